Context: an optimization exercise on an open-source flow, tuned for small area, a short achievable clock period and few clock cycles per item. The choices shown serve that exercise and are no tape-out recipe. At most, simulation tests tie the RTL to the original design; equivalence was not proved. The runs stand in the order in which they began. Some may have run side by side, so a run need not build on the results above it, and the first need not be the original design. Not every run is shown, and edits may drop behaviour that the tests do not exercise. Only the layout flow was run in run 2; the RTL was not checked for function there.

--- config.mk ---
export PLATFORM = sky130hd
export DESIGN_NAME = freq_regress
export DESIGN_NICKNAME = freq_regress
export VERILOG_FILES = /design/flow/design.v
export SDC_FILE = /design/flow/constraint.sdc
export NUM_CORES = 4
export LEC_CHECK = 0
export CAP_MARGIN = 20
export CORE_MARGIN = 2
export CORE_UTILIZATION = 40
export SLEW_MARGIN = 20
--- constraint.sdc ---
create_clock -name core_clock -period 14.0 [get_ports {clk}]
set_input_delay 2.8000 -clock core_clock [delete_from_list [all_inputs] [get_ports {clk}]]
set_output_delay 2.8000 -clock core_clock [all_outputs]
set_load 0.01 [all_outputs]
--- design.v ---
module fr_div #(
    parameter NW = 84,           
    parameter DW = 54            
) (
    input  wire          clk,
    input  wire          rst,
    input  wire          go,
    input  wire [NW-1:0] num,
    input  wire [DW-1:0] den,
    output reg           done,
    output wire [NW-1:0] quo
);
    reg [NW-1:0] q;
    reg [DW:0]   rem;
    reg [DW-1:0] d;
    reg [7:0]    cnt;
    reg          run;
    wire [DW:0] rem_sh = {rem[DW-1:0], q[NW-1]};
    wire        fits   = rem_sh >= {1'b0, d};
    assign quo = q;
    always @(posedge clk) begin
        if (rst) begin
            run  <= 1'b0;
            done <= 1'b0;
        end else begin
            done <= 1'b0;
            if (go) begin
                q   <= num;
                d   <= den;
                rem <= {(DW+1){1'b0}};
                cnt <= NW[7:0];
                run <= 1'b1;
            end else if (run) begin
                rem <= fits ? rem_sh - {1'b0, d} : rem_sh;
                q   <= {q[NW-2:0], fits};
                cnt <= cnt - 8'd1;
                if (cnt == 8'd1) begin
                    run  <= 1'b0;
                    done <= 1'b1;
                end
            end
        end
    end
endmodule
module freq_regress (
    input  wire        clk,
    input  wire        rst,           
    input  wire        start,         
    input  wire [29:0] p_nom,         
    input  wire        stamp_valid,
    input  wire [39:0] stamp,         
    input  wire        stamp_last,    
    output wire        stamp_ready,
    output wire        busy,
    output reg         done,          
    output reg         ok,            
    output reg  [5:0]  kept,          
    output reg  [47:0] period_q,      
    output reg  [55:0] anchor_q,      
    output reg  [31:0] freq           
);
    localparam [3:0] S_IDLE = 4'd0, S_WAIT = 4'd1, S_KDIV = 4'd2,
                     S_CHECK = 4'd3, S_FIN = 4'd4, S_GOP = 4'd5,
                     S_DIVP = 4'd6, S_DIVA = 4'd7, S_DIVF = 4'd8;
    localparam [52:0] F_CONST = 53'd6553600000000000;
    reg  [3:0]  state;
    reg  [29:0] p;
    reg  [5:0]  nrecv;          
    reg         last_q;
    reg  [39:0] s_in;
    reg  [39:0] s0;             
    reg  [39:0] prev;           
    reg  [9:0]  n_prev;         
    reg  [5:0]  sum_k;
    reg  [14:0] sum_n;
    reg  [23:0] sum_nn;
    reg  [36:0] sum_s;
    reg  [46:0] sum_ns;
    reg  [28:0] den_d;          
    reg  [51:0] num_p;          
    reg  [62:0] num_a;          
    reg         a_neg;
    assign busy        = (state != S_IDLE);
    assign stamp_ready = (state == S_WAIT);
    wire [31:0] d_step = s_in[31:0] - prev[31:0];
    wire        kdiv_done;
    wire [33:0] kdiv_q;
    reg         kdiv_go;
    fr_div #(.NW(34), .DW(32)) u_kdiv (
        .clk(clk), .rst(rst), .go(kdiv_go),
        .num({1'b0, d_step, 1'b0} + {4'd0, p}),
        .den({1'b0, p, 1'b0}),
        .done(kdiv_done), .quo(kdiv_q)
    );
    wire [9:0]  k      = kdiv_q[9:0];
    wire [39:0] kp     = k * p;
    wire [40:0] e      = {9'd0, d_step} - {1'b0, kp};    
    wire [40:0] e_abs  = e[40] ? -e : e;
    wire        k_bad  = (k == 10'd0) || ({e_abs, 2'b00} > {13'd0, p});
    wire [9:0]  n_new  = n_prev + k;
    wire [31:0] s_rel  = s_in[31:0] - s0[31:0];
    wire [40:0] s_diff = {1'b0, s_in} - {1'b0, s0};    
    wire [40:0] s_back = {1'b0, s_in} - {1'b0, prev};  
    wire [19:0] n_sq   = n_new * n_new;
    wire [41:0] n_s    = n_new * s_rel;
    wire        s_excl = s_diff[40] || (s_diff[39:32] != 8'd0) ||
                         s_back[40] || (s_back == 41'd0);
    wire [29:0] f_kn   = sum_k * sum_nn;
    wire [29:0] f_nn   = sum_n * sum_n;
    wire [52:0] f_kns  = sum_k * sum_ns;
    wire [51:0] f_ns   = sum_n * sum_s;
    wire [60:0] f_snn  = sum_s * sum_nn;
    wire [61:0] f_nns  = sum_n * sum_ns;
    reg          div_go;
    reg  [83:0]  div_num;
    reg  [53:0]  div_den;
    wire         div_done;
    wire [83:0]  div_q;
    fr_div #(.NW(84), .DW(54)) u_div (
        .clk(clk), .rst(rst), .go(div_go),
        .num(div_num), .den(div_den),
        .done(div_done), .quo(div_q)
    );
    wire [62:0] a_abs    = num_a[62] ? -num_a : num_a;
    wire [83:0] a_mag    = {a_abs[61:0], 17'd0};         
    wire [83:0] p_numer  = {15'd0, num_p, 17'd0} + {55'd0, den_d};
    wire [82:0] f_cd     = F_CONST * den_d;
    wire [83:0] f_numer  = {f_cd, 1'b0} + {32'd0, num_p};
    wire [55:0] s0_q     = {s0, 16'd0};
    always @(posedge clk) begin
        if (rst) begin
            state   <= S_IDLE;
            done    <= 1'b0;
            kdiv_go <= 1'b0;
            div_go  <= 1'b0;
        end else begin
            done    <= 1'b0;
            kdiv_go <= 1'b0;
            div_go  <= 1'b0;
            case (state)
            S_IDLE: begin
                if (start) begin
                    p      <= p_nom;
                    nrecv  <= 6'd0;
                    sum_k  <= 6'd0;
                    sum_n  <= 15'd0;
                    sum_nn <= 24'd0;
                    sum_s  <= 37'd0;
                    sum_ns <= 47'd0;
                    n_prev <= 10'd0;
                    state  <= S_WAIT;
                end
            end
            S_WAIT: begin
                if (stamp_valid) begin
                    s_in   <= stamp;
                    last_q <= stamp_last;
                    if (nrecv == 6'd32) begin
                        state <= stamp_last ? S_FIN : S_WAIT;
                    end else begin
                        nrecv <= nrecv + 6'd1;
                        if (sum_k == 6'd0) begin
                            s0     <= stamp;
                            prev   <= stamp;
                            sum_k  <= 6'd1;
                            state  <= stamp_last ? S_FIN : S_WAIT;
                        end else begin
                            state <= S_KDIV;
                        end
                    end
                end
            end
            S_KDIV: begin
                if (s_excl) begin
                    state <= last_q ? S_FIN : S_WAIT;
                end else begin
                    kdiv_go <= 1'b1;
                    state   <= S_CHECK;
                end
            end
            S_CHECK: begin
                if (kdiv_done) begin
                    if (!k_bad) begin
                        sum_k  <= sum_k + 6'd1;
                        sum_n  <= sum_n + {5'd0, n_new};
                        sum_nn <= sum_nn + {4'd0, n_sq};
                        sum_s  <= sum_s + {5'd0, s_rel};
                        sum_ns <= sum_ns + {5'd0, n_s};
                        n_prev <= n_new;
                        prev   <= s_in;
                    end
                    state <= last_q ? S_FIN : S_WAIT;
                end
            end
            S_FIN: begin
                if (sum_k < 6'd2) begin
                    ok       <= 1'b0;
                    kept     <= sum_k;
                    period_q <= 48'd0;
                    anchor_q <= 56'd0;
                    freq     <= 32'd0;
                    done     <= 1'b1;
                    state    <= S_IDLE;
                end else begin
                    den_d   <= f_kn[28:0] - f_nn[28:0];
                    num_p   <= f_kns[51:0] - f_ns;
                    num_a   <= {2'b00, f_snn} - {1'b0, f_nns};
                    ok      <= 1'b1;
                    kept    <= sum_k;
                    state   <= S_GOP;
                end
            end
            S_GOP: begin
                div_num <= p_numer;
                div_den <= {24'd0, den_d, 1'b0};
                div_go  <= 1'b1;
                state   <= S_DIVP;
            end
            S_DIVP: begin
                if (div_done) begin
                    period_q <= div_q[47:0];
                    a_neg    <= num_a[62];
                    if (num_a[62])
                        div_num <= a_mag + {55'd0, den_d} - 84'd1;
                    else
                        div_num <= a_mag + {55'd0, den_d};
                    div_den <= {24'd0, den_d, 1'b0};
                    div_go  <= 1'b1;
                    state   <= S_DIVA;
                end
            end
            S_DIVA: begin
                if (div_done) begin
                    anchor_q <= a_neg ? s0_q - div_q[55:0] : s0_q + div_q[55:0];
                    div_num  <= f_numer;
                    div_den  <= {1'b0, num_p, 1'b0};
                    div_go   <= 1'b1;
                    state    <= S_DIVF;
                end
            end
            S_DIVF: begin
                if (div_done) begin
                    freq  <= (div_q[83:32] != 52'd0) ? 32'hFFFF_FFFF : div_q[31:0];
                    done  <= 1'b1;
                    state <= S_IDLE;
                end
            end
            default: state <= S_IDLE;
            endcase
        end
    end
endmodule
--- run.sh ---
#!/bin/bash
# synth_recipe.tcl (not shown) runs the flow's synth.tcl, then flattens the netlist and writes it again
# the make line also repeats each setting of config.mk as NAME=value (left out here)
make -C /OpenROAD-flow-scripts/flow DESIGN_CONFIG=/design/flow/config.mk WORK_HOME=/design/flow/orfs CLKGATE_MAP_FILE= SYNTH_SCRIPT=/design/flow/synth_recipe.tcl finish
==> flow_metrics.tcl, run 1 <==
set metrics [dict create \
    area.growth.synth_to_final_pct 7.23 \
    finClkSkew_ns 0.110 \
    ys_seq_area_frac 0.163 \
    clk_pin_slew_ns 0.06 \
    coreArea_mm2 0.474 \
    die_h_um 693 \
    multi_input_area_mm2 0.141 \
    nNetsFinal 24877 \
    worstSetupPathType "reg2reg" \
    synth_area_mm2 0.190 \
    met2WireLength_mm 277 \
    avgViaCountPerCell 5.39 \
    antenna_found_initial 40 \
    rsz0062_at_grt "no" \
    maxCapViolCount 0 \
    yosysTopAreaCell "fa_1" \
    end_kind "flop" \
    fp.dieW_um 693 \
    cp_slowest_cell "o21ai_0" \
    nFillCells 46165 \
    die-area_mm2 0.480 \
    ys_ff_latch 1033 \
    grt_pass1_wl_mm 919 \
    start_kind "flop" \
    area.sequential_mm2 0.0309 \
    worstPathMaxFanout 40 \
    worst_slew_pin_slew_ns 1.19 \
    yosysTopAreaCellShare 0.363 \
    cts-root-buf "clkbuf_16" \
    period_minus_slack_ns 12.95 \
    wl_met3_mm 47.3 \
    worstPathArrival_ns 13.42 \
    grt_start_max_net_pins 137 \
    place.gp.congestion 0.955 \
    synthCells 20152 \
    ctsHtreeMaxLevel 4 \
    synth_compound_gate_area_share 0.0788 \
    timing.fmax_ghz 0.0772 \
    grt_pass1_vias 146253 \
    r2r_cells 44 \
    ys.warnings.count 3 \
    setup_viol 0 \
    regToRegEndpoint "prev[3]$_DFFE_PP_" \
    critPathMostFrequentCell "o21ai_0" \
    syn_nets 25134 \
    status "no timing/DRC/antenna violations" \
    num_rows 253 \
    period_share 0.925 \
    cts_hold_buffers 0 \
    r2r_slack_ns 1.05 \
    insertion_delay_ns 0.91 \
    hold_path.class "reg2reg" \
    worst_path_largest_cell_delay_ns 0.55 \
    fin_tns_setup_ns 0 \
    met1_length_mm 253 \
    vias 141626 \
    syn_area_per_cell_um2 9.43 \
    required_ns 14.47 \
    r2r_start "s_in[1]$_DFFE_PP_" \
    drc 0 \
    synth_adder_area_share 0.459 \
    grt_overflow 0 \
    synthXorXnorAreaFrac 0.0372 \
    synthFlopType "edfxtp_1" \
    relSlewSlack 0.198 \
    synthSimpleGateAreaFrac 0.158 \
    hold_path_end "u_div.d[17]$_DFFE_PP_" \
    cts_tree "built" \
    synth_async_sr_flop_share 0 \
    start_util 0.401 \
    wire_per_inst_um 22.9 \
    maxSlewViolCount 0 \
    synth_edf_count 1022 \
    drive_above_1_share 0.0409 \
    dr.pass1.iters 9 \
    numCtsBuffers 137 \
    cts_max_path_buffers 4 \
    synth_comb_area_leader "adder cells" \
    synthMuxAreaShare 0.00877 \
    io_buffers 220 \
    hp-start "div_den[17]$_DFFE_PP_" \
    whs_path_depth 0 \
    track_usage 0.252 \
    wl_mm 603 \
    drtIter0Drc 11947 \
    route.top_layer_used "met5" \
    io_pins 221 \
    dp_hpwl_mm 473 \
    synth_area_leaders "fa_1 36%, edfxtp_1 16%, ha_1 9.7%" \
    hold_viol_final 0 \
    antenna_left 0 \
    clkSinkCount 1033 \
    synthDistinctLibCells 116 \
]
-- kinds of logic (layout without fill, tap and decap cells) --
family | count (synthesis) | in the layout
AO/OA/AOI/OAI | 2292 | 2292
XOR/XNOR | 805 | 805
adder cells (fa/ha/maj) | 4907 | 4907
buffers and inverters | 4809 | 4652
flip-flops | 1033 | 1033
multiplexers | 157 | 157
other | 0 | 14
AND/OR/NAND/NOR | 6149 | 6149
-- Yosys cell counts (all sizes together), types with 129 or more instances --
library cell,instances
nand2,2488
a21oi,629
xnor2,516
nor3,227
edfxtp,1022
ha,1466
xor2,289
fa,3441
clkbuf,901
nand3,193
inv,3848
o21a,129
o21ai,479
nor2,921
and2,1476
a21o,279
-- cells in the final DEF (no fill, tap or decap), types with 88 or more instances in the layout --
cell / instances
a21oi_1: 626
nand2_1: 2484
o21a_1: 129
buf_4: 329
xnor2_1: 509
a31oi_1: 92
a211oi_1: 91
and2_1: 1475
o21ai_0: 466
nand3_1: 192
fa_1: 3440
clkbuf_16: 141
or3_1: 91
ha_1: 1466
nand2b_1: 105
nor3_1: 221
nand4_1: 88
inv_1: 3843
and3_1: 127
nor2_1: 909
a21o_1: 279
edfxtp_1: 1022
xor2_1: 287
nor2b_1: 105
clkdlybuf4s50_1: 219
-- worst max-delay path, delay by kind of cell (launching register included) --
family / cells / cell delay [ns]
AO/OA/AOI/OAI: 24 / 6.28
buffers and inverters: 3 / 0.64
XOR/XNOR: 2 / 0.58
AND/OR/NAND/NOR: 8 / 1.76
flip-flops: 1 / 0.46
adder cells (fa/ha/maj): 6 / 2.57
multiplexers: 1 / 0.25
-- cell type report --
cell class	count	share of cell area
Antenna cell	14	0.000172
Clock buffer	161	0.0177
Clock inverter	78	0.00399
Inverter	3856	0.0711
Multi-Input combinational cell	14310	0.693
Sequential cell	1033	0.152
Tap cell	6247	0.0384
Timing Repair Buffer	557	0.0236
-- how the worst max path moves through the flow --
stage | from | endpoint | slack, ns | cells after the start
after floorplan | s_in[8]$_DFFE_PP_ | n_prev[0]$_SDFFCE_PN0P_ | 0.07 | 47
after global placement | s_in[1]$_DFFE_PP_ | prev[9]$_DFFE_PP_ | 1.20 | 44
after detailed placement | s_in[1]$_DFFE_PP_ | prev[9]$_DFFE_PP_ | 1.22 | 43
after CTS | s_in[1]$_DFFE_PP_ | prev[3]$_DFFE_PP_ | 1.18 | 43
after global routing | s_in[1]$_DFFE_PP_ | prev[9]$_DFFE_PP_ | 0.03 | 45
final | s_in[1]$_DFFE_PP_ | prev[3]$_DFFE_PP_ | 1.05 | 44
-- timing repair --
action | CTS | global route
setup endpoints to repair | 0 | 17
setup buffers | 0 | 0
resized for setup | 0 | 1
-- sequential cells by signal, summed over array words and instances, names as in the netlist, 34 cells and up --
name,cells
u_kdiv.q,34
sum_ns,47
sum_s,37
num_a,63
period_q,48
s0,40
u_div.d,52
prev,40
num_p,52
div_num,84
u_div.rem,54
u_div.q,84
div_den,52
anchor_q,56
s_in,40
-- routing by layer --
metal | global-route usage | vias to the layer above
li1 | - | 62666
met2 | 0.406 | 5260
met4 | 0.0888 | 6
met5 | 0 | -
met1 | 0.343 | 72705
met3 | 0.0410 | 989
-- through the flow --
| stage | setup slack (ns) | std cells | hold WS, ns | util | instance area, µm² |
|---|---|---|---|---|---|
| detailed placement | 1.22 | 26002 | 0.405 | 0.420 | 199000 |
| CTS | 1.18 | 26241 | 0.414 | 0.430 | 204000 |
| global route | 0.0343 | 26246 | 0.411 | 0.430 | 204000 |
| finish | 1.05 | 26256 | 0.412 | 0.430 | 204000 |
| floorplan | 0.0701 | 20152 | 0.400 | - | 190000 |
| global placement | 1.20 | 26000 | 0.402 | 0.420 | 199000 |
Testbench counts, summed over its fixed seeds: cycles 400,600, gates 720.
Power of run 1 is left out: the tool's default activity adds up to more than one toggle a clock period on the data nets, which glitch-free logic cannot reach.
==> inputs of run 2 (changes only) <==
==> design.v (replaced) <==
module fr_div #(
    parameter W = 29             
) (
    input  wire [W-1:0] rem,
    input  wire         b,
    input  wire [W-1:0] dv,
    output wire [W-1:0] rem_o,
    output wire         q
);
    wire [W:0]   sh = {rem, b};
    wire [W+1:0] df = {1'b0, sh} - {2'b00, dv};
    assign q     = ~df[W+1];
    assign rem_o = q ? df[W-1:0] : sh[W-1:0];
endmodule
module freq_regress (
    input  wire        clk,
    input  wire        rst,           
    input  wire        start,         
    input  wire [29:0] p_nom,         
    input  wire        stamp_valid,
    input  wire [39:0] stamp,         
    input  wire        stamp_last,    
    output wire        stamp_ready,
    output wire        busy,
    output wire        done,          
    output wire        ok,            
    output wire [5:0]  kept,          
    output wire [47:0] period_q,      
    output wire [55:0] anchor_q,      
    output wire [31:0] freq           
);
    localparam [1:0] I_IDLE = 2'd0, I_RUN = 2'd1, I_PROD = 2'd2, I_HAND = 2'd3;
    localparam [1:0] M_NORM = 2'd0, M_SLOW = 2'd1, M_ADV = 2'd2;
    localparam [1:0] D_IDLE = 2'd0, D_RUN = 2'd1, D_FIN = 2'd2, D_DONE = 2'd3;
    reg  [1:0]  ist;
    reg         busy_r, rdy_r;
    reg  [29:0] p;
    reg  [31:0] p3;             
    reg  [32:0] p5;             
    reg  [5:0]  nrecv;          
    reg         got_last;
    reg         hv, tv;         
    reg  [39:0] hs, ts;
    reg  [1:0]  mode;
    reg  [9:0]  mcnt;
    reg  [39:0] s0;             
    reg  [39:0] prev;           
    reg  [39:0] pv;             
    reg  [5:0]  K;
    reg  [9:0]  nc;
    reg  [14:0] Sn, A1;
    reg  [21:0] Gp;
    reg  [37:0] Ssk;
    reg  [47:0] B1k;
    reg  [4:0]  j;
    reg  [28:0] accD;
    reg  [51:0] accP;
    reg  [61:0] accA;
    assign busy        = busy_r;
    assign stamp_ready = rdy_r;
    wire [40:0] sdiff = {1'b0, hs} - {1'b0, s0};
    wire [40:0] sbm1  = {1'b0, hs} + {1'b1, ~prev};       
    wire        excl  = sdiff[40] | (|sdiff[39:32]) | sbm1[40];
    wire [33:0] dv    = hs[33:0] - pv[33:0];
    wire [35:0] wlo   = {dv, 2'b00} - {4'd0, p3};
    wire [35:0] whi   = {dv, 2'b00} - {3'd0, p5};
    wire        lo_ok = ~wlo[35];
    wire        hi_ok = whi[35];
    wire ev     = (ist == I_RUN) & hv;
    wire first  = (K == 6'd0);
    wire n_excl = (mode == M_NORM) & (excl | ~lo_ok);
    wire n_keep = (mode == M_NORM) & ~excl & lo_ok & hi_ok;
    wire n_slow = (mode == M_NORM) & ~excl & lo_ok & ~hi_ok;
    wire s_excl = (mode == M_SLOW) & ~lo_ok;
    wire s_adv  = (mode == M_SLOW) & lo_ok & hi_ok;
    wire s_more = (mode == M_SLOW) & lo_ok & ~hi_ok;
    wire a_step = (mode == M_ADV) & (mcnt != 10'd0);
    wire a_keep = (mode == M_ADV) & (mcnt == 10'd0);
    wire do_first = ev & first;
    wire do_keep  = ev & ~first & (n_keep | a_keep);
    wire do_step  = ev & ~first & (n_keep | a_keep | a_step);
    wire pop      = ev & (first | n_excl | n_keep | s_excl | a_keep);
    wire take     = rdy_r & stamp_valid;
    wire push     = take & (nrecv != 6'd32);
    wire last_n   = got_last | (take & stamp_last);
    wire hv_n     = pop ? (tv | push) : (hv | push);
    wire tv_n     = pop ? (tv & push) : (tv | (hv & push));
    wire run_end  = (ist == I_RUN) & got_last & ~hv & ~tv;
    wire go       = (ist == I_IDLE) & start;
    wire div_free;
    wire hand     = (ist == I_HAND) & div_free;
    wire [31:0] Sn_x = {17'd0, Sn};
    wire [31:0] A1_x = {17'd0, A1};
    wire [31:0] Gp_x = {10'd0, Gp};
    wire [31:0] K_x  = {26'd0, K};
    wire        b_sn = Sn_x[j];
    wire        b_a1 = A1_x[j];
    wire        b_gp = Gp_x[j];
    wire        b_k  = K_x[j];
    always @(posedge clk) begin
        p3 <= {1'b0, p, 1'b0} + {2'b00, p};
        p5 <= {1'b0, p, 2'b00} + {3'b000, p} + 33'd1;
        if (rst) begin
            ist      <= I_IDLE;
            busy_r   <= 1'b0;
            rdy_r    <= 1'b0;
            hv       <= 1'b0;
            tv       <= 1'b0;
            got_last <= 1'b0;
            mode     <= M_NORM;
        end else begin
            case (ist)
            I_IDLE: if (start) begin
                p        <= p_nom;
                nrecv    <= 6'd0;
                got_last <= 1'b0;
                K        <= 6'd0;
                mode     <= M_NORM;
                busy_r   <= 1'b1;
                ist      <= I_RUN;
            end
            I_RUN: if (run_end) begin
                accD <= 29'd0;
                accP <= 52'd0;
                accA <= 62'd0;
                j    <= 5'd21;
                ist  <= I_PROD;
            end
            I_PROD: begin
                accD <= {accD[27:0], 1'b0} + (b_sn ? {14'd0, A1} : 29'd0)
                        - (b_gp ? {23'd0, K} : 29'd0);
                accP <= {accP[50:0], 1'b0} + (b_a1 ? {14'd0, Ssk} : 52'd0)
                        - (b_k ? {4'd0, B1k} : 52'd0);
                accA <= {accA[60:0], 1'b0} + (b_sn ? {14'd0, B1k} : 62'd0)
                        - (b_gp ? {24'd0, Ssk} : 62'd0);
                j    <= j - 5'd1;
                if (j == 5'd0) ist <= I_HAND;
            end
            I_HAND: if (div_free) begin
                busy_r <= 1'b0;
                ist    <= I_IDLE;
            end
            endcase
            rdy_r    <= (go | ((ist == I_RUN) & ~run_end)) & ~last_n &
                        ~(hv_n & tv_n);
            got_last <= go ? 1'b0 : last_n;
            if (take && nrecv != 6'd32) nrecv <= nrecv + 6'd1;
            hv <= hv_n;
            tv <= tv_n;
            if (pop) begin
                if (tv) hs <= ts;
                else if (push) hs <= stamp;
                if (push) ts <= stamp;
            end else begin
                if (!hv && push) hs <= stamp;
                if (push) ts <= stamp;
            end
            if (ev) begin
                if (first) begin
                    s0   <= hs;
                    prev <= hs;
                    pv   <= hs;
                    K    <= 6'd1;
                    nc   <= 10'd0;
                    Sn   <= 15'd0;
                    A1   <= 15'd0;
                    Gp   <= 22'd0;
                    Ssk  <= 38'h1_0000_0000;
                    B1k  <= 48'd0;
                end else begin
                    if (n_slow) begin
                        pv   <= pv + {10'd0, p};
                        mcnt <= 10'd1;
                        mode <= M_SLOW;
                    end
                    if (s_more) begin
                        pv   <= pv + {10'd0, p};
                        mcnt <= mcnt + 10'd1;
                    end
                    if (s_excl) begin
                        pv   <= prev;
                        mode <= M_NORM;
                    end
                    if (s_adv) mode <= M_ADV;
                    if (a_step) mcnt <= mcnt - 10'd1;
                    if (a_keep) mode <= M_NORM;
                    if (do_step) begin
                        B1k <= B1k + {10'd0, Ssk};
                        Gp  <= Gp + {7'd0, Sn};
                        A1  <= A1 + {9'd0, K};
                        nc  <= nc + 10'd1;
                    end
                    if (do_keep) begin
                        K    <= K + 6'd1;
                        Sn   <= Sn + {5'd0, nc} + 15'd1;
                        Ssk  <= Ssk + {5'd0, 1'b1, sdiff[31:0]};
                        prev <= hs;
                        pv   <= hs;
                    end
                end
            end
        end
    end
    reg  [1:0]  dst;
    reg  [4:0]  dcnt;
    reg  [28:0] dD;
    reg  [51:0] dNp;
    reg  [78:0] RP, RA;         
    reg  [83:0] RF;             
    reg  [39:0] s0d;
    reg  [5:0]  keptd;
    reg         okd, donr;
    assign div_free = (dst == D_IDLE) | (dst == D_DONE);
    assign done     = donr;
    assign ok       = okd;
    assign kept     = keptd;
    assign period_q = RP[47:0];
    assign anchor_q = RA[55:0];
    assign freq     = RF[31:0];
    wire [28:0] rp1, rp2, ra1, ra2;
    wire        qp1, qp2, qa1, qa2;
    fr_div #(.W(29)) u_p1 (.rem(RP[78:50]), .b(RP[49]), .dv(dD), .rem_o(rp1), .q(qp1));
    fr_div #(.W(29)) u_p2 (.rem(rp1),       .b(RP[48]), .dv(dD), .rem_o(rp2), .q(qp2));
    fr_div #(.W(29)) u_a1 (.rem(RA[78:50]), .b(RA[49]), .dv(dD), .rem_o(ra1), .q(qa1));
    fr_div #(.W(29)) u_a2 (.rem(ra1),       .b(RA[48]), .dv(dD), .rem_o(ra2), .q(qa2));
    wire [51:0] rf1, rf2;
    wire        qf1, qf2;
    fr_div #(.W(52)) u_f1 (.rem(RF[83:32]), .b(RF[31]), .dv(dNp), .rem_o(rf1), .q(qf1));
    fr_div #(.W(52)) u_f2 (.rem(rf1),       .b(RF[30]), .dv(dNp), .rem_o(rf2), .q(qf2));
    wire [54:0] fv    = RF[83:29];
    wire [54:0] fv25  = fv + {fv[51:0], 3'b000} + {fv[50:0], 4'b0000};
    wire [54:0] fv5   = fv + {fv[52:0], 2'b00};
    wire [46:0] per_r = RP[49:3] + {46'd0, RP[2]};
    wire [55:0] anc_r = {s0d, 16'd0} + {{8{~RA[49]}}, RA[48:1]} + {55'd0, RA[0]};
    wire [29:0] frq_r = RF[31:2] + {29'd0, RF[1]};
    always @(posedge clk) begin
        if (rst) begin
            dst  <= D_IDLE;
            donr <= 1'b0;
        end else begin
            donr <= 1'b0;
            if (hand) begin
                dD    <= accD;
                dNp   <= accP;
                RP    <= {8'd0, accP, 19'd0};
                RA    <= {accA, 17'd0};
                RF    <= {26'd0, accD, 29'd0};
                s0d   <= s0;
                keptd <= K;
                okd   <= (K >= 6'd2);
                dcnt  <= 5'd0;
                dst   <= D_RUN;
            end else begin
                case (dst)
                D_RUN: begin
                    RP   <= {rp2, RP[47:0], qp1, qp2};
                    RA   <= {ra2, RA[47:0], qa1, qa2};
                    if (dcnt < 5'd5)
                        RF[83:29] <= fv25;
                    else if (dcnt == 5'd5)
                        RF[83:29] <= fv5;
                    else if (dcnt < 5'd22)
                        RF <= {rf2, RF[29:0], qf1, qf2};
                    dcnt <= dcnt + 5'd1;
                    if (dcnt == 5'd24) dst <= D_FIN;
                end
                D_FIN: begin
                    RP[47:0] <= okd ? {1'b0, per_r} : 48'd0;
                    RA[55:0] <= okd ? anc_r : 56'd0;
                    RF[31:0] <= okd ? {2'b00, frq_r} : 32'd0;
                    donr     <= 1'b1;
                    dst      <= D_DONE;
                end
                D_DONE: dst <= D_IDLE;
                default: ;
                endcase
            end
        end
    end
endmodule
==> flow_metrics.tcl, run 2 <==
set metrics [dict create \
    area.growth.synth_to_final_pct 9.87 \
    die-area_mm2 0.222 \
    grt_start_max_net_pins 91 \
    synth_area_leaders "edfxtp_1 32%, ha_1 13%, xnor2_1 4.6%" \
    timing.fmax_ghz 0.110 \
    start_kind "flop" \
    ys_seq_area_frac 0.333 \
    end_kind "flop" \
    cts_max_path_buffers 3 \
    cts_hold_buffers 0 \
    worstSetupPathType "reg2reg" \
    synth_common_cells "921 x ha_1, 917 x edfxtp_1, 826 x inv_1" \
    ys.warnings.count 1 \
    grt_pass1_vias 70374 \
    cts-root-buf "clkbuf_16" \
    cp_slowest_cell "buf_4" \
    grt_util_met2 0.420 \
    required_ns 14.51 \
    layout_commonest_cell "ha_1" \
    reg_top3 "RF x84, RA x79, RP x79" \
    synth_edf_count 917 \
    synth_async_sr_flop_share 0 \
    relSlewSlack 0.199 \
    drc 0 \
    syn_nets 10630 \
    start_util 0.402 \
    nNetsFinal 10668 \
    synthDistinctLibCells 109 \
    place.gp.congestion 0.968 \
    antenna_found_initial 10 \
    synthCells 9485 \
    busiest_layer "met2" \
    synthFlopType "edfxtp_1" \
    post_cts_buffers 0 \
    wire_per_inst_um 21.7 \
    die_h_um 471 \
    cts_resized 0 \
    hold_viol_final 0 \
    vias 70807 \
    rsz0062_at_grt "no" \
    syn_area_per_cell_um2 9.20 \
    yosysTopAreaCell "edfxtp_1" \
    worstPathMaxFanout 53 \
    period_minus_slack_ns 9.07 \
    grt_pass1_wl_mm 413 \
    worstPathArrival_ns 9.58 \
    coreArea_mm2 0.217 \
    maxSlewViolCount 0 \
    worst_path_largest_cell_delay_ns 0.63 \
    cp_top_family "compound AO/OA/AOI/OAI gates" \
    largest_reg_flops 84 \
    final_cell_mix "920 x ha_1, 917 x edfxtp_1, 825 x inv_1" \
    worst_slew_pin_slew_ns 1.20 \
    maxCapViolCount 0 \
    insertion_delay_ns 0.81 \
    grt_overflow 0 \
    wl_mm 271 \
    globalRouteMet3Util 0.0281 \
    cts_tree "built" \
    setup_viol 0 \
    met1_usage 0.291 \
    clkSinkCount 993 \
    dr.pass1.iters 8 \
    critPathMostFrequentCell "a21oi_1" \
    yosysMostFrequentCell "ha_1" \
    ctsHtreeMaxLevel 4 \
    ys_ff_latch 993 \
    fin_tns_setup_ns 0 \
    avgViaCountPerCell 5.67 \
    hold_path.class "reg2reg" \
    yosysTopAreaCellShare 0.315 \
    drtIter0Drc 5405 \
    fp.dieW_um 471 \
    numCtsBuffers 130 \
    io_buffers 220 \
    period_share 0.648 \
    synth_area_mm2 0.0873 \
    drive_above_1_share 0.0520 \
    status "no timing/DRC/antenna violations" \
    clk_pin_slew_ns 0.06 \
    finClkSkew_ns 0.0475 \
    cp_num_buf_inv 4 \
    io_pins 221 \
    antenna_left 0 \
    num_rows 171 \
    dp_hpwl_mm 212 \
    track_usage 0.238 \
    registers.top_by_ff_count "RF" \
]
-- run 2: final cells by class --
class | count | area [µm²]
repair buffers | 291 | 2740
multi-input cells | 7280 | 53300
inverters | 827 | 3110
clock inverters | 74 | 688
clock buffers | 163 | 3490
well taps | 2854 | 3570
fillers | 20934 | 121000
diodes | 2 | 5.00
flip-flops and latches | 993 | 29100
-- run 2: per-layer routing --
layer | vias to the layer above | wire, µm | part of all wire
li1 | 34268 | - | -
met1 | 34179 | 113000 | 0.42
met3 | 490 | 12400 | 0.046
met2 | 1868 | 133000 | 0.49
met5 | - | 18 | 0.000066
met4 | 2 | 12000 | 0.044
-- run 2: logic make-up (layout without fill, tap and decap cells) --
kind of cell | Yosys count | count (layout) | synth area share
compound gates | 2603 | 2603 | 0.190
buf+inv | 1212 | 1355 | 0.0599
simple gates | 2622 | 2622 | 0.143
fa+ha+maj | 1070 | 1070 | 0.166
mux | 235 | 235 | 0.0326
flops | 993 | 993 | 0.333
xor+xnor | 750 | 750 | 0.0752
other cells | 0 | 2 | 0
-- run 2: stage by stage --
stage / area (µm²) / cells / hold WS, ns / setup WS (ns) / utilization
4_1_cts: 95900 / 12482 / 0.447 / 4.97 / 0.442
6_report: 95900 / 12484 / 0.449 / 4.93 / 0.442
5_1_grt: 95900 / 12483 / 0.454 / 4.11 / 0.442
3_3_place_gp: 91700 / 12245 / 0.433 / 5.12 / 0.423
2_1_floorplan: 87300 / 9485 / 0.426 / 1.84 / -
3_5_place_dp: 91700 / 12245 / 0.434 / 4.99 / 0.423
-- run 2: path summary, 6_finish.rpt --
kind / cells past startpoint / from / endpoint / slack, ns
min: 0 / s0[8]$_DFFE_PP_ / s0d[8]$_DFFE_PP_ / 0.45
min reg2reg: 0 / s0[8]$_DFFE_PP_ / s0d[8]$_DFFE_PP_ / 0.45
max reg2reg: 28 / RF[34]$_DFFE_PP_ / RF[35]$_DFFE_PP_ / 4.93
max: 28 / RF[34]$_DFFE_PP_ / RF[35]$_DFFE_PP_ / 4.93
Power of run 2 is not shown: the default activity estimate is doubtful for this run.
==> inputs of run 3 (changes only) <==
==> design.v (replaced) <==
module fr_div #(
    parameter W = 29             
) (
    input  wire [W-1:0] rem,
    input  wire         b1,
    input  wire         b0,
    input  wire [W-1:0] dv,
    input  wire [W+1:0] dv3,     
    output wire [W-1:0] rem_o,
    output wire [1:0]   q
);
    wire [W+1:0] sh = {rem, b1, b0};
    wire [W+2:0] t1 = {1'b0, sh} - {3'b000, dv};
    wire [W+2:0] t2 = {1'b0, sh} - {2'b00, dv, 1'b0};
    wire [W+2:0] t3 = {1'b0, sh} - {1'b0, dv3};
    assign q     = ~t3[W+2] ? 2'd3 : ~t2[W+2] ? 2'd2 : ~t1[W+2] ? 2'd1 : 2'd0;
    assign rem_o = ~t3[W+2] ? t3[W-1:0] : ~t2[W+2] ? t2[W-1:0] :
                   ~t1[W+2] ? t1[W-1:0] : sh[W-1:0];
endmodule
module freq_regress (
    input  wire        clk,
    input  wire        rst,           
    input  wire        start,         
    input  wire [29:0] p_nom,         
    input  wire        stamp_valid,
    input  wire [39:0] stamp,         
    input  wire        stamp_last,    
    output wire        stamp_ready,
    output wire        busy,
    output wire        done,          
    output wire        ok,            
    output wire [5:0]  kept,          
    output wire [47:0] period_q,      
    output wire [55:0] anchor_q,      
    output wire [31:0] freq           
);
    localparam [1:0] I_IDLE = 2'd0, I_RUN = 2'd1, I_PROD = 2'd2, I_HAND = 2'd3;
    localparam [1:0] M_NORM = 2'd0, M_SLOW = 2'd1, M_ADV = 2'd2;
    localparam [1:0] D_IDLE = 2'd0, D_RUN = 2'd1, D_FIN = 2'd2, D_DONE = 2'd3;
    localparam [1:0] O_NONE = 2'd0, O_FIRST = 2'd1, O_STEP = 2'd2, O_KEEP = 2'd3;
    reg  [1:0]  ist;
    reg         busy_r, rdy_r;
    reg  [29:0] p;
    reg  [31:0] p3;             
    reg  [32:0] p5;             
    reg  [5:0]  nrecv;          
    reg         got_last;
    reg         hv, tv;         
    reg  [39:0] hs, ts;
    reg         have0;          
    reg  [39:0] s0;             
    reg  [35:0] tlo, thi;       
    reg  [1:0]  mode;
    reg  [9:0]  mcnt;
    reg  [35:0] u;              
    reg  [1:0]  op;             
    reg  [31:0] sp;             
    reg  [5:0]  K;
    reg  [9:0]  nc;
    reg  [15:0] Sn, A1;         
    reg  [21:0] Gp;
    reg  [23:0] A2;
    reg  [28:0] D;
    reg  [37:0] Ssk;
    reg  [47:0] B1k;
    reg  [3:0]  j;
    reg  [51:0] accP;
    reg  [61:0] accA;
    assign busy        = busy_r;
    assign stamp_ready = rdy_r;
    wire [40:0] sdiff = {1'b0, hs} - {1'b0, s0};
    wire        excl  = sdiff[40] | (|sdiff[39:32]);
    wire [35:0] wlo   = {hs[33:0], 2'b00} - tlo;
    wire [35:0] whi   = {hs[33:0], 2'b00} - thi;
    wire        lo_ok = ~wlo[35];
    wire        hi_ok = whi[35];
    wire [35:0] ulo4  = u - {4'd0, p, 2'b00};                
    wire [35:0] uhi4  = u - {3'd0, p3, 1'b1};                
    wire        slo   = ~ulo4[35];
    wire        shi   = uhi4[35];
    wire [35:0] tlo_k = {hs[33:0], 2'b00} + {4'd0, p3};
    wire [35:0] thi_k = {hs[33:0], 2'b00} + {3'd0, p5};
    wire ev     = (ist == I_RUN) & hv;
    wire n_excl = (mode == M_NORM) & (excl | ~lo_ok);
    wire n_keep = (mode == M_NORM) & ~excl & lo_ok & hi_ok;
    wire n_slow = (mode == M_NORM) & ~excl & lo_ok & ~hi_ok;
    wire s_excl = (mode == M_SLOW) & ~slo;
    wire s_adv  = (mode == M_SLOW) & slo & shi;
    wire s_more = (mode == M_SLOW) & slo & ~shi;
    wire a_step = (mode == M_ADV) & (mcnt != 10'd0);
    wire a_keep = (mode == M_ADV) & (mcnt == 10'd0);
    wire do_first = ev & ~have0;
    wire do_keep  = ev & have0 & (n_keep | a_keep);
    wire pop      = ev & (~have0 | n_excl | n_keep | s_excl | a_keep);
    wire take     = rdy_r & stamp_valid;
    wire push     = take & (nrecv != 6'd32);
    wire last_n   = got_last | (take & stamp_last);
    wire hv_n     = pop ? (tv | push) : (hv | push);
    wire tv_n     = pop ? (tv & push) : (tv | (hv & push));
    wire run_end  = (ist == I_RUN) & got_last & ~hv & ~tv;
    wire go       = (ist == I_IDLE) & start;
    wire div_free;
    wire hand     = (ist == I_HAND) & div_free;
    wire        ps   = (j < 4'd8);           
    wire [1:0]  d_k  = (j == 4'd2) ? K[5:4] : (j == 4'd1) ? K[3:2] :
                       (j == 4'd0) ? K[1:0] : 2'b00;
    wire [1:0]  d_sn = ps ? Sn[15:14] : 2'b00;
    wire [1:0]  d_a1 = ps ? A1[15:14] : 2'b00;
    wire [1:0]  d_gp = Gp[21:20];
    wire [23:0] a2s  = A2 + {8'd0, A1[14:0], 1'b0} + {18'd0, K};    
    always @(posedge clk) begin
        p3 <= {1'b0, p, 1'b0} + {2'b00, p};
        p5 <= {1'b0, p, 2'b00} + {3'b000, p} + 33'd1;
        if (rst) begin
            ist      <= I_IDLE;
            busy_r   <= 1'b0;
            rdy_r    <= 1'b0;
            hv       <= 1'b0;
            tv       <= 1'b0;
            got_last <= 1'b0;
            mode     <= M_NORM;
            op       <= O_NONE;
        end else begin
            case (ist)
            I_IDLE: if (start) begin
                p        <= p_nom;
                nrecv    <= 6'd0;
                got_last <= 1'b0;
                have0    <= 1'b0;
                mode     <= M_NORM;
                busy_r   <= 1'b1;
                ist      <= I_RUN;
            end
            I_RUN: if (run_end) begin
                accP <= 52'd0;
                accA <= 62'd0;
                j    <= 4'd10;
                ist  <= I_PROD;
            end
            I_PROD: begin
                accP <= {accP[49:0], 2'b00}
                        + (d_a1[0] ? {14'd0, Ssk} : 52'd0)
                        + (d_a1[1] ? {13'd0, Ssk, 1'b0} : 52'd0)
                        - (d_k[0] ? {4'd0, B1k} : 52'd0)
                        - (d_k[1] ? {3'd0, B1k, 1'b0} : 52'd0);
                accA <= {accA[59:0], 2'b00}
                        + (d_sn[0] ? {14'd0, B1k} : 62'd0)
                        + (d_sn[1] ? {13'd0, B1k, 1'b0} : 62'd0)
                        - (d_gp[0] ? {24'd0, Ssk} : 62'd0)
                        - (d_gp[1] ? {23'd0, Ssk, 1'b0} : 62'd0);
                j    <= j - 4'd1;
                if (j == 4'd0) ist <= I_HAND;
            end
            I_HAND: if (div_free) begin
                busy_r <= 1'b0;
                ist    <= I_IDLE;
            end
            endcase
            rdy_r    <= (go | ((ist == I_RUN) & ~run_end)) & ~last_n &
                        ~(hv_n & tv_n);
            got_last <= go ? 1'b0 : last_n;
            if (take && nrecv != 6'd32) nrecv <= nrecv + 6'd1;
            hv <= hv_n;
            tv <= tv_n;
            if (pop) begin
                if (tv) hs <= ts;
                else if (push) hs <= stamp;
                if (push) ts <= stamp;
            end else begin
                if (!hv && push) hs <= stamp;
                if (push) ts <= stamp;
            end
            op <= O_NONE;
            sp <= sdiff[31:0];
            if (ev) begin
                if (!have0) begin
                    have0 <= 1'b1;
                    s0    <= hs;
                    tlo   <= tlo_k;
                    thi   <= thi_k;
                    op    <= O_FIRST;
                end else begin
                    if (n_slow) begin
                        u    <= wlo;
                        mcnt <= 10'd1;
                        mode <= M_SLOW;
                    end
                    if (s_more) begin
                        u    <= ulo4;
                        mcnt <= mcnt + 10'd1;
                    end
                    if (s_excl) mode <= M_NORM;
                    if (s_adv) mode <= M_ADV;
                    if (a_step) begin
                        mcnt <= mcnt - 10'd1;
                        op   <= O_STEP;
                    end
                    if (do_keep) begin
                        mode <= M_NORM;
                        tlo  <= tlo_k;
                        thi  <= thi_k;
                        op   <= O_KEEP;
                    end
                end
            end
            case (op)
            O_FIRST: begin
                K   <= 6'd1;
                nc  <= 10'd0;
                Sn  <= 16'd0;
                A1  <= 16'd0;
                A2  <= 24'd0;
                D   <= 29'd0;
                Gp  <= 22'd0;
                Ssk <= 38'h1_0000_0000;
                B1k <= 48'd0;
            end
            O_STEP, O_KEEP: begin
                B1k <= B1k + {10'd0, Ssk};
                Gp  <= Gp + {6'd0, Sn};
                A1  <= A1 + {10'd0, K};
                A2  <= a2s;
                nc  <= nc + 10'd1;
                if (op == O_KEEP) begin
                    K   <= K + 6'd1;
                    Sn  <= Sn + {6'd0, nc} + 16'd1;
                    Ssk <= Ssk + {5'd0, 1'b1, sp};
                    D   <= D + {5'd0, a2s};
                end
            end
            default: begin
                if (ist == I_PROD) begin
                    if (ps) Sn <= {Sn[13:0], 2'b00};
                    if (ps) A1 <= {A1[13:0], 2'b00};
                    Gp <= {Gp[19:0], 2'b00};
                end
            end
            endcase
        end
    end
    reg  [1:0]  dst;
    reg  [4:0]  dcnt;
    reg  [28:0] dD;
    reg  [30:0] dD3;
    reg  [51:0] dNp;
    reg  [53:0] dNp3;
    reg  [78:0] RP, RA;         
    reg  [83:0] RF;             
    reg  [39:0] s0d;
    reg  [5:0]  keptd;
    reg         okd, donr;
    assign div_free = (dst == D_IDLE) | (dst == D_DONE);
    assign done     = donr;
    assign ok       = okd;
    assign kept     = keptd;
    assign period_q = RP[47:0];
    assign anchor_q = RA[55:0];
    assign freq     = RF[31:0];
    wire [28:0] rp2, ra2;
    wire [51:0] rf2;
    wire [1:0]  qp, qa, qf;
    fr_div #(.W(29)) u_p (.rem(RP[78:50]), .b1(RP[49]), .b0(RP[48]), .dv(dD),
                          .dv3(dD3), .rem_o(rp2), .q(qp));
    fr_div #(.W(29)) u_a (.rem(RA[78:50]), .b1(RA[49]), .b0(RA[48]), .dv(dD),
                          .dv3(dD3), .rem_o(ra2), .q(qa));
    fr_div #(.W(52)) u_f (.rem(RF[83:32]), .b1(RF[31]), .b0(RF[30]), .dv(dNp),
                          .dv3(dNp3), .rem_o(rf2), .q(qf));
    wire [54:0] fv    = RF[83:29];
    wire [54:0] fv25  = fv + {fv[51:0], 3'b000} + {fv[50:0], 4'b0000};
    wire [54:0] fv5   = fv + {fv[52:0], 2'b00};
    wire [46:0] per_r = RP[49:3] + {46'd0, RP[2]};
    wire [55:0] anc_r = {s0d, 16'd0} + {{8{~RA[49]}}, RA[48:1]} + {55'd0, RA[0]};
    wire [29:0] frq_r = RF[31:2] + {29'd0, RF[1]};
    always @(posedge clk) begin
        if (rst) begin
            dst  <= D_IDLE;
            donr <= 1'b0;
        end else begin
            donr <= 1'b0;
            if (hand) begin
                dD    <= D;
                dD3   <= {D, 1'b0} + {2'b00, D};
                dNp   <= accP;
                dNp3  <= {accP, 1'b0} + {2'b00, accP};
                RP    <= {8'd0, accP, 19'd0};
                RA    <= {accA, 17'd0};
                RF    <= {26'd0, D, 29'd0};
                s0d   <= s0;
                keptd <= K;
                okd   <= (K >= 6'd2);
                dcnt  <= 5'd0;
                dst   <= D_RUN;
            end else begin
                case (dst)
                D_RUN: begin
                    RP   <= {rp2, RP[47:0], qp};
                    RA   <= {ra2, RA[47:0], qa};
                    if (dcnt < 5'd5)
                        RF[83:29] <= fv25;
                    else if (dcnt == 5'd5)
                        RF[83:29] <= fv5;
                    else if (dcnt < 5'd22)
                        RF <= {rf2, RF[29:0], qf};
                    dcnt <= dcnt + 5'd1;
                    if (dcnt == 5'd24) dst <= D_FIN;
                end
                D_FIN: begin
                    RP[47:0] <= okd ? {1'b0, per_r} : 48'd0;
                    RA[55:0] <= okd ? anc_r : 56'd0;
                    RF[31:0] <= okd ? {2'b00, frq_r} : 32'd0;
                    donr     <= 1'b1;
                    dst      <= D_DONE;
                end
                D_DONE: dst <= D_IDLE;
                default: ;
                endcase
            end
        end
    end
endmodule
==> flow_metrics.tcl, run 3 <==
set metrics [dict create \
    placed_cell_area_mm2 0.115 \
    r2r_slack_ns 6.58 \
    place.gp.congestion 0.974 \
    yosysTopAreaCellShare 0.299 \
    track_usage 0.246 \
    syn_area_per_cell_um2 9.17 \
    busiest_layer "met2" \
    yosysTopAreaCell "edfxtp_1" \
    finClkSkew_ns 0.0644 \
    grt_util_met2 0.419 \
    antenna_found_initial 13 \
    num_rows 192 \
    antenna_left 0 \
    grt_overflow 0 \
    coreArea_mm2 0.273 \
    fin_tns_setup_ns 0 \
    place_ws_ns 6.65 \
    end_kind "flop" \
    io_buffers 220 \
    timing.fmax_ghz 0.135 \
    io_pins 221 \
    reg_top3 "RF x84, RA x79, RP x79" \
    clkSinkCount 1169 \
    layout_commonest_cell "ha_1" \
    endpoint "accA[49]$_SDFFCE_PN0P_" \
    cts_tree "built" \
    ys.warnings.count 1 \
    insertion_delay_ns 0.84 \
    registers.top_by_ff_count "RF" \
    r2r_cells 20 \
    fin_ws_ns 6.58 \
    fin_cells 15691 \
    synthDistinctLibCells 99 \
    relSlewSlack 0.170 \
    maxSlewViolCount 0 \
    setup_viol 0 \
    dr.pass1.iters 6 \
    start_util 0.401 \
    final_cell_mix "1190 x ha_1, 1091 x edfxtp_1, 993 x a21oi_1" \
    post_cts_buffers 0 \
    numCtsBuffers 150 \
    worstPathArrival_ns 7.96 \
    die_h_um 527 \
    cp-startpoint "j[3]$_SDFFCE_PN1P_" \
    regToRegEndpoint "accA[49]$_SDFFCE_PN0P_" \
    start_kind "flop" \
    maxCapViolCount 0 \
    synth_edf_count 1091 \
    period_share 0.530 \
    clk_pin_slew_ns 0.06 \
    synth_async_sr_flop_share 0 \
    avgViaCountPerCell 5.77 \
    ys_ff_latch 1169 \
    grt_pass1_vias 90065 \
    met1_usage 0.305 \
    cts_hold_buffers 0 \
    yosysMostFrequentCell "ha_1" \
    nNetsFinal 13550 \
    die-area_mm2 0.278 \
    worst_slew_pin_slew_ns 1.24 \
    cts_resized 0 \
    drtIter0Drc 7270 \
    wl_mm 350 \
    cts-root-buf "clkbuf_16" \
    globalRouteMet3Util 0.0422 \
    period_minus_slack_ns 7.42 \
    hold_viol_final 0 \
    synth_area_leaders "edfxtp_1 30%, ha_1 14%, fa_1 5.9%" \
    ys_seq_area_frac 0.314 \
    worstSetupPathType "reg2reg" \
    hold_path.class "reg2reg" \
    synthFlopType "edfxtp_1" \
    cts_max_path_buffers 3 \
    largest_reg_flops 84 \
    r2r_start "j[3]$_SDFFCE_PN1P_" \
    dp_hpwl_mm 276 \
    ctsHtreeMaxLevel 4 \
    wire_per_inst_um 22.3 \
    fp.dieW_um 527 \
    status "no timing/DRC/antenna violations" \
    grt_start_max_net_pins 99 \
    drc 0 \
    area.growth.synth_to_final_pct 9.59 \
    worstPathMaxFanout 48 \
    rsz0062_at_grt "no" \
    synth_area_mm2 0.109 \
    required_ns 14.54 \
    dp_cells 15396 \
    vias 90534 \
    syn_nets 13528 \
    synthCells 11939 \
    synth_common_cells "1191 x ha_1, 1091 x edfxtp_1, 995 x a21oi_1" \
    grt_pass1_wl_mm 533 \
    drive_above_1_share 0.0431 \
    final_area_mm2 0.120 \
]
[run 3: changes by cell type after synthesis, sizes merged, moves of 114 or more]
cell	delta
ha	+270
edfxtp	+174
and2	+134
nand2	+290
a21o	+116
fa	+174
a21oi	+203
xnor2	+122
o21ai	+158
xor2	+114
[run 3: layout make-up]
cell class,count,area (µm²)
clock buffer,186,3950
inverter,855,3210
fill,26109,153000
multi-input combinational,9457,69900
clock inverter,91,950
timing repair buffer,328,3050
tap,3589,4490
sequential,1169,34300
antenna,16,40.0
[run 3: logic make-up after synthesis]
logic type      synth area share
compound gates             0.203
xor+xnor                  0.0790
fa+ha+maj                  0.195
buf+inv                   0.0502
flops                      0.314
mux                      0.00993
simple gates               0.149
[run 3: metrics by stage]
stage           util  hold slack (ns)
5_1_grt        0.440            0.419
2_1_floorplan      -            0.386
3_3_place_gp   0.421            0.390
3_5_place_dp   0.421            0.391
6_report       0.440            0.402
4_1_cts        0.439            0.405
[run 3: how the worst min path moves through the flow]
| stage | end | slack [ns] | cells after the start | start |
|---|---|---|---|---|
| finish | thi[0]$_DFFE_PP_ | 0.40 | 0 | p5[0]$_DFF_P_ |
| global placement | thi[0]$_DFFE_PP_ | 0.39 | 0 | p5[0]$_DFF_P_ |
| global route | thi[0]$_DFFE_PP_ | 0.42 | 0 | p5[0]$_DFF_P_ |
| detailed placement | thi[0]$_DFFE_PP_ | 0.39 | 0 | p5[0]$_DFF_P_ |
| CTS | thi[0]$_DFFE_PP_ | 0.41 | 0 | p5[0]$_DFF_P_ |
| floorplan | thi[0]$_DFFE_PP_ | 0.39 | 0 | p5[0]$_DFF_P_ |
[run 3: worst max-delay path, stage by stage (launching register included)]
cell and delay [ns]:
edfxtp_1 0.59, nor2b_2 0.17, buf_4 0.39, and2_1 0.21, fa_1 0.44, fa_1 0.61
fa_1 0.47, ha_1 0.33, a211oi_1 0.36, o21ai_0 0.22, o21a_1 0.25, a211oi_1 0.44
a2111oi_0 0.30, o21ai_0 0.46, a21oi_1 0.26, o41ai_1 0.64, o311ai_0 0.30, a21oi_1 0.30
o21ai_0 0.13, xnor2_1 0.14, nor2_1 0.05
[run 3: per-layer routing]
layer  vias to the layer above  wire length (µm)  share of wire
met5                         -                27       0.000077
met4                         4             16500          0.047
met3                       603             22100          0.063
met2                      2548            166000           0.47
met1                     44018            146000           0.42
li1                      43361                 -              -
Testbench counts for the RTL of run 3, summed over its fixed seeds: cycles 22,169, gates 720.
Power of run 3 is not shown: the default activity estimate is doubtful for this run.
==> inputs of run 4 (changes only) <==
--- a/design.v
+++ b/design.v
@@ -38,5 +38,6 @@
     localparam [1:0] M_NORM = 2'd0, M_SLOW = 2'd1, M_ADV = 2'd2;
     localparam [1:0] D_IDLE = 2'd0, D_RUN = 2'd1, D_FIN = 2'd2, D_DONE = 2'd3;
-    localparam [1:0] O_NONE = 2'd0, O_FIRST = 2'd1, O_STEP = 2'd2, O_KEEP = 2'd3;
+    localparam [2:0] O_NONE = 3'd0, O_FIRST = 3'd1, O_STEP = 3'd2, O_KEEP = 3'd3,
+                     O_KEEP2 = 3'd7;
     reg  [1:0]  ist;
     reg         busy_r, rdy_r;
@@ -54,5 +55,5 @@
     reg  [9:0]  mcnt;
     reg  [35:0] u;              
-    reg  [1:0]  op;             
+    reg  [2:0]  op;             
     reg  [31:0] sp;             
     reg  [5:0]  K;
@@ -65,6 +66,6 @@
     reg  [47:0] B1k;
     reg  [3:0]  j;
-    reg  [51:0] accP;
-    reg  [61:0] accA;
+    reg  [51:0] accP, cryP;     
+    reg  [61:0] accA, cryA;
     assign busy        = busy_r;
     assign stamp_ready = rdy_r;
@@ -86,11 +87,12 @@
     wire n_slow = (mode == M_NORM) & ~excl & lo_ok & ~hi_ok;
     wire s_excl = (mode == M_SLOW) & ~slo;
-    wire s_adv  = (mode == M_SLOW) & slo & shi;
+    wire s_adv  = (mode == M_SLOW) & slo & shi;     
+    wire s_keep = s_adv & (mcnt == 10'd1);
     wire s_more = (mode == M_SLOW) & slo & ~shi;
-    wire a_step = (mode == M_ADV) & (mcnt != 10'd0);
-    wire a_keep = (mode == M_ADV) & (mcnt == 10'd0);
+    wire a_step = (mode == M_ADV) & (mcnt != 10'd1);
+    wire a_keep = (mode == M_ADV) & (mcnt == 10'd1);
     wire do_first = ev & ~have0;
-    wire do_keep  = ev & have0 & (n_keep | a_keep);
-    wire pop      = ev & (~have0 | n_excl | n_keep | s_excl | a_keep);
+    wire do_keep  = ev & have0 & (n_keep | s_keep | a_keep);
+    wire pop      = ev & (~have0 | n_excl | n_keep | s_excl | s_keep | a_keep);
     wire take     = rdy_r & stamp_valid;
     wire push     = take & (nrecv != 6'd32);
@@ -108,5 +110,35 @@
     wire [1:0]  d_a1 = ps ? A1[15:14] : 2'b00;
     wire [1:0]  d_gp = Gp[21:20];
-    wire [23:0] a2s  = A2 + {8'd0, A1[14:0], 1'b0} + {18'd0, K};    
+    wire        dbl  = op[2];
+    wire [23:0] a2x  = dbl ? {7'd0, A1[14:0], 2'b00} : {8'd0, A1[14:0], 1'b0};
+    wire [23:0] a2k  = dbl ? {16'd0, K, 2'b00} : {18'd0, K};
+    wire [23:0] a2s  = A2 + a2x + a2k;
+    wire [28:0] D_k  = D + {5'd0, A2} + {5'd0, a2x} + {5'd0, a2k};
+    wire [51:0] pP1 = d_a1[0] ? {14'd0, Ssk} : 52'd0;
+    wire [51:0] pP2 = d_a1[1] ? {13'd0, Ssk, 1'b0} : 52'd0;
+    wire [51:0] pP3 = ~(d_k[0] ? {4'd0, B1k} : 52'd0);
+    wire [51:0] pP4 = ~(d_k[1] ? {3'd0, B1k, 1'b0} : 52'd0);
+    wire [51:0] pPa = {accP[49:0], 2'b00}, pPb = {cryP[49:0], 2'b00};
+    wire [51:0] xP1 = pPa ^ pPb ^ pP1;
+    wire [51:0] yP1 = {(pPa[50:0] & pPb[50:0]) | (pPa[50:0] & pP1[50:0]) | (pPb[50:0] & pP1[50:0]), 1'b1};
+    wire [51:0] xP2 = pP2 ^ pP3 ^ pP4;
+    wire [51:0] yP2 = {(pP2[50:0] & pP3[50:0]) | (pP2[50:0] & pP4[50:0]) | (pP3[50:0] & pP4[50:0]), 1'b1};
+    wire [51:0] xP3 = xP1 ^ yP1 ^ xP2;
+    wire [51:0] yP3 = {(xP1[50:0] & yP1[50:0]) | (xP1[50:0] & xP2[50:0]) | (yP1[50:0] & xP2[50:0]), 1'b0};
+    wire [51:0] sP  = xP3 ^ yP3 ^ yP2;
+    wire [51:0] cP  = {(xP3[50:0] & yP3[50:0]) | (xP3[50:0] & yP2[50:0]) | (yP3[50:0] & yP2[50:0]), 1'b0};
+    wire [61:0] pA1 = d_sn[0] ? {14'd0, B1k} : 62'd0;
+    wire [61:0] pA2 = d_sn[1] ? {13'd0, B1k, 1'b0} : 62'd0;
+    wire [61:0] pA3 = ~(d_gp[0] ? {24'd0, Ssk} : 62'd0);
+    wire [61:0] pA4 = ~(d_gp[1] ? {23'd0, Ssk, 1'b0} : 62'd0);
+    wire [61:0] pAa = {accA[59:0], 2'b00}, pAb = {cryA[59:0], 2'b00};
+    wire [61:0] xA1 = pAa ^ pAb ^ pA1;
+    wire [61:0] yA1 = {(pAa[60:0] & pAb[60:0]) | (pAa[60:0] & pA1[60:0]) | (pAb[60:0] & pA1[60:0]), 1'b1};
+    wire [61:0] xA2 = pA2 ^ pA3 ^ pA4;
+    wire [61:0] yA2 = {(pA2[60:0] & pA3[60:0]) | (pA2[60:0] & pA4[60:0]) | (pA3[60:0] & pA4[60:0]), 1'b1};
+    wire [61:0] xA3 = xA1 ^ yA1 ^ xA2;
+    wire [61:0] yA3 = {(xA1[60:0] & yA1[60:0]) | (xA1[60:0] & xA2[60:0]) | (yA1[60:0] & xA2[60:0]), 1'b0};
+    wire [61:0] sA  = xA3 ^ yA3 ^ yA2;
+    wire [61:0] cA  = {(xA3[60:0] & yA3[60:0]) | (xA3[60:0] & yA2[60:0]) | (yA3[60:0] & yA2[60:0]), 1'b0};
     always @(posedge clk) begin
         p3 <= {1'b0, p, 1'b0} + {2'b00, p};
@@ -134,19 +166,15 @@
             I_RUN: if (run_end) begin
                 accP <= 52'd0;
+                cryP <= 52'd0;
                 accA <= 62'd0;
+                cryA <= 62'd0;
                 j    <= 4'd10;
                 ist  <= I_PROD;
             end
             I_PROD: begin
-                accP <= {accP[49:0], 2'b00}
-                        + (d_a1[0] ? {14'd0, Ssk} : 52'd0)
-                        + (d_a1[1] ? {13'd0, Ssk, 1'b0} : 52'd0)
-                        - (d_k[0] ? {4'd0, B1k} : 52'd0)
-                        - (d_k[1] ? {3'd0, B1k, 1'b0} : 52'd0);
-                accA <= {accA[59:0], 2'b00}
-                        + (d_sn[0] ? {14'd0, B1k} : 62'd0)
-                        + (d_sn[1] ? {13'd0, B1k, 1'b0} : 62'd0)
-                        - (d_gp[0] ? {24'd0, Ssk} : 62'd0)
-                        - (d_gp[1] ? {23'd0, Ssk, 1'b0} : 62'd0);
+                accP <= sP;
+                cryP <= cP;
+                accA <= sA;
+                cryA <= cA;
                 j    <= j - 4'd1;
                 if (j == 4'd0) ist <= I_HAND;
@@ -191,5 +219,5 @@
                     end
                     if (s_excl) mode <= M_NORM;
-                    if (s_adv) mode <= M_ADV;
+                    if (s_adv & ~s_keep) mode <= M_ADV;
                     if (a_step) begin
                         mcnt <= mcnt - 10'd1;
@@ -200,5 +228,5 @@
                         tlo  <= tlo_k;
                         thi  <= thi_k;
-                        op   <= O_KEEP;
+                        op   <= n_keep ? O_KEEP : O_KEEP2;
                     end
                 end
@@ -216,15 +244,15 @@
                 B1k <= 48'd0;
             end
-            O_STEP, O_KEEP: begin
-                B1k <= B1k + {10'd0, Ssk};
-                Gp  <= Gp + {6'd0, Sn};
-                A1  <= A1 + {10'd0, K};
+            O_STEP, O_KEEP, O_KEEP2: begin
+                B1k <= B1k + (dbl ? {9'd0, Ssk, 1'b0} : {10'd0, Ssk});
+                Gp  <= Gp + (dbl ? {5'd0, Sn[14:0], 1'b0} : {6'd0, Sn});
+                A1  <= A1 + (dbl ? {9'd0, K, 1'b0} : {10'd0, K});
                 A2  <= a2s;
-                nc  <= nc + 10'd1;
-                if (op == O_KEEP) begin
+                nc  <= nc + {8'd0, dbl, ~dbl};
+                if (op != O_STEP) begin
                     K   <= K + 6'd1;
-                    Sn  <= Sn + {6'd0, nc} + 16'd1;
+                    Sn  <= Sn + {6'd0, nc} + {14'd0, dbl, ~dbl};
                     Ssk <= Ssk + {5'd0, 1'b1, sp};
-                    D   <= D + {5'd0, a2s};
+                    D   <= D_k;
                 end
             end
@@ -260,4 +288,6 @@
     wire [51:0] rf2;
     wire [1:0]  qp, qa, qf;
+    wire [51:0] Np  = accP + cryP;
+    wire [61:0] Nap = accA + cryA;
     fr_div #(.W(29)) u_p (.rem(RP[78:50]), .b1(RP[49]), .b0(RP[48]), .dv(dD),
                           .dv3(dD3), .rem_o(rp2), .q(qp));
@@ -281,8 +311,7 @@
                 dD    <= D;
                 dD3   <= {D, 1'b0} + {2'b00, D};
-                dNp   <= accP;
-                dNp3  <= {accP, 1'b0} + {2'b00, accP};
-                RP    <= {8'd0, accP, 19'd0};
-                RA    <= {accA, 17'd0};
+                dNp   <= Np;
+                RP    <= {8'd0, Np, 19'd0};
+                RA    <= {Nap, 17'd0};
                 RF    <= {26'd0, D, 29'd0};
                 s0d   <= s0;
@@ -294,4 +323,5 @@
                 case (dst)
                 D_RUN: begin
+                    if (dcnt == 5'd0) dNp3 <= {dNp, 1'b0} + {2'b00, dNp};
                     RP   <= {rp2, RP[47:0], qp};
                     RA   <= {ra2, RA[47:0], qa};
==> flow_metrics.tcl, run 4 <==
set metrics [dict create \
    synth_common_cells "1231 x ha_1, 1204 x edfxtp_1, 1141 x inv_1" \
    dp_hpwl_mm 273 \
    synthCells 12648 \
    fp.dieW_um 549 \
    yosysTopAreaCellShare 0.304 \
    syn_nets 14424 \
    yosysMostFrequentCell "ha_1" \
    final_area_mm2 0.130 \
    worstPathMaxFanout 15 \
    synthFlopType "edfxtp_1" \
    setup_viol 0 \
    critPathMostFrequentCell "inv_1" \
    synth_area_mm2 0.119 \
    io_buffers 220 \
    insertion_delay_ns 0.88 \
    nNetsFinal 14458 \
    final_cell_mix "1230 x ha_1, 1204 x edfxtp_1, 1138 x inv_1" \
    grt_overflow 0 \
    cp_top_family "compound AO/OA/AOI/OAI gates" \
    numCtsBuffers 172 \
    die-area_mm2 0.301 \
    coreArea_mm2 0.296 \
    grt_pass1_wl_mm 536 \
    drive_above_1_share 0.0481 \
    grt_start_max_net_pins 85 \
    avgViaCountPerCell 5.56 \
    registers.top_by_ff_count "RF" \
    io_pins 221 \
    cts-root-buf "clkbuf_16" \
    worstSetupPathType "reg2reg" \
    vias 93118 \
    synth_area_leaders "edfxtp_1 30%, ha_1 13%, fa_1 7.9%" \
    final_util 0.439 \
    track_usage 0.226 \
    syn_area_per_cell_um2 9.40 \
    ys_seq_area_frac 0.318 \
    synthDistinctLibCells 118 \
    reg_top3 "RF x84, RA x79, RP x79" \
    cp_slowest_cell "a21boi_0" \
    dr.pass1.iters 8 \
    finClkSkew_ns 0.0931 \
    cp_cell_sequence "clkinv_1, a21boi_0, inv_1, fa_1, inv_1, fa_1, inv_1, ha_1, inv_1, fa_1, nor2b_1, o21ai_0, a21boi_0, o21ai_0, a21oi_1, a41oi_1, a31oi_1, a41oi_1, a21o_1, o21ai_0, nand2_1, xor2_1, nor2_1" \
    r2r_slack_ns 7.91 \
    synth_async_sr_flop_share 0 \
    worst_slew_pin_slew_ns 1.10 \
    layout_commonest_cell "ha_1" \
    endpoint "D[28]$_SDFFCE_PP0P_" \
    post_cts_buffers 0 \
    ys_ff_latch 1283 \
    hold_path.class "reg2reg" \
    clkSinkCount 1283 \
    ys.warnings.count 1 \
    start_kind "flop" \
    die_h_um 549 \
    r2r_start "op[2]$_SDFF_PP0_" \
    cts_hold_buffers 0 \
    required_ns 14.51 \
    drtIter0Drc 6505 \
    nFillCells 28849 \
    rsz0062_at_grt "no" \
    cp-startpoint "op[2]$_SDFF_PP0_" \
    ctsHtreeMaxLevel 4 \
    regToRegEndpoint "D[28]$_SDFFCE_PP0P_" \
    area.growth.synth_to_final_pct 9.55 \
    status "no timing/DRC/antenna violations" \
    maxSlewViolCount 0 \
    maxCapViolCount 0 \
    timing.fmax_ghz 0.164 \
    start_util 0.401 \
    cts_max_path_buffers 4 \
    relSlewSlack 0.263 \
    end_kind "flop" \
    cts_tree "built" \
    grt_pass1_vias 92538 \
    antenna_left 0 \
    cts_resized 0 \
    r2r_cells 23 \
    worstPathArrival_ns 6.61 \
    whs_path_depth 0 \
    cp.depth 23 \
    drc 0 \
    fin_tns_setup_ns 0 \
    placed_cell_area_mm2 0.125 \
    largest_reg_flops 84 \
    yosysTopAreaCell "edfxtp_1" \
    wire_per_inst_um 20.7 \
    antenna_found_initial 10 \
    hold_viol_final 0 \
    cp_num_buf_inv 5 \
    num_rows 200 \
    worst_path_largest_cell_delay_ns 0.56 \
    synth_edf_count 1204 \
    clk_pin_slew_ns 0.06 \
    place.gp.congestion 0.936 \
    period_minus_slack_ns 6.09 \
    period_share 0.435 \
    wl_mm 347 \
]
==> run 4: cell count changes in the layout (fill, tap and decap cells not counted), moves of 22 or more <==
cell,before,now
ha_1,1190,1230
nand3_1,276,249
and3_1,176,132
mux2_2,5,61
clkbuf_16,150,175
edfxtp_1,1091,1204
and2_1,244,343
nor2_1,861,833
a211oi_1,138,116
inv_1,852,1138
nand2_1,951,1017
a21oi_1,993,936
fa_1,323,470
==> run 4: worst min path at each step <==
| stage | startpoint | end | slack, ns |
|---|---|---|---|
| after floorplan | p5[0]$_DFF_P_ | thi[0]$_DFFE_PP_ | 0.39 |
| after global placement | p5[0]$_DFF_P_ | thi[0]$_DFFE_PP_ | 0.39 |
| after detailed placement | p5[0]$_DFF_P_ | thi[0]$_DFFE_PP_ | 0.40 |
| after CTS | p5[0]$_DFF_P_ | thi[0]$_DFFE_PP_ | 0.41 |
| after global routing | p5[0]$_DFF_P_ | thi[0]$_DFFE_PP_ | 0.41 |
| final | p5[0]$_DFF_P_ | thi[0]$_DFFE_PP_ | 0.41 |
==> run 4: routing by layer <==
metal,wire length [µm],vias to the layer above,part of all wire,global-route usage
met2,163000,2323,0.47,0.383
met1,152000,44892,0.44,0.293
met5,0,-,0,0
li1,-,45380,-,-
met3,18100,523,0.052,0.0313
met4,13900,0,0.040,0.0798
==> run 4: cell families after synthesis <==
family / after synthesis / share of synthesized area
buffers and inverters: 1613 / 0.0560
AO/OA/AOI/OAI: 3434 / 0.188
XOR/XNOR: 997 / 0.0736
AND/OR/NAND/NOR: 3470 / 0.141
flip-flops: 1283 / 0.318
multiplexers: 149 / 0.0149
adder cells (fa/ha/maj): 1702 / 0.209
==> run 4: layout make-up <==
cell class                      count  area, µm²  area share
Inverter                         1142       4290      0.0329
Multi-Input combinational cell   9752      74800       0.574
Clock buffer                      218       4580      0.0352
Sequential cell                  1283      37700       0.290
Antenna cell                        3       7.51   0.0000577
Tap cell                         3939       4930      0.0379
Clock inverter                     83        841     0.00646
Timing Repair Buffer              331       3030      0.0233
==> run 4: through the flow <==
| step | setup slack, ns | std cells | hold slack, ns |
|---|---|---|---|
| 5_1_grt | 7.30 | 16749 | 0.410 |
| 6_report | 7.91 | 16751 | 0.409 |
| 4_1_cts | 7.91 | 16748 | 0.410 |
| 3_5_place_dp | 7.58 | 16447 | 0.396 |
| 2_1_floorplan | 3.57 | 12648 | 0.386 |
| 3_3_place_gp | 7.64 | 16447 | 0.392 |
Testbench counts for the RTL of run 4, summed over its fixed seeds: cycles 21,514, gates 720.
Power of run 4 is not shown: the default activity estimate is doubtful for this run.
==> inputs of run 5 (changes only) <==
--- a/design.v
+++ b/design.v
@@ -44,5 +44,4 @@
     reg  [29:0] p;
     reg  [31:0] p3;             
-    reg  [32:0] p5;             
     reg  [5:0]  nrecv;          
     reg         got_last;
@@ -81,5 +80,5 @@
     wire        shi   = uhi4[35];
     wire [35:0] tlo_k = {hs[33:0], 2'b00} + {4'd0, p3};
-    wire [35:0] thi_k = {hs[33:0], 2'b00} + {3'd0, p5};
+    wire [35:0] thi_k = {hs[33:0], 2'b00} + {4'd0, p3} + {5'd0, p, 1'b1};
     wire ev     = (ist == I_RUN) & hv;
     wire n_excl = (mode == M_NORM) & (excl | ~lo_ok);
@@ -143,5 +142,4 @@
     always @(posedge clk) begin
         p3 <= {1'b0, p, 1'b0} + {2'b00, p};
-        p5 <= {1'b0, p, 2'b00} + {3'b000, p} + 33'd1;
         if (rst) begin
             ist      <= I_IDLE;
@@ -297,6 +295,8 @@
                           .dv3(dNp3), .rem_o(rf2), .q(qf));
     wire [54:0] fv    = RF[83:29];
-    wire [54:0] fv25  = fv + {fv[51:0], 3'b000} + {fv[50:0], 4'b0000};
-    wire [54:0] fv5   = fv + {fv[52:0], 2'b00};
+    wire        f125  = (dcnt < 5'd3);
+    wire [54:0] fvm   = fv + (f125 ? {fv[47:0], 7'd0} : {fv[50:0], 4'd0})
+                           + (f125 ? ~{fv[52:0], 2'b00} : {fv[51:0], 3'd0})
+                           + {54'd0, f125};
     wire [46:0] per_r = RP[49:3] + {46'd0, RP[2]};
     wire [55:0] anc_r = {s0d, 16'd0} + {{8{~RA[49]}}, RA[48:1]} + {55'd0, RA[0]};
@@ -326,9 +326,7 @@
                     RP   <= {rp2, RP[47:0], qp};
                     RA   <= {ra2, RA[47:0], qa};
-                    if (dcnt < 5'd5)
-                        RF[83:29] <= fv25;
-                    else if (dcnt == 5'd5)
-                        RF[83:29] <= fv5;
-                    else if (dcnt < 5'd22)
+                    if (dcnt < 5'd4)
+                        RF[83:29] <= fvm;
+                    else if (dcnt < 5'd20)
                         RF <= {rf2, RF[29:0], qf};
                     dcnt <= dcnt + 5'd1;
==> flow/run.sh (new file) <==
#!/bin/bash
# The standard layout (standard.sh: the standard synthesis, floorplan,
# placement, CTS and routing at the design's clock period and constraints),
# with the timing repair steps aiming at a larger setup slack margin so that
# the layout's achieved period comes out shorter. The make output goes to
# layout.log; ORFS keeps each step's own log under orfs/logs/.
set -euo pipefail
bash standard.sh SETUP_SLACK_MARGIN=9.5 finish > layout.log 2>&1
==> standard.sh (new file) <==
#!/bin/bash
# synth_recipe.tcl (not shown) runs the flow's synth.tcl, then flattens the netlist and writes it again
# the make line also repeats each setting of config.mk as NAME=value (left out here)
make -C /OpenROAD-flow-scripts/flow DESIGN_CONFIG=/design/flow/config.mk WORK_HOME=/design/flow/orfs CLKGATE_MAP_FILE= SYNTH_SCRIPT=/design/flow/synth_recipe.tcl "${@:-finish}"
removed: run.sh
==> flow_metrics.tcl, run 5 <==
set metrics [dict create \
    finClkSkew_ns 0.0504 \
    setup_viol 0 \
    final_area_mm2 0.135 \
    required_ns 14.59 \
    dr.pass1.iters 6 \
    synth_edf_count 1205 \
    cp_slowest_cell "edfxtp_1" \
    maxCapViolCount 0 \
    hold_viol_final 0 \
    worstPathArrival_ns 6.07 \
    drtIter0Drc 7177 \
    num_rows 197 \
    cts_max_path_buffers 4 \
    coreArea_mm2 0.287 \
    grt_pass1_wl_mm 556 \
    synth_area_leaders "edfxtp_1 31%, ha_1 13%, fa_1 8.1%" \
    cts_tree "built" \
    placed_cell_area_mm2 0.121 \
    synth_common_cells "1228 x inv_1, 1205 x edfxtp_1, 1154 x ha_1" \
    relSlewSlack 0.234 \
    cts-root-buf "clkbuf_16" \
    worst_slew_pin_slew_ns 1.15 \
    hold_path.class "reg2reg" \
    fp.dieW_um 541 \
    nNetsFinal 14598 \
    wl_mm 370 \
    grt_overflow 0 \
    start_util 0.401 \
    worstSetupPathType "reg2reg" \
    ctsHtreeMaxLevel 4 \
    wire_per_inst_um 22.0 \
    area.growth.synth_to_final_pct 17.4 \
    die-area_mm2 0.292 \
    yosysTopAreaCellShare 0.314 \
    worst_path_largest_cell_delay_ns 0.43 \
    insertion_delay_ns 0.87 \
    nFillCells 27178 \
    clkSinkCount 1252 \
    period_share 0.392 \
    synth_async_sr_flop_share 0 \
    worstPathMaxFanout 3 \
    die_h_um 541 \
    synthFlopType "edfxtp_1" \
    grt_start_max_net_pins 146 \
    status "no timing/DRC/antenna violations" \
    synthDistinctLibCells 100 \
    fin_tns_setup_ns 0 \
    maxSlewViolCount 0 \
    drive_above_1_share 0.126 \
    place.gp.congestion 0.931 \
    drc 0 \
    ys_ff_latch 1252 \
    io_buffers 220 \
    synth_area_mm2 0.115 \
    avgViaCountPerCell 5.63 \
    dp_hpwl_mm 271 \
    syn_area_per_cell_um2 9.28 \
    layout_commonest_cell "edfxtp_1" \
    synthCells 12422 \
    rsz0062_at_grt "yes" \
    antenna_found_initial 11 \
    syn_nets 14120 \
    numCtsBuffers 165 \
    yosysTopAreaCell "edfxtp_1" \
    registers.top_by_ff_count "RF" \
    start_kind "flop" \
    final_cell_mix "1205 x edfxtp_1, 1202 x inv_1, 1077 x ha_1" \
    antenna_left 0 \
    vias 94608 \
    track_usage 0.244 \
    ys.warnings.count 1 \
    reg_top3 "RF x83, RA x79, RP x79" \
    end_kind "flop" \
    io_pins 221 \
    yosysMostFrequentCell "inv_1" \
    period_minus_slack_ns 5.48 \
    critPathMostFrequentCell "nor2_1" \
    grt_pass1_vias 93577 \
    ys_seq_area_frac 0.322 \
    largest_reg_flops 83 \
    timing.fmax_ghz 0.182 \
    clk_pin_slew_ns 0.06 \
]
-- run 5: cell count changes after synthesis, sizes merged, moves of 32 or more --
cell / before / now
a21o: 490 / 449
dfxtp: 79 / 47
nor2: 846 / 902
a21oi: 942 / 997
and3: 135 / 95
inv: 1141 / 1230
xor2: 416 / 375
ha: 1231 / 1154
-- run 5: worst max-delay path, delay by kind of cell (launching register included) --
kind	cells	cell delay [ns]
xor+xnor	2	0.30
simple gates	9	0.81
fa+ha+maj	3	0.86
flops	1	0.43
compound gates	14	2.82
-- run 5: path summary, 6_finish.rpt --
check | cells after the start | to | start | slack [ns]
max reg2reg | 28 | thi[35]$_DFFE_PP_ | hs[0]$_DFFE_PP_ | 8.52
max | 28 | thi[35]$_DFFE_PP_ | hs[0]$_DFFE_PP_ | 8.52
min | 0 | s0d[3]$_DFFE_PP_ | s0[3]$_DFFE_PP_ | 0.43
min reg2reg | 0 | s0d[3]$_DFFE_PP_ | s0[3]$_DFFE_PP_ | 0.43
-- run 5: cell type report --
class	count	area [µm²]	share of cell area
Tap cell	3781	4730	0.0350
Multi-Input combinational cell	9468	75400	0.557
Antenna cell	6	15.0	0.000111
Sequential cell	1252	37100	0.274
Timing Repair Buffer	775	8150	0.0602
Timing Repair inverter	5	58.8	0.000435
Clock inverter	84	723	0.00534
Inverter	1233	4680	0.0346
Clock buffer	215	4470	0.0330
-- run 5: kinds of logic (layout without fill, tap and decap cells) --
group                    count (synthesis)  count (layout)  synth area share
AO/OA/AOI/OAI                         3356            3357             0.185
adder cells (fa/ha/maj)               1625            1625             0.207
AND/OR/NAND/NOR                       3402            3402             0.140
multiplexers                           141             141            0.0134
flip-flops                            1252            1252             0.322
XOR/XNOR                               943             943            0.0717
other                                    0               6                 0
buffers and inverters                 1703            2312            0.0601
-- run 5: per-stage QoR --
stage / hold WS (ns) / setup WS, ns / utilization / instances
6_report: 0.428 / 8.52 / 0.471 / 16819
5_1_grt: 0.445 / 8.22 / 0.471 / 16815
4_1_cts: 0.415 / 8.52 / 0.460 / 16703
3_5_place_dp: 0.434 / 7.48 / 0.421 / 16053
3_3_place_gp: 0.431 / 7.52 / 0.421 / 16052
2_1_floorplan: 0.424 / 4.73 / - / 12422
-- run 5: timing repair --
action	4_1_cts	5_1_grt
cloned	45	14
hold endpoints to repair	0	0
gates resized for setup	919	404
setup buffers	306	96
hold buffers	0	0
setup endpoints to repair	713	471
pin swaps	159	190
-- run 5: routing by layer --
| metal | GRT usage | wire, µm |
|---|---|---|
| met2 | 0.407 | 173000 |
| met1 | 0.309 | 155000 |
| met3 | 0.0370 | 23000 |
| met5 | 0 | 7 |
| met4 | 0.117 | 20000 |
Testbench counts for the RTL of run 5, summed over its fixed seeds: cycles 21,514, gates 720.
Power of run 5 is not shown: the default activity estimate is doubtful for this run.
==> inputs of run 6 (changes only) <==
--- a/design.v
+++ b/design.v
@@ -50,4 +50,5 @@
     reg         have0;          
     reg  [39:0] s0;             
+    reg  [8:0]  s0h1;           
     reg  [35:0] tlo, thi;       
     reg  [1:0]  mode;
@@ -69,6 +70,7 @@
     assign busy        = busy_r;
     assign stamp_ready = rdy_r;
-    wire [40:0] sdiff = {1'b0, hs} - {1'b0, s0};
-    wire        excl  = sdiff[40] | (|sdiff[39:32]);
+    wire [32:0] sdiff = {1'b0, hs[31:0]} - {1'b0, s0[31:0]};
+    wire        excl  = ~(((hs[39:32] == s0[39:32]) & ~sdiff[32]) |
+                          (({1'b0, hs[39:32]} == s0h1) & sdiff[32]));
     wire [35:0] wlo   = {hs[33:0], 2'b00} - tlo;
     wire [35:0] whi   = {hs[33:0], 2'b00} - thi;
@@ -203,4 +205,5 @@
                     have0 <= 1'b1;
                     s0    <= hs;
+                    s0h1  <= {1'b0, hs[39:32]} + 9'd1;
                     tlo   <= tlo_k;
                     thi   <= thi_k;
@@ -269,4 +272,5 @@
     reg  [28:0] dD;
     reg  [30:0] dD3;
+    reg         f125;           
     reg  [51:0] dNp;
     reg  [53:0] dNp3;
@@ -295,5 +299,4 @@
                           .dv3(dNp3), .rem_o(rf2), .q(qf));
     wire [54:0] fv    = RF[83:29];
-    wire        f125  = (dcnt < 5'd3);
     wire [54:0] fvm   = fv + (f125 ? {fv[47:0], 7'd0} : {fv[50:0], 4'd0})
                            + (f125 ? ~{fv[52:0], 2'b00} : {fv[51:0], 3'd0})
@@ -311,4 +314,5 @@
                 dD    <= D;
                 dD3   <= {D, 1'b0} + {2'b00, D};
+                f125  <= 1'b1;
                 dNp   <= Np;
                 RP    <= {8'd0, Np, 19'd0};
@@ -324,4 +328,5 @@
                 D_RUN: begin
                     if (dcnt == 5'd0) dNp3 <= {dNp, 1'b0} + {2'b00, dNp};
+                    f125 <= (dcnt < 5'd2);
                     RP   <= {rp2, RP[47:0], qp};
                     RA   <= {ra2, RA[47:0], qa};
--- a/config.mk
+++ b/config.mk
@@ -6,6 +6,6 @@
 export NUM_CORES = 4
 export LEC_CHECK = 0
-export CAP_MARGIN = 20
+export CAP_MARGIN = 35
 export CORE_MARGIN = 2
 export CORE_UTILIZATION = 40
-export SLEW_MARGIN = 20
+export SLEW_MARGIN = 35
==> flow_metrics.tcl, run 6 <==
set metrics [dict create \
    track_usage 0.237 \
    synthDistinctLibCells 109 \
    hold_path.class "reg2reg" \
    yosysTopAreaCell "edfxtp_1" \
    setup_viol 0 \
    period_minus_slack_ns 4.84 \
    synthCells 12508 \
    finClkSkew_ns 0.0693 \
    worst_slew_pin_slew_ns 0.983 \
    cp_cell_sequence "ha_1, and4_1, nand3_1, a211oi_2, o31ai_1, nand2b_1, a21o_1, a21oi_1, xnor2_1, ha_1, nor2b_1, o21ai_0, nand2b_1, a221o_1, a21oi_4, nor2b_4, o211a_1, nand4_1, xnor2_1" \
    synth_common_cells "1275 x inv_1, 1215 x edfxtp_1, 1150 x ha_1" \
    drtIter0Drc 6824 \
    ys.warnings.count 1 \
    period_share 0.346 \
    fin_cells 16755 \
    drc 0 \
    clk_pin_slew_ns 0.06 \
    io_pins 221 \
    cts_tree "built" \
    start_kind "flop" \
    largest_reg_flops 84 \
    cp_slowest_cell "edfxtp_1" \
    registers.top_by_ff_count "RF" \
    final_cell_mix "1258 x inv_1, 1215 x edfxtp_1, 1101 x ha_1" \
    synth_edf_count 1215 \
    syn_area_per_cell_um2 9.28 \
    avgViaCountPerCell 5.55 \
    cts_hold_buffers 0 \
    fp.dieW_um 543 \
    grt_start_max_net_pins 136 \
    die_h_um 543 \
    cp_top_family "compound AO/OA/AOI/OAI gates" \
    antenna_found_initial 13 \
    end_kind "flop" \
    layout_commonest_cell "inv_1" \
    nNetsFinal 14540 \
    ys_ff_latch 1262 \
    synth_async_sr_flop_share 0 \
    num_rows 197 \
    die-area_mm2 0.294 \
    grt_pass1_vias 91414 \
    synth_area_leaders "edfxtp_1 31%, ha_1 12%, fa_1 8.1%" \
    hold_viol_final 0 \
    maxCapViolCount 0 \
    cts_max_path_buffers 4 \
    drive_above_1_share 0.101 \
    ys_seq_area_frac 0.323 \
    worstPathArrival_ns 5.44 \
    dp_hpwl_mm 274 \
    synthFlopType "edfxtp_1" \
    worstPathMaxFanout 5 \
    timing.fmax_ghz 0.206 \
    coreArea_mm2 0.288 \
    status "no timing/DRC/antenna violations" \
    dr.pass1.iters 5 \
    worstSetupPathType "reg2reg" \
    synth_area_mm2 0.116 \
    final_area_mm2 0.133 \
    yosysTopAreaCellShare 0.314 \
    fin_tns_setup_ns 0 \
    antenna_left 0 \
    yosysMostFrequentCell "inv_1" \
    whs_ns 0.421 \
    rsz0062_at_grt "yes" \
    syn_nets 14202 \
    ctsHtreeMaxLevel 4 \
    io_buffers 220 \
    reg_top3 "RF x84, RA x79, RP x79" \
    insertion_delay_ns 0.86 \
    dp_cells 16125 \
    start_util 0.402 \
    area.growth.synth_to_final_pct 14.3 \
    cts-root-buf "clkbuf_16" \
    worst_path_largest_cell_delay_ns 0.61 \
    wire_per_inst_um 21.5 \
    maxSlewViolCount 0 \
    wl_mm 359 \
    numCtsBuffers 164 \
    clkSinkCount 1262 \
    place.gp.congestion 0.930 \
    placed_cell_area_mm2 0.122 \
    grt_pass1_wl_mm 542 \
    relSlewSlack 0.338 \
    vias 92979 \
    grt_overflow 0 \
    cp_num_buf_inv 0 \
    required_ns 14.60 \
]
run 6: changes by cell type in the layout (fill, tap and decap cells not counted), sizes merged, moves of 17 or more:
cell,change
xnor2,+46
bufinv,+19
clkdlybuf4s15,+35
and3,+28
a21oi,+33
nand3,-31
nor3,-42
dlygate4sd2,-17
clkbuf,-17
nand2b,-44
inv,+43
nand2,+66
buf,-131
run 6: timing repair:
item,in CTS,in global routing
endpoints found under the setup margin,749,522
pin swaps,96,151
setup buffers,233,84
gates cloned,6,11
gates resized for setup,548,327
run 6: cell type report:
type,count,area [µm²]
clock buffer,201,4410
antenna,4,10.0
multi-input combinational,9486,74100
timing repair buffer,653,6010
tap,3781,4730
sequential,1262,37400
inverter,1279,4820
clock inverter,89,1140
fill,27596,156000
run 6: final timing paths:
check,from,endpoint,slack (ns),depth (start not counted)
worst max register to register,hs[14]$_DFFE_PP_,thi[35]$_DFFE_PP_,9.16,19
worst min-delay path,s0[17]$_DFFE_PP_,s0d[17]$_DFFE_PP_,0.42,0
worst min register to register,s0[17]$_DFFE_PP_,s0d[17]$_DFFE_PP_,0.42,0
worst max-delay path,hs[14]$_DFFE_PP_,thi[35]$_DFFE_PP_,9.16,19
run 6: kinds of logic after synthesis:
family,Yosys count,synth area share
buf+inv,1763,0.0629
fa+ha+maj,1620,0.205
xor+xnor,976,0.0737
mux,149,0.0141
compound gates,3393,0.186
simple gates,3345,0.135
flops,1262,0.323
run 6: through the flow:
stage | setup WS, ns | utilization
after floorplan | 4.69 | -
after global placement | 7.26 | 0.421
after detailed placement | 7.35 | 0.422
after CTS | 9.21 | 0.451
after global routing | 8.97 | 0.460
final | 9.16 | 0.460
run 6: per-layer routing:
layer,vias up,share of wire,track usage
met5,-,0.00032,0
met4,14,0.057,0.115
met3,661,0.049,0.0275
met2,2315,0.48,0.405
met1,44972,0.42,0.297
li1,45017,-,-
Testbench counts for the RTL of run 6, summed over its fixed seeds: cycles 21,514, gates 720.
Power of run 6 is not shown: the default activity estimate is doubtful for this run.
==> inputs of run 7 (changes only) <==
--- a/design.v
+++ b/design.v
@@ -35,5 +35,6 @@
     output wire [31:0] freq           
 );
-    localparam [1:0] I_IDLE = 2'd0, I_RUN = 2'd1, I_PROD = 2'd2, I_HAND = 2'd3;
+    localparam [1:0] I_IDLE = 2'd0, I_RUN = 2'd1, I_HAND = 2'd3;
+    localparam [1:0] P_IDLE = 2'd0, P_RUN = 2'd1, P_HAND = 2'd2;
     localparam [1:0] M_NORM = 2'd0, M_SLOW = 2'd1, M_ADV = 2'd2;
     localparam [1:0] D_IDLE = 2'd0, D_RUN = 2'd1, D_FIN = 2'd2, D_DONE = 2'd3;
@@ -65,5 +66,13 @@
     reg  [37:0] Ssk;
     reg  [47:0] B1k;
-    reg  [3:0]  j;
+    reg  [1:0]  pst;
+    reg  [37:0] pSsk;
+    reg  [47:0] pB1k;
+    reg  [15:0] qSn, qA1;
+    reg  [21:0] pGp;
+    reg  [5:0]  pK;
+    reg  [28:0] pD;
+    reg  [39:0] ps0;
+    reg  [4:0]  j;
     reg  [51:0] accP, cryP;     
     reg  [61:0] accA, cryA;
@@ -104,11 +113,12 @@
     wire go       = (ist == I_IDLE) & start;
     wire div_free;
-    wire hand     = (ist == I_HAND) & div_free;
-    wire        ps   = (j < 4'd8);           
-    wire [1:0]  d_k  = (j == 4'd2) ? K[5:4] : (j == 4'd1) ? K[3:2] :
-                       (j == 4'd0) ? K[1:0] : 2'b00;
-    wire [1:0]  d_sn = ps ? Sn[15:14] : 2'b00;
-    wire [1:0]  d_a1 = ps ? A1[15:14] : 2'b00;
-    wire [1:0]  d_gp = Gp[21:20];
+    wire hand     = (pst == P_HAND) & div_free;               
+    wire prod_free = (pst == P_IDLE) | hand;
+    wire take_p   = (ist == I_HAND) & prod_free;              
+    wire        ps   = (j < 5'd16);          
+    wire        b_k  = (j < 5'd6) & pK[j[2:0]];
+    wire        b_sn = ps & qSn[15];
+    wire        b_a1 = ps & qA1[15];
+    wire        b_gp = pGp[21];
     wire        dbl  = op[2];
     wire [23:0] a2x  = dbl ? {7'd0, A1[14:0], 2'b00} : {8'd0, A1[14:0], 1'b0};
@@ -116,30 +126,18 @@
     wire [23:0] a2s  = A2 + a2x + a2k;
     wire [28:0] D_k  = D + {5'd0, A2} + {5'd0, a2x} + {5'd0, a2k};
-    wire [51:0] pP1 = d_a1[0] ? {14'd0, Ssk} : 52'd0;
-    wire [51:0] pP2 = d_a1[1] ? {13'd0, Ssk, 1'b0} : 52'd0;
-    wire [51:0] pP3 = ~(d_k[0] ? {4'd0, B1k} : 52'd0);
-    wire [51:0] pP4 = ~(d_k[1] ? {3'd0, B1k, 1'b0} : 52'd0);
-    wire [51:0] pPa = {accP[49:0], 2'b00}, pPb = {cryP[49:0], 2'b00};
+    wire [51:0] pP1 = b_a1 ? {14'd0, pSsk} : 52'd0;
+    wire [51:0] pP3 = ~(b_k ? {4'd0, pB1k} : 52'd0);
+    wire [51:0] pPa = {accP[50:0], 1'b0}, pPb = {cryP[50:0], 1'b0};
     wire [51:0] xP1 = pPa ^ pPb ^ pP1;
     wire [51:0] yP1 = {(pPa[50:0] & pPb[50:0]) | (pPa[50:0] & pP1[50:0]) | (pPb[50:0] & pP1[50:0]), 1'b1};
-    wire [51:0] xP2 = pP2 ^ pP3 ^ pP4;
-    wire [51:0] yP2 = {(pP2[50:0] & pP3[50:0]) | (pP2[50:0] & pP4[50:0]) | (pP3[50:0] & pP4[50:0]), 1'b1};
-    wire [51:0] xP3 = xP1 ^ yP1 ^ xP2;
-    wire [51:0] yP3 = {(xP1[50:0] & yP1[50:0]) | (xP1[50:0] & xP2[50:0]) | (yP1[50:0] & xP2[50:0]), 1'b0};
-    wire [51:0] sP  = xP3 ^ yP3 ^ yP2;
-    wire [51:0] cP  = {(xP3[50:0] & yP3[50:0]) | (xP3[50:0] & yP2[50:0]) | (yP3[50:0] & yP2[50:0]), 1'b0};
-    wire [61:0] pA1 = d_sn[0] ? {14'd0, B1k} : 62'd0;
-    wire [61:0] pA2 = d_sn[1] ? {13'd0, B1k, 1'b0} : 62'd0;
-    wire [61:0] pA3 = ~(d_gp[0] ? {24'd0, Ssk} : 62'd0);
-    wire [61:0] pA4 = ~(d_gp[1] ? {23'd0, Ssk, 1'b0} : 62'd0);
-    wire [61:0] pAa = {accA[59:0], 2'b00}, pAb = {cryA[59:0], 2'b00};
+    wire [51:0] sP  = xP1 ^ yP1 ^ pP3;
+    wire [51:0] cP  = {(xP1[50:0] & yP1[50:0]) | (xP1[50:0] & pP3[50:0]) | (yP1[50:0] & pP3[50:0]), 1'b0};
+    wire [61:0] pA1 = b_sn ? {14'd0, pB1k} : 62'd0;
+    wire [61:0] pA3 = ~(b_gp ? {24'd0, pSsk} : 62'd0);
+    wire [61:0] pAa = {accA[60:0], 1'b0}, pAb = {cryA[60:0], 1'b0};
     wire [61:0] xA1 = pAa ^ pAb ^ pA1;
     wire [61:0] yA1 = {(pAa[60:0] & pAb[60:0]) | (pAa[60:0] & pA1[60:0]) | (pAb[60:0] & pA1[60:0]), 1'b1};
-    wire [61:0] xA2 = pA2 ^ pA3 ^ pA4;
-    wire [61:0] yA2 = {(pA2[60:0] & pA3[60:0]) | (pA2[60:0] & pA4[60:0]) | (pA3[60:0] & pA4[60:0]), 1'b1};
-    wire [61:0] xA3 = xA1 ^ yA1 ^ xA2;
-    wire [61:0] yA3 = {(xA1[60:0] & yA1[60:0]) | (xA1[60:0] & xA2[60:0]) | (yA1[60:0] & xA2[60:0]), 1'b0};
-    wire [61:0] sA  = xA3 ^ yA3 ^ yA2;
-    wire [61:0] cA  = {(xA3[60:0] & yA3[60:0]) | (xA3[60:0] & yA2[60:0]) | (yA3[60:0] & yA2[60:0]), 1'b0};
+    wire [61:0] sA  = xA1 ^ yA1 ^ pA3;
+    wire [61:0] cA  = {(xA1[60:0] & yA1[60:0]) | (xA1[60:0] & pA3[60:0]) | (yA1[60:0] & pA3[60:0]), 1'b0};
     always @(posedge clk) begin
         p3 <= {1'b0, p, 1'b0} + {2'b00, p};
@@ -153,4 +151,5 @@
             mode     <= M_NORM;
             op       <= O_NONE;
+            pst      <= P_IDLE;
         end else begin
             case (ist)
@@ -164,25 +163,39 @@
                 ist      <= I_RUN;
             end
-            I_RUN: if (run_end) begin
+            I_RUN: if (run_end) ist <= I_HAND;
+            I_HAND: if (prod_free) begin
+                busy_r <= 1'b0;
+                ist    <= I_IDLE;
+            end
+            default: ;
+            endcase
+            if (take_p) begin
+                pSsk <= Ssk;
+                pB1k <= B1k;
+                qSn  <= Sn;
+                qA1  <= A1;
+                pGp  <= Gp;
+                pK   <= K;
+                pD   <= D;
+                ps0  <= s0;
                 accP <= 52'd0;
                 cryP <= 52'd0;
                 accA <= 62'd0;
                 cryA <= 62'd0;
-                j    <= 4'd10;
-                ist  <= I_PROD;
-            end
-            I_PROD: begin
+                j    <= 5'd21;
+                pst  <= P_RUN;
+            end else if (pst == P_RUN) begin
                 accP <= sP;
                 cryP <= cP;
                 accA <= sA;
                 cryA <= cA;
-                j    <= j - 4'd1;
-                if (j == 4'd0) ist <= I_HAND;
+                if (ps) qSn <= {qSn[14:0], 1'b0};
+                if (ps) qA1 <= {qA1[14:0], 1'b0};
+                pGp  <= {pGp[20:0], 1'b0};
+                j    <= j - 5'd1;
+                if (j == 5'd0) pst <= P_HAND;
+            end else if (hand) begin
+                pst  <= P_IDLE;
             end
-            I_HAND: if (div_free) begin
-                busy_r <= 1'b0;
-                ist    <= I_IDLE;
-            end
-            endcase
             rdy_r    <= (go | ((ist == I_RUN) & ~run_end)) & ~last_n &
                         ~(hv_n & tv_n);
@@ -258,11 +271,5 @@
                 end
             end
-            default: begin
-                if (ist == I_PROD) begin
-                    if (ps) Sn <= {Sn[13:0], 2'b00};
-                    if (ps) A1 <= {A1[13:0], 2'b00};
-                    Gp <= {Gp[19:0], 2'b00};
-                end
-            end
+            default: ;
             endcase
         end
@@ -312,14 +319,14 @@
             donr <= 1'b0;
             if (hand) begin
-                dD    <= D;
-                dD3   <= {D, 1'b0} + {2'b00, D};
+                dD    <= pD;
+                dD3   <= {pD, 1'b0} + {2'b00, pD};
                 f125  <= 1'b1;
                 dNp   <= Np;
                 RP    <= {8'd0, Np, 19'd0};
                 RA    <= {Nap, 17'd0};
-                RF    <= {26'd0, D, 29'd0};
-                s0d   <= s0;
-                keptd <= K;
-                okd   <= (K >= 6'd2);
+                RF    <= {26'd0, pD, 29'd0};
+                s0d   <= ps0;
+                keptd <= pK;
+                okd   <= (pK >= 6'd2);
                 dcnt  <= 5'd0;
                 dst   <= D_RUN;
==> flow_metrics.tcl, run 7 <==
set metrics [dict create \
    io_buffers 220 \
    final_cell_mix "1431 x edfxtp_1, 1069 x inv_1, 1054 x ha_1" \
    largest_reg_flops 84 \
    maxCapViolCount 0 \
    grt_pass1_vias 90137 \
    dp_hpwl_mm 261 \
    fp.dieW_um 544 \
    hold_viol_final 0 \
    numCtsBuffers 182 \
    relSlewSlack 0.369 \
    synthDistinctLibCells 103 \
    synth_common_cells "1431 x edfxtp_1, 1119 x ha_1, 1094 x inv_1" \
    num_rows 198 \
    ys_seq_area_frac 0.377 \
    insertion_delay_ns 0.90 \
    synth_area_leaders "edfxtp_1 37%, ha_1 12%, fa_1 5.2%" \
    place.gp.congestion 0.955 \
    antenna_left 0 \
    area.growth.synth_to_final_pct 16.9 \
    reg_top3 "RF x84, RA x79, RP x79" \
    syn_nets 13591 \
    registers.top_by_ff_count "RF" \
    final_area_mm2 0.136 \
    yosysTopAreaCell "edfxtp_1" \
    die_h_um 544 \
    grt_start_max_net_pins 103 \
    period_minus_slack_ns 4.89 \
    fin_tns_setup_ns 0 \
    r2r_cells 22 \
    rsz0062_at_grt "yes" \
    synth_edf_count 1431 \
    synth_async_sr_flop_share 0 \
    vias 92497 \
    avgViaCountPerCell 5.56 \
    cts_hold_buffers 0 \
    layout_commonest_cell "edfxtp_1" \
    finClkSkew_ns 0.0783 \
    cts-root-buf "clkbuf_16" \
    hold_path.class "reg2reg" \
    ys_ff_latch 1480 \
    multi_input_area_mm2 0.0701 \
    ys.warnings.count 1 \
    io_pins 221 \
    start_util 0.402 \
    syn_area_per_cell_um2 9.64 \
    period_share 0.349 \
    nFillCells 27387 \
    yosysMostFrequentCell "edfxtp_1" \
    drtIter0Drc 7278 \
    synthFlopType "edfxtp_1" \
    required_ns 14.58 \
    coreArea_mm2 0.290 \
    cts_max_path_buffers 4 \
    placed_cell_area_mm2 0.123 \
    dr.pass1.iters 7 \
    worstSetupPathType "reg2reg" \
    whs_ns 0.401 \
    whs_path_depth 0 \
    clk_pin_slew_ns 0.06 \
    grt_pass1_wl_mm 537 \
    antenna_found_initial 9 \
    r2r_start "f125$_SDFFCE_PP1P_" \
    drive_above_1_share 0.122 \
    grt_overflow 0 \
    synth_area_mm2 0.117 \
    wl_mm 359 \
    nNetsFinal 14085 \
    timing.fmax_ghz 0.205 \
    cp-startpoint "f125$_SDFFCE_PP1P_" \
    start_kind "flop" \
    setup_viol 0 \
    wire_per_inst_um 21.6 \
    worst_slew_pin_slew_ns 0.947 \
    track_usage 0.234 \
    drc 0 \
    worstPathArrival_ns 5.47 \
    synthCells 12097 \
    area.sequential_mm2 0.0440 \
    yosysTopAreaCellShare 0.369 \
    clkSinkCount 1480 \
    status "no timing/DRC/antenna violations" \
    end_kind "flop" \
    hp-start "ps0[35]$_DFFE_PP_" \
    maxSlewViolCount 0 \
    die-area_mm2 0.296 \
    ctsHtreeMaxLevel 4 \
    worstPathMaxFanout 8 \
    cts_tree "built" \
]
## run 7: metrics by stage
step,util,std cells,setup WS [ns]
6_report,0.469,16638,9.11
5_1_grt,0.469,16636,8.92
4_1_cts,0.458,16493,9.12
3_5_place_dp,0.422,15881,7.79
3_3_place_gp,0.422,15879,7.77
2_1_floorplan,-,12097,3.98
## run 7: layer usage
metal / track usage / wire (µm) / vias up
met1: 0.294 / 148000 / 44592
met3: 0.0287 / 20200 / 773
met5: 0 / 41 / -
met4: 0.125 / 23300 / 6
met2: 0.392 / 168000 / 2723
li1: - / - / 44403
## run 7: what timing repair did
action	CTS	global route
pin swaps	127	214
endpoints found under the setup margin	926	658
gates cloned	15	14
setup buffers	269	128
resized for setup	798	454
## run 7: cell type report
class	instances	share of cell area
Antenna cell	3	0.0000551
Tap cell	3900	0.0358
Timing Repair Buffer	741	0.0526
Inverter	1095	0.0305
Clock buffer	221	0.0355
Multi-Input combinational cell	9091	0.514
Clock inverter	107	0.00910
Sequential cell	1480	0.322
## run 7: worst paths after layout
check	to	slack, ns
setup / recovery	RF[81]$_SDFFCE_PP0P_	9.11
hold / removal	s0d[35]$_DFFE_PP_	0.40
setup reg to reg	RF[81]$_SDFFCE_PP0P_	9.11
hold reg to reg	s0d[35]$_DFFE_PP_	0.40
## run 7: logic make-up after synthesis
logic type                 share of synthesized area
buffers and inverters                         0.0538
adders and majority gates                      0.172
DFF                                            0.377
and+or+nand+nor                                0.135
muxes                                         0.0136
xor gates and xnor gates                      0.0707
AOI/OAI and AO/OA                              0.178
## run 7: critical path, cell delays in order (launching register included)
cell and delay [ns]:
edfxtp_1 0.42, buf_6 0.17, buf_12 0.13, buf_16 0.15
buf_12 0.15, a21boi_2 0.15, fa_1 0.42, inv_1 0.13
ha_4 0.23, o21a_1 0.20, o21ai_2 0.16, o32ai_2 0.11
buf_4 0.17, a32oi_4 0.24, a31o_4 0.22, nor4b_4 0.05
o31a_1 0.27, o311a_1 0.31, o21a_1 0.20, o21a_1 0.21
o41ai_2 0.24, xnor2_1 0.19, o22ai_1 0.09
Testbench counts for the RTL of run 7, summed over its fixed seeds: cycles 20,075, gates 720.
Power of run 7 is not shown: the default activity estimate is doubtful for this run.

## afterwards: timing with drivers on the ports
The results above use ideal ports. As a check the final layouts listed here were re-extracted and re-timed, cells and wires unchanged. Step 1 assumes that a clkbuf_16 drives the clock port and a buf_2 every other input. Step 2 times the ports against the registers' clock, not the clock port: input delays grow and output delays shrink by t, the midpoint of the rising clock arrivals with the driver on. Slacks: ideal / step 1 / step 2; pairs: ideal / step 1.
run	shift t [ns]	slack for setup (ns)	hold slack, ns
run 1	0.973	1.048 / 1.048 / 1.048	0.412 / 0.412 / 0.412
run 2	0.872	4.931 / 4.931 / 4.931	0.449 / 0.449 / 0.449
run 3	0.903	6.582 / 6.582 / 6.582	0.402 / 0.402 / 0.402
run 4	0.930	7.905 / 7.905 / 7.638	0.409 / 0.409 / 0.409
run 5	0.946	8.518 / 8.518 / 8.518	0.428 / 0.428 / 0.428
run 6	0.922	9.157 / 9.157 / 8.714	0.421 / 0.421 / 0.421
run 7	0.956	9.111 / 9.111 / 8.707	0.401 / 0.401 / 0.401
After both steps setup and hold are still met in every run listed. For run 6, which loses most, drivers alone change the setup slack by 0.000 ns; drivers and shift together by -0.443 ns.
